This is an optimization exercise on Yosys and OpenROAD, whose aim is small area, a short achievable clock period and few clock cycles per item, not a production implementation. Only simulation tests tie the RTL to the original design; equivalence was not proved. The runs stand in the order in which they began. Some may have run side by side, so a run need not build on the results above it, and the first need not be the original design. Some runs may be left out. An edit can pass the tests and still lose a function that they never use.

--- flow/config.mk ---
export PLATFORM = sky130hd
export DESIGN_NAME = fc_edge
export DESIGN_NICKNAME = fc_edge
export VERILOG_FILES = /design/flow/design.v
export SDC_FILE = /design/flow/constraint.sdc
export NUM_CORES = 4
export LEC_CHECK = 0
export CAP_MARGIN = 20
export CORE_MARGIN = 2
export CORE_UTILIZATION = 40
export PLACE_DENSITY = 0.6
export SLEW_MARGIN = 20
--- flow/run.sh ---
#!/bin/bash
# synth_recipe.tcl (not shown) runs the flow's synth.tcl, then flattens the netlist and writes it again
# the make line also repeats each setting of config.mk as NAME=value (left out here)
make -C /OpenROAD-flow-scripts/flow DESIGN_CONFIG=/design/flow/config.mk WORK_HOME=/design/flow/orfs CLKGATE_MAP_FILE= SYNTH_SCRIPT=/design/flow/synth_recipe.tcl finish
--- flow/design.v ---
module fc_add #(parameter W = 16) (
    input  wire [W-1:0] a,
    input  wire [W-1:0] b,
    input  wire         ci,
    output wire [W-1:0] s
);
    function integer levels(input integer n);    
        integer v;
        begin
            levels = 0;
            for (v = 1; v < n; v = v * 2)
                levels = levels + 1;
        end
    endfunction
    localparam L = levels(W + 1);
    wire [W:0] g0 = {a & b, ci};
    wire [W:0] p0 = {a ^ b, 1'b0};
    reg  [W:0] g, p;
    integer i, k;
    always @* begin
        g = g0;
        p = p0;
        for (k = 0; k < L; k = k + 1)
            for (i = W; i >= 0; i = i - 1)
                if ((i >> k) & 1) begin
                    g[i] = g[i] | (p[i] & g[((i >> k) << k) - 1]);
                    p[i] = p[i] & p[((i >> k) << k) - 1];
                end
    end
    assign s = p0[W:1] ^ g[W-1:0];
endmodule
module fc_pop6 (
    input  wire [5:0] x,
    output wire [2:0] n
);
    wire s0 = x[0] ^ x[1] ^ x[2];
    wire c0 = (x[0] & x[1]) | (x[0] & x[2]) | (x[1] & x[2]);
    wire s1 = x[3] ^ x[4] ^ x[5];
    wire c1 = (x[3] & x[4]) | (x[3] & x[5]) | (x[4] & x[5]);
    assign n[0] = s0 ^ s1;
    wire c2 = s0 & s1;
    assign n[1] = c0 ^ c1 ^ c2;
    assign n[2] = (c0 & c1) | (c0 & c2) | (c1 & c2);
endmodule
module fc_csa #(parameter W = 16) (
    input  wire [W-1:0] x,
    input  wire [W-1:0] y,
    input  wire [W-1:0] z,
    output wire [W-1:0] s,
    output wire [W-1:0] c
);
    assign s = x ^ y ^ z;
    assign c = {(x[W-2:0] & y[W-2:0]) | (x[W-2:0] & z[W-2:0]) | (y[W-2:0] & z[W-2:0]), 1'b0};
endmodule
module fc_cell_w (
    input  wire        [20:0] ua25,      
    input  wire        [20:0] ub25,      
    input  wire signed [15:0] trim,
    output wire        [20:0] w4_a,      
    output wire        [20:0] w4_b,
    output wire        [1:0]  clips      
);
    wire [22:0] t32 = {{2{trim[15]}}, trim, 5'd0};
    wire [22:0] t16 = {{3{trim[15]}}, trim, 4'd0};
    wire [22:0] t2  = {{6{trim[15]}}, trim, 1'd0};
    wire [22:0] ts, tc;
    fc_csa #(23) u_t (.x(t32), .y(t16), .z(t2), .s(ts), .c(tc));
    wire [22:0] as, ac, bs, bc, ra, rb;
    fc_csa #(23) u_ca (.x({2'd0, ua25}), .y(ts), .z(tc), .s(as), .c(ac));
    fc_csa #(23) u_cb (.x({2'd0, ub25}), .y(ts), .z(tc), .s(bs), .c(bc));
    fc_add #(23) u_aa (.a(as), .b(ac), .ci(1'b0), .s(ra));
    fc_add #(23) u_ab (.a(bs), .b(bc), .ci(1'b0), .s(rb));
    wire lo_a = ra[22];
    wire hi_a = ~ra[22] & (ra[21] | (ra[20:0] > 21'd1638400));
    wire lo_b = rb[22];
    wire hi_b = ~rb[22] & (rb[21] | (rb[20:0] > 21'd1638400));
    assign w4_a = lo_a ? 21'd0 : hi_a ? 21'd1638400 : ra[20:0];
    assign w4_b = lo_b ? 21'd0 : hi_b ? 21'd1638400 : rb[20:0];
    assign clips = {lo_b | hi_b, lo_a | hi_a};
endmodule
module fc_cell_q (
    input  wire        [20:0] w4_a,
    input  wire        [20:0] w4_b,
    input  wire        [10:0] minp,
    input  wire        [15:0] maxw,      
    input  wire        [15:0] centre,
    input  wire        [19:0] m1,        
    input  wire        [7:0]  r2,        
    output wire        [15:0] on_code,
    output wire        [15:0] off_code,
    output wire        [19:0] m1_next,
    output wire        [7:0]  r2_next,
    output wire               sat
);
    wire [23:0] xs, xc, a;
    fc_csa #(24) u_ca (.x({1'b0, w4_a, 2'd0}), .y({{3{m1[19]}}, m1, 1'b0}), .z({16'hFFFF, ~r2}),
                       .s(xs), .c(xc));
    fc_add #(24) u_a (.a(xs), .b(xc), .ci(1'b1), .s(a));
    wire [7:0]  r_a = a[7:0];
    wire [15:0] y_a = a[23:8];
    wire [24:0] t1s, t1c, t2s, t2c, t;
    fc_csa #(25) u_t1 (.x({2'd0, w4_a, 2'd0}), .y({2'd0, w4_b, 2'd0}), .z({{5{m1[19]}}, m1}),
                       .s(t1s), .c(t1c));
    fc_csa #(25) u_t2 (.x(t1s), .y(t1c), .z({17'h1FFFF, ~r2}), .s(t2s), .c(t2c));
    fc_add #(25) u_t (.a(t2s), .b(t2c), .ci(1'b1), .s(t));
    wire [16:0] th = t[24:8];
    wire [8:0]  tl = {1'b0, t[7:0]} + {1'b0, r_a};
    wire        c8  = tl[8];
    wire [7:0]  r_b = tl[7:0];
    wire [17:0] dl, dh;
    fc_add #(18) u_lo (.a({th[16], th}), .b({7'h7F, ~minp}), .ci(1'b1), .s(dl));
    fc_add #(18) u_hi (.a({2'd0, maxw}), .b(~{th[16], th}), .ci(1'b1), .s(dh));
    wire lo = c8 ? (dl[17] & ~&dl) : dl[17];
    wire hi = c8 ? (dh[17] | ~|dh) : dh[17];
    wire signed [16:0] ts = th;
    wire rb_hi = r_b > 8'd128;
    wire rb_lo = r_b < 8'd128;
    wire sl_hi0 = (ts > 17'sd1024)  | ((ts == 17'sd1024)  & rb_hi);
    wire sl_hi1 = (ts > 17'sd1023)  | ((ts == 17'sd1023)  & rb_hi);
    wire sl_lo0 = (ts < -17'sd1024) | ((ts == -17'sd1024) & rb_lo);
    wire sl_lo1 = (ts < -17'sd1025) | ((ts == -17'sd1025) & rb_lo);
    wire sh_hi0 = (ts > 17'sd52224) | ((ts == 17'sd52224) & rb_hi);
    wire sh_hi1 = (ts > 17'sd52223) | ((ts == 17'sd52223) & rb_hi);
    wire sh_lo0 = (ts < 17'sd50176) | ((ts == 17'sd50176) & rb_lo);
    wire sh_lo1 = (ts < 17'sd50175) | ((ts == 17'sd50175) & rb_lo);
    wire s_hi = lo ? (c8 ? sl_hi1 : sl_hi0) : hi & (c8 ? sh_hi1 : sh_hi0);
    wire s_lo = lo ? (c8 ? sl_lo1 : sl_lo0) : hi & (c8 ? sh_lo1 : sh_lo0);
    assign sat = s_hi | s_lo;
    wire [11:0] wl1 = th[11:0] + 12'd1;
    wire [11:0] wl  = c8 ? wl1 : th[11:0];
    assign m1_next = s_hi ? 20'd262272 :
                     s_lo ? 20'hC0080 :           
                     lo   ? {wl, r_b} :
                     hi   ? {~wl[11], wl[10:0], r_b} :
                            {12'd0, r_b};
    assign r2_next = r_a;
    wire [17:0] x, z, zs, zc;
    fc_add #(18) u_x (.a({2'd0, centre}), .b(~{{2{y_a[15]}}, y_a}), .ci(1'b1), .s(x));
    fc_csa #(18) u_cz (.x({2'd0, centre}), .y({th[16], th}), .z(~{{2{y_a[15]}}, y_a}), .s(zs), .c(zc));
    fc_add #(18) u_z (.a(zs), .b({zc[17:1], c8}), .ci(1'b1), .s(z));
    wire [15:0] on_n  = x[17] ? {x[15:11] + 5'd25, x[10:0]} : x[15:0];
    wire [15:0] off_n = z[17] ? {z[15:11] + 5'd25, z[10:0]} :
                        (z[16:11] >= 6'd25) ? {z[15:11] - 5'd25, z[10:0]} : z[15:0];
    assign on_code  = lo ? 16'hFFFF : hi ? 16'hFFFE : on_n;
    assign off_code = (lo | hi) ? 16'h0000 : off_n;
endmodule
module fc_edge (
    input  wire        clk,
    input  wire        rst,         
    input  wire        in_valid,
    output wire        in_ready,
    input  wire [2:0]  n_cells,     
    input  wire [2:0]  rot,         
    input  wire [10:0] minp,        
    input  wire [15:0] u_a,         
    input  wire [15:0] u_b,         
    input  wire [95:0] trim,        
    output reg         out_valid,
    output reg  [95:0] on_code,     
    output reg  [95:0] off_code,
    output reg  [3:0]  clip,        
    output reg  [2:0]  nssat        
);
    localparam signed [15:0] UMAX = 16'sd32440;    
    integer k;
    genvar j;
    reg        rdy;         
    reg        v0;          
    reg        p0;          
    reg [2:0]  n0, rot0;
    reg [10:0] minp0;
    reg [15:0] ua0, ub0;
    reg [63:0] trim03;      
    reg [31:0] trim45;      
    assign in_ready = rdy;
    wire accept = in_valid & rdy;
    wire two0   = n0 > 3'd4;
    always @(posedge clk) begin
        if (rst) begin
            rdy <= 1'b1;
            v0  <= 1'b0;
            p0  <= 1'b0;
        end else begin
            rdy <= ~(accept & (n_cells > 3'd4));
            v0  <= accept | (v0 & two0 & ~p0);
            p0  <= ~accept & v0 & two0 & ~p0;
        end
        trim03 <= trim[63:0];
        if (accept) begin
            n0     <= n_cells;
            rot0   <= rot;
            minp0  <= minp;
            ua0    <= u_a;
            ub0    <= u_b;
            trim45 <= trim[95:64];
        end
    end
    wire signed [15:0] ua = ua0;
    wire signed [15:0] ub = ub0;
    wire ua_hi = ua > UMAX;
    wire ua_lo = ua < -UMAX;
    wire ub_hi = ub > UMAX;
    wire ub_lo = ub < -UMAX;
    wire [15:0] ua_u = {~ua0[15], ua0[14:0]};
    wire [15:0] ub_u = {~ub0[15], ub0[14:0]};
    wire [20:0] as25, ac25, bs25, bc25, ua25u, ub25u;
    fc_csa #(21) u_ca25 (.x({1'b0, ua_u, 4'd0}), .y({2'd0, ua_u, 3'd0}), .z({5'd0, ua_u}), .s(as25), .c(ac25));
    fc_csa #(21) u_cb25 (.x({1'b0, ub_u, 4'd0}), .y({2'd0, ub_u, 3'd0}), .z({5'd0, ub_u}), .s(bs25), .c(bc25));
    fc_add #(21) u_ua25 (.a(as25), .b(ac25), .ci(1'b0), .s(ua25u));
    fc_add #(21) u_ub25 (.a(bs25), .b(bc25), .ci(1'b0), .s(ub25u));
    wire [20:0] ua25 = ua_hi ? 21'd1630200 : ua_lo ? 21'd8200 : ua25u;
    wire [20:0] ub25 = ub_hi ? 21'd1630200 : ub_lo ? 21'd8200 : ub25u;
    wire [20:0] cw_a  [0:3];
    wire [20:0] cw_b  [0:3];
    wire [1:0]  cclip [0:3];
    wire [7:0]  clip_bits;
    generate
        for (j = 0; j < 4; j = j + 1) begin : g_w
            wire [15:0] t = (j == 0) ? (p0 ? trim45[15:0]  : trim03[15:0]) :
                            (j == 1) ? (p0 ? trim45[31:16] : trim03[31:16]) :
                                       trim03[16*j +: 16];
            wire [2:0] cidx = p0 ? j + 4 : j;
            fc_cell_w u_w (
                .ua25(ua25), .ub25(ub25), .trim(t),
                .w4_a(cw_a[j]), .w4_b(cw_b[j]), .clips(cclip[j])
            );
            assign clip_bits[2*j +: 2] = (cidx < n0) ? cclip[j] : 2'd0;
        end
    endgenerate
    reg        v1, p1, last1;
    reg [2:0]  n1, rot1;
    reg [10:0] minp1;
    reg [15:0] maxw1;
    reg [9:0]  clip1;       
    reg [20:0] w_a1 [0:3];
    reg [20:0] w_b1 [0:3];
    always @(posedge clk) begin
        v1    <= v0 & ~rst;
        p1    <= p0;
        last1 <= p0 | ~two0;
        n1    <= n0;
        rot1  <= rot0;
        minp1 <= minp0;
        maxw1 <= 16'd51200 - {5'd0, minp0};
        clip1 <= {clip_bits, ~p0 & (ub_hi | ub_lo), ~p0 & (ua_hi | ua_lo)};
        for (k = 0; k < 4; k = k + 1) begin
            w_a1[k] <= cw_a[k];
            w_b1[k] <= cw_b[k];
        end
    end
    reg rst1;
    always @(posedge clk)
        rst1 <= rst;
    reg  [19:0] m1_q [0:5];
    reg  [7:0]  r2_q [0:5];
    wire [15:0] q_on  [0:3];
    wire [15:0] q_off [0:3];
    wire [19:0] q_m1  [0:3];
    wire [7:0]  q_r2  [0:3];
    wire        q_sat [0:3];
    wire        q_act [0:3];
    generate
        for (j = 0; j < 4; j = j + 1) begin : g_q
            wire [15:0] ctab [0:127];
            genvar pp, nn, rr;
            for (pp = 0; pp < 2; pp = pp + 1) begin : g_p
                for (nn = 0; nn < 8; nn = nn + 1) begin : g_n
                    for (rr = 0; rr < 8; rr = rr + 1) begin : g_r
                        localparam integer NC = (nn < 2) ? 2 : (nn > 6) ? 6 : nn;
                        localparam integer SL = (j + 4 * pp + rr) % NC;
                        assign ctab[pp*64 + nn*8 + rr] = (2 * SL * 51200 + NC) / (2 * NC);
                    end
                end
            end
            wire        pass = (j < 2) & p1;
            wire [15:0] centre = ctab[{pass, n1, rot1}];
            wire [2:0]  cidx   = pass ? j + 4 : j;
            assign q_act[j] = (cidx < n1) && !(j >= 2 && p1);
            wire [19:0] m1 = pass ? m1_q[j+4] : m1_q[j];
            wire [7:0]  r2 = pass ? r2_q[j+4] : r2_q[j];
            fc_cell_q u_q (
                .w4_a(w_a1[j]), .w4_b(w_b1[j]),
                .minp(minp1), .maxw(maxw1), .centre(centre),
                .m1(m1), .r2(r2),
                .on_code(q_on[j]), .off_code(q_off[j]),
                .m1_next(q_m1[j]), .r2_next(q_r2[j]), .sat(q_sat[j])
            );
        end
    endgenerate
    wire [5:0] sat_bits = {2'b00, q_sat[3] & q_act[3], q_sat[2] & q_act[2],
                           q_sat[1] & q_act[1], q_sat[0] & q_act[0]};
    wire [2:0] sat_cnt, clip_p;
    fc_pop6 u_psat (.x(sat_bits), .n(sat_cnt));
    fc_pop6 u_pclip (.x(clip1[5:0]), .n(clip_p));
    wire [3:0] clip_cnt = {1'b0, clip_p} + {3'd0, clip1[6]} + {3'd0, clip1[7]} +
                          {3'd0, clip1[8]} + {3'd0, clip1[9]};
    always @(posedge clk) begin
        out_valid <= v1 & last1 & ~rst;
        if (rst1) begin
            for (k = 0; k < 6; k = k + 1) begin
                m1_q[k] <= 20'd128;
                r2_q[k] <= 8'd128;
            end
        end else if (v1) begin
            for (k = 0; k < 4; k = k + 1) begin
                if (q_act[k]) begin
                    if (k < 2 && p1) begin
                        m1_q[k+4] <= q_m1[k];
                        r2_q[k+4] <= q_r2[k];
                    end else begin
                        m1_q[k] <= q_m1[k];
                        r2_q[k] <= q_r2[k];
                    end
                end
            end
        end
        if (v1) begin
            for (k = 0; k < 4; k = k + 1) begin
                if (!p1) begin
                    on_code[16*k +: 16]  <= q_act[k] ? q_on[k]  : 16'hFFFF;
                    off_code[16*k +: 16] <= q_act[k] ? q_off[k] : 16'h0000;
                end
            end
            for (k = 4; k < 6; k = k + 1) begin
                on_code[16*k +: 16]  <= (p1 && q_act[k-4]) ? q_on[k-4]  : 16'hFFFF;
                off_code[16*k +: 16] <= (p1 && q_act[k-4]) ? q_off[k-4] : 16'h0000;
            end
            clip  <= (p1 ? clip : 4'd0) + clip_cnt;
            nssat <= (p1 ? nssat : 3'd0) + sat_cnt;
        end
    end
endmodule
--- flow/constraint.sdc ---
create_clock -name core_clock -period 30.0 [get_ports {clk}]
set_input_delay 6.0000 -clock core_clock [delete_from_list [all_inputs] [get_ports {clk}]]
set_output_delay 6.0000 -clock core_clock [all_outputs]
set_load 0.01 [all_outputs]
==> impl_metrics.tcl, run 1 <==
set metrics [dict create \
    crit_path_start_kind "register" \
    cp.arrival_ps 12030 \
    setup_violations 0 \
    synth.largest_area_cell "ha_1" \
    fillers 16600 \
    antenna_found_initial 5 \
    post-route-period-util_pct 38.5 \
    post_cts_buffers 0 \
    tns_ps 0 \
    std_cell_rows 152 \
    vias 55000 \
    reg2reg_depth 41 \
    numClockSinks 724 \
    grt_max_degree 67 \
    cts_max_level 3 \
    yosys.area.top_type_share_pct 16.1 \
    relSlewSlack_pct 21.8 \
    place_inst 10200 \
    dieArea_mm2 0.177 \
    synth.area.top_cells "ha_1 (16%), fa_1 (15%), dfxtp_1 (13%), edfxtp_1 (12%), inv_1 (7.1%)" \
    required_ps 30480 \
    r2r-start "p1" \
    whs_endpoint "rot1[0]" \
    port_buffers 348 \
    hold_depth 0 \
    cts_buffers 87 \
    synth_edf_count 280 \
    ys_types 122 \
    drc 0 \
    gr-usage-all-layers_pct 24.5 \
    final_cells 10400 \
    worst_skew_pair.late_latency_ps 740 \
    crit_top_cell "ha_1" \
    synth_area_mm2 0.0694 \
    area_growth_pct 13.9 \
    path_class "reg2reg" \
    status "complete, no violations" \
    finalClockSkew_ps 34.2 \
    ys_seq_area_share_pct 24.9 \
    wl_per_cell_um 20.9 \
    min_path_type "reg2reg" \
    root_buffer "clkbuf_16" \
    grt_pass1_wl_um 328000 \
    detail-route-antenna-nets 0 \
    fmax_mhz 86.6 \
    worstHoldStart "rot0[0]" \
    clkTransAtPathRegs_ps 70 \
    via_per_inst 5.28 \
    ff2ff_setup_slack_ps 18460 \
    slew_violations 0 \
    period_needed_ps 11540 \
    die_height_um 420 \
    synthFlopType "dfxtp_1" \
    multi_input_area_mm2 0.0466 \
    rsz0062_at_grt "no" \
    grt_pass1_vias 54200 \
    worstSetupEndpointType "register" \
    drt_pre_antenna_iters 6 \
    dr.first_iter.drc_count 3833 \
    syn_area_per_cell_um2 9.09 \
    drive_gt1_share_pct 5.19 \
    die_x_um 420 \
    layout.nets 9580 \
    max_stage_delay_ps 930 \
    totalWireLength_um 217000 \
    synth_seq_cells 724 \
    synthCells 7631 \
    regToRegEndpoint "nssat[2]" \
    start_util_pct 40.4 \
    globalplace.congestion 0.959 \
    crit_slowest_cell "dfxtp_4" \
    overflow 0 \
    core_area_mm2 0.172 \
    cts_hold_buf 0 \
    cap_violations 0 \
    io_pins 349 \
    ff_latch_area_mm2 0.0173 \
    yosys_warnings 14 \
    crit_fanout 59 \
    hold_viol_final 0 \
    tritoncts "built" \
    async_flop_share_pct 0 \
    dp_hpwl_um 182000 \
    worstMarginPinSlew_ps 1170 \
    cts_resized 0 \
    clock_path_buffers 3 \
]
==> routing by layer <==
layer	global-route usage, %	wire, um	part of all wire, %	up-vias
li1	-	-	-	26600
met1	34.3	101000	46	26500
met2	37.9	94300	43	1598
met3	3.20	12400	5.7	332
met4	10.2	9600	4.4	4
met5	0	20	0.0092	-
==> per-stage QoR <==
stage / util (%) / instance area (um2) / setup slack, ps / hold slack (ps)
after global placement: 44.2 / 76000 / 18780 / 327
after CTS: 45.9 / 79000 / 18540 / 352
final: 45.9 / 79000 / 18460 / 355
after global routing: 45.9 / 79000 / 17720 / 360
after floorplan: - / 69400 / 19510 / 323
after detailed placement: 44.2 / 76000 / 18560 / 331
==> worst max path at each step <==
stage          from        to  slack (ps)  depth (start not counted)
2_1_floorplan    p1  nssat[2]       19510                         45
3_3_place_gp     p1  nssat[2]       18780                         41
3_5_place_dp     p1  nssat[2]       18560                         41
4_1_cts          p1  nssat[2]       18540                         41
5_1_grt          p1  nssat[2]       17720                         41
6_report         p1  nssat[2]       18460                         41
==> critical path: cells and delay by family (launching register included) <==
| kind | cells | cell delay [ps] |
|---|---|---|
| DFF | 1 | 930 |
| xor gates and xnor gates | 3 | 630 |
| AOI/OAI and AO/OA | 16 | 4110 |
| buffers and inverters | 4 | 1100 |
| muxes | 1 | 340 |
| and+or+nand+nor | 8 | 990 |
| adders and majority gates | 9 | 3100 |
==> cells in the mapped netlist, drive strengths merged, types with 48 or more instances <==
cell    instances
inv          1322
ha            890
nor2          566
fa            518
nand2         472
dfxtp         444
a21oi         343
xnor2         332
o21ai         288
edfxtp        280
nor3          189
xor2          179
nand3         147
a21o          122
clkbuf        106
nand2b         93
and2           92
nor2b          92
mux2i          76
and3           74
or3            69
o21a           68
a211oi         67
a31oi          48
==> area by class of cell <==
class | instances | share of cell area, %
clock buffers | 101 | 2.86
repair buffers | 440 | 5.30
inverters | 1329 | 6.32
well taps | 2310 | 3.66
multi-input cells | 5442 | 59.0
diodes | 1 | 0.00317
flip-flops and latches | 724 | 21.9
clock inverters | 61 | 0.947
==> cells in the final DEF, fill, tap and decap left out, types with 40 or more instances in the layout <==
cell / instances
a21o_1: 122
o21ai_1: 41
o211ai_1: 44
inv_1: 1317
mux2_2: 41
edfxtp_1: 280
o21a_1: 68
xnor2_1: 327
and3_1: 74
a31oi_1: 46
nand4_1: 40
a211oi_1: 62
o21ai_0: 244
ha_1: 890
mux2i_1: 74
nor2_1: 564
nor3_1: 182
or2_2: 45
or3_1: 68
nand2_1: 471
dfxtp_1: 439
clkbuf_16: 87
nand3_1: 146
and2_1: 90
clkdlybuf4s50_1: 348
fa_1: 518
buf_4: 90
xor2_1: 179
nand2b_1: 93
o21bai_1: 46
a21oi_1: 334
nor2b_1: 91
==> cell families after synthesis <==
family | share of synthesized area [%]
compound gates | 13.6
other cells | 0.00540
simple gates | 14.1
mux | 1.79
fa+ha+maj | 31.0
buf+inv | 7.97
xor+xnor | 6.52
flops | 24.9
==> sequential cells by signal, summed over array words and instances, names as in the netlist, 4 cells and up <==
| signal | cells |
|---|---|
| w_b1 | 84 |
| r2_q | 46 |
| maxw1 | 11 |
| minp1 | 11 |
| clip1 | 10 |
| ua0 | 16 |
| w_a1 | 84 |
| minp0 | 11 |
| ub0 | 16 |
| m1_q | 120 |
| trim45 | 32 |
| trim03 | 64 |
| clip | 4 |
| on_code | 96 |
| off_code | 96 |
Testbench counts, summed over its fixed seeds: cycles 24,024, items 24,000.
Power of run 1 is not shown: default switching activity piles up to over one toggle a cycle in this logic, so the estimate is an artifact.
==> inputs of run 2 (changes only) <==
--- a/flow/design.v
+++ b/flow/design.v
@@ -84,3 +84,3 @@
     input  wire        [10:0] minp,
-    input  wire        [15:0] maxw,      
+    input  wire        [15:0] maxw1,     
     input  wire        [15:0] centre,
@@ -109,7 +109,11 @@
     wire [7:0]  r_b = tl[7:0];
-    wire [17:0] dl, dh;
-    fc_add #(18) u_lo (.a({th[16], th}), .b({7'h7F, ~minp}), .ci(1'b1), .s(dl));
-    fc_add #(18) u_hi (.a({2'd0, maxw}), .b(~{th[16], th}), .ci(1'b1), .s(dh));
-    wire lo = c8 ? (dl[17] & ~&dl) : dl[17];
-    wire hi = c8 ? (dh[17] | ~|dh) : dh[17];
+    wire [24:0] l1s, l1c, l2s, l2c, h1s, h1c, h2s, h2c, dl, dh;
+    fc_csa #(25) u_l1 (.x(t2s), .y(t2c), .z({6'h3F, ~minp, 8'hFF}), .s(l1s), .c(l1c));
+    fc_csa #(25) u_l2 (.x(l1s), .y({l1c[24:1], 1'b1}), .z({17'd0, r_a}), .s(l2s), .c(l2c));
+    fc_add #(25) u_lo (.a(l2s), .b(l2c), .ci(1'b1), .s(dl));
+    fc_csa #(25) u_h1 (.x(t2s), .y(t2c), .z({1'b1, ~maxw1, 8'hFF}), .s(h1s), .c(h1c));
+    fc_csa #(25) u_h2 (.x(h1s), .y({h1c[24:1], 1'b1}), .z({17'd0, r_a}), .s(h2s), .c(h2c));
+    fc_add #(25) u_hi (.a(h2s), .b(h2c), .ci(1'b1), .s(dh));
+    wire lo = dl[24];
+    wire hi = ~dh[24];
     wire signed [16:0] ts = th;
@@ -243,3 +247,3 @@
         minp1 <= minp0;
-        maxw1 <= 16'd51200 - {5'd0, minp0};
+        maxw1 <= 16'd51201 - {5'd0, minp0};
         clip1 <= {clip_bits, ~p0 & (ub_hi | ub_lo), ~p0 & (ua_hi | ua_lo)};
@@ -278,7 +282,7 @@
             assign q_act[j] = (cidx < n1) && !(j >= 2 && p1);
-            wire [19:0] m1 = pass ? m1_q[j+4] : m1_q[j];
-            wire [7:0]  r2 = pass ? r2_q[j+4] : r2_q[j];
+            wire [19:0] m1 = m1_q[j];
+            wire [7:0]  r2 = r2_q[j];
             fc_cell_q u_q (
                 .w4_a(w_a1[j]), .w4_b(w_b1[j]),
-                .minp(minp1), .maxw(maxw1), .centre(centre),
+                .minp(minp1), .maxw1(maxw1), .centre(centre),
                 .m1(m1), .r2(r2),
@@ -305,10 +309,10 @@
             for (k = 0; k < 4; k = k + 1) begin
-                if (q_act[k]) begin
-                    if (k < 2 && p1) begin
-                        m1_q[k+4] <= q_m1[k];
-                        r2_q[k+4] <= q_r2[k];
-                    end else begin
-                        m1_q[k] <= q_m1[k];
-                        r2_q[k] <= q_r2[k];
-                    end
+                if (k < 2 && !(last1 && !p1)) begin
+                    m1_q[k]   <= m1_q[k+4];
+                    r2_q[k]   <= r2_q[k+4];
+                    m1_q[k+4] <= q_act[k] ? q_m1[k] : m1_q[k];
+                    r2_q[k+4] <= q_act[k] ? q_r2[k] : r2_q[k];
+                end else if (q_act[k]) begin
+                    m1_q[k] <= q_m1[k];
+                    r2_q[k] <= q_r2[k];
                 end
==> run 2 against run 1 <==
Largest cell class unchanged. Non-clock buffer count decreased by 1. Setup slack improved by 1800 ps. Flip-flop and latch count decreased by 4. Sequential share of layout area decreased by 1.6 points.
==> impl_metrics.tcl, run 2 <==
set metrics [dict create \
    synth_seq_cells 720 \
    period_needed_ps 9780 \
    layout.nets 10400 \
    status "complete, no violations" \
    crit_fanout 13 \
    ys_types 115 \
    clkTransAtPathRegs_ps 60 \
    die_x_um 437 \
    multi_input_area_mm2 0.0514 \
    synth.most_common_cell "inv_1" \
    drt_pre_antenna_iters 6 \
    yosys.area.top_type_share_pct 18.6 \
    dieArea_mm2 0.191 \
    fin_area_mm2 0.0846 \
    crit_path_start_kind "register" \
    grt_pass1_vias 58900 \
    dp_hpwl_um 195000 \
    area_growth_pct 13.1 \
    cap_violations 0 \
    clock_path_buffers 3 \
    synthFlopType "dfxtp_1" \
    std_cell_rows 158 \
    final_common_cell "inv_1" \
    ff2ff_setup_slack_ps 20220 \
    finalClockSkew_ps 40.9 \
    post-route-period-util_pct 32.6 \
    reg.largest.list "m1_q x118, off_code x96, on_code x96" \
    grt_max_degree 129 \
    worstMarginPinSlew_ps 1220 \
    place_area_mm2 0.0815 \
    worst_skew_pair.late_latency_ps 770 \
    top_register "m1_q" \
    wl_per_cell_um 21.2 \
    fmax_mhz 102 \
    cts_hold_buf 0 \
    crit_top_cell "fa_1" \
    grt_pass1_wl_um 356000 \
    final_cell_mix "inv_1 (1,487), ha_1 (1,113), nor2_1 (602)" \
    setup_violations 0 \
    largest_reg_flops 118 \
    hold_viol_final 0 \
    start_util_pct 40.3 \
    core_area_mm2 0.186 \
    ys_seq_area_share_pct 23.0 \
    max_stage_delay_ps 890 \
    synth_area_mm2 0.0749 \
    netlist_top_cells_count "inv_1 (1,488), ha_1 (1,113), nor2_1 (604)" \
    critical_path_buf_inv_count 3 \
    cts_buffers 90 \
    async_flop_share_pct 0 \
    via_per_inst 5.37 \
    synth.area.top_cells "ha_1 (19%), fa_1 (16%), dfxtp_1 (12%), edfxtp_1 (11%), inv_1 (7.5%)" \
    tns_ps 0 \
    die_height_um 437 \
    globalplace.congestion 0.940 \
    min_path_type "reg2reg" \
    ff_latch_area_mm2 0.0172 \
    relSlewSlack_pct 18.6 \
    drc 0 \
    dr.first_iter.drc_count 4352 \
    fillers 17800 \
    cp.arrival_ps 10260 \
    numClockSinks 720 \
    tritoncts "built" \
    drive_gt1_share_pct 4.71 \
    cts_resized 0 \
    vias 59600 \
    crit_slowest_cell "nor3b_1" \
    path_class "reg2reg" \
    required_ps 30480 \
    port_buffers 348 \
    totalWireLength_um 236000 \
    detail-route-antenna-nets 0 \
    cp_top_family "adder cells" \
    synth_edf_count 280 \
    synth.largest_area_cell "ha_1" \
    root_buffer "clkbuf_16" \
    slew_violations 0 \
    yosys_warnings 14 \
    io_pins 349 \
    gr-usage-all-layers_pct 24.3 \
    syn_area_per_cell_um2 9.13 \
    worstSetupEndpointType "register" \
    post_cts_buffers 0 \
    antenna_found_initial 3 \
    cts_max_level 3 \
    rsz0062_at_grt "no" \
    synthCells 8201 \
    overflow 0 \
]
run 2: cell count changes in the layout (fill, tap and decap cells not counted), sizes merged, moves of 23 or more:
cell and change:
nor2 +39, ha +223, nand4 +29, a31oi +31
fa +83, a22oi +47, a32o -27, xor2 +24
xnor2 -28, nor2b -23, mux2i -40, nand2b -26
inv +163, a21oi +48
run 2: per-layer routing:
metal / GRT usage [%] / up-vias / wire length, um
met4: 12.0 / 0 / 13100
met5: 0 / - / 0
met3: 2.75 / 377 / 12800
li1: - / 28600 / -
met2: 39.4 / 1757 / 107000
met1: 32.2 / 28900 / 103000
run 2: cells by family (layout without fill, tap and decap cells):
logic type | Yosys count | in the layout | synth area share [%]
AO/OA/AOI/OAI | 1544 | 1544 | 14.0
XOR/XNOR | 509 | 509 | 5.99
adder cells (fa/ha/maj) | 1721 | 1721 | 34.8
buffers and inverters | 1667 | 2095 | 8.44
flip-flops | 720 | 720 | 23.0
multiplexers | 68 | 68 | 0.963
other | 2 | 3 | 0.0100
AND/OR/NAND/NOR | 1970 | 1970 | 12.8
run 2: through the flow:
step                      util (%)  std cells  hold slack (ps)  setup WS, ps
final                         45.6      11100              340         20220
after global routing          45.6      11100              343         19810
after detailed placement      43.9      10900              328         20400
after CTS                     45.6      11100              341         20320
after floorplan                  -       8201              323         20060
after global placement        43.9      10900              326         20420
run 2: path summary, 6_finish.rpt:
check | depth (start not counted) | end | startpoint
max | 29 | nssat[2] | m1_q[2][1]
min | 0 | rot1[0] | rot0[0]
max reg2reg | 29 | nssat[2] | m1_q[2][1]
min reg2reg | 0 | rot1[0] | rot0[0]
run 2: final cells by class:
class,count,area share (%)
clock inverters,55,0.781
repair buffers,439,4.93
flip-flops and latches,720,20.4
inverters,1490,6.61
well taps,2480,3.67
diodes,1,0.00296
multi-input cells,5814,60.7
clock buffers,111,2.92
run 2: worst reg2reg max path, delay by kind of cell, from the launching register on:
| family | cells | cell delay [ps] |
|---|---|---|
| buffers and inverters | 3 | 330 |
| adder cells (fa/ha/maj) | 9 | 3480 |
| AO/OA/AOI/OAI | 8 | 1780 |
| flip-flops | 1 | 450 |
| AND/OR/NAND/NOR | 7 | 3210 |
| XOR/XNOR | 2 | 270 |
Testbench counts for the RTL of run 2, summed over its fixed seeds: cycles 24,024, items 24,000.
Power of run 2 is left out for the same reason.
==> inputs of run 3 (changes only) <==
--- a/flow/design.v
+++ b/flow/design.v
@@ -60,3 +60,3 @@
     output wire        [20:0] w4_b,
-    output wire        [1:0]  clips      
+    output wire        [3:0]  clamp      
 );
@@ -76,16 +76,19 @@
     wire hi_b = ~rb[22] & (rb[21] | (rb[20:0] > 21'd1638400));
-    assign w4_a = lo_a ? 21'd0 : hi_a ? 21'd1638400 : ra[20:0];
-    assign w4_b = lo_b ? 21'd0 : hi_b ? 21'd1638400 : rb[20:0];
-    assign clips = {lo_b | hi_b, lo_a | hi_a};
+    assign w4_a  = ra[20:0];
+    assign w4_b  = rb[20:0];
+    assign clamp = {hi_b, lo_b, hi_a, lo_a};
 endmodule
 module fc_cell_q (
-    input  wire        [20:0] w4_a,
-    input  wire        [20:0] w4_b,
+    input  wire        [20:0] w4r_a,     
+    input  wire        [20:0] w4r_b,
+    input  wire        [3:0]  clamp,     
     input  wire        [10:0] minp,
     input  wire        [15:0] maxw1,     
-    input  wire        [15:0] centre,
     input  wire        [19:0] m1,        
     input  wire        [7:0]  r2,        
-    output wire        [15:0] on_code,
-    output wire        [15:0] off_code,
+    output wire        [15:0] y_a,
+    output wire        [16:0] th,        
+    output wire               c8,
+    output wire               lo,
+    output wire               hi,
     output wire        [19:0] m1_next,
@@ -94,2 +97,4 @@
 );
+    wire [20:0] w4_a = clamp[0] ? 21'd0 : clamp[1] ? 21'd1638400 : w4r_a;
+    wire [20:0] w4_b = clamp[2] ? 21'd0 : clamp[3] ? 21'd1638400 : w4r_b;
     wire [23:0] xs, xc, a;
@@ -99,3 +104,3 @@
     wire [7:0]  r_a = a[7:0];
-    wire [15:0] y_a = a[23:8];
+    assign y_a = a[23:8];
     wire [24:0] t1s, t1c, t2s, t2c, t;
@@ -105,5 +110,5 @@
     fc_add #(25) u_t (.a(t2s), .b(t2c), .ci(1'b1), .s(t));
-    wire [16:0] th = t[24:8];
+    assign th = t[24:8];
     wire [8:0]  tl = {1'b0, t[7:0]} + {1'b0, r_a};
-    wire        c8  = tl[8];
+    assign c8  = tl[8];
     wire [7:0]  r_b = tl[7:0];
@@ -116,4 +121,4 @@
     fc_add #(25) u_hi (.a(h2s), .b(h2c), .ci(1'b1), .s(dh));
-    wire lo = dl[24];
-    wire hi = ~dh[24];
+    assign lo = dl[24];
+    assign hi = ~dh[24];
     wire signed [16:0] ts = th;
@@ -140,2 +145,13 @@
     assign r2_next = r_a;
+endmodule
+module fc_cell_o (
+    input  wire        [15:0] centre,
+    input  wire        [15:0] y_a,
+    input  wire        [16:0] th,
+    input  wire               c8,
+    input  wire               lo,
+    input  wire               hi,
+    output wire        [15:0] on_code,
+    output wire        [15:0] off_code
+);
     wire [17:0] x, z, zs, zc;
@@ -218,3 +234,3 @@
     wire [20:0] cw_b  [0:3];
-    wire [1:0]  cclip [0:3];
+    wire [3:0]  cclamp [0:3];
     wire [7:0]  clip_bits;
@@ -228,5 +244,5 @@
                 .ua25(ua25), .ub25(ub25), .trim(t),
-                .w4_a(cw_a[j]), .w4_b(cw_b[j]), .clips(cclip[j])
+                .w4_a(cw_a[j]), .w4_b(cw_b[j]), .clamp(cclamp[j])
             );
-            assign clip_bits[2*j +: 2] = (cidx < n0) ? cclip[j] : 2'd0;
+            assign clip_bits[2*j +: 2] = (cidx < n0) ? {cclamp[j][3] | cclamp[j][2], cclamp[j][1] | cclamp[j][0]} : 2'd0;
         end
@@ -240,2 +256,3 @@
     reg [20:0] w_b1 [0:3];
+    reg [3:0]  cl1  [0:3];
     always @(posedge clk) begin
@@ -252,2 +269,3 @@
             w_b1[k] <= cw_b[k];
+            cl1[k]  <= cclamp[k];
         end
@@ -259,4 +277,7 @@
     reg  [7:0]  r2_q [0:5];
-    wire [15:0] q_on  [0:3];
-    wire [15:0] q_off [0:3];
+    wire [15:0] q_ya  [0:3];
+    wire [16:0] q_th  [0:3];
+    wire        q_c8  [0:3];
+    wire        q_lo  [0:3];
+    wire        q_hi  [0:3];
     wire [19:0] q_m1  [0:3];
@@ -267,24 +288,10 @@
         for (j = 0; j < 4; j = j + 1) begin : g_q
-            wire [15:0] ctab [0:127];
-            genvar pp, nn, rr;
-            for (pp = 0; pp < 2; pp = pp + 1) begin : g_p
-                for (nn = 0; nn < 8; nn = nn + 1) begin : g_n
-                    for (rr = 0; rr < 8; rr = rr + 1) begin : g_r
-                        localparam integer NC = (nn < 2) ? 2 : (nn > 6) ? 6 : nn;
-                        localparam integer SL = (j + 4 * pp + rr) % NC;
-                        assign ctab[pp*64 + nn*8 + rr] = (2 * SL * 51200 + NC) / (2 * NC);
-                    end
-                end
-            end
             wire        pass = (j < 2) & p1;
-            wire [15:0] centre = ctab[{pass, n1, rot1}];
-            wire [2:0]  cidx   = pass ? j + 4 : j;
+            wire [2:0]  cidx = pass ? j + 4 : j;
             assign q_act[j] = (cidx < n1) && !(j >= 2 && p1);
-            wire [19:0] m1 = m1_q[j];
-            wire [7:0]  r2 = r2_q[j];
             fc_cell_q u_q (
-                .w4_a(w_a1[j]), .w4_b(w_b1[j]),
-                .minp(minp1), .maxw1(maxw1), .centre(centre),
-                .m1(m1), .r2(r2),
-                .on_code(q_on[j]), .off_code(q_off[j]),
+                .w4r_a(w_a1[j]), .w4r_b(w_b1[j]), .clamp(cl1[j]),
+                .minp(minp1), .maxw1(maxw1),
+                .m1(m1_q[j]), .r2(r2_q[j]),
+                .y_a(q_ya[j]), .th(q_th[j]), .c8(q_c8[j]), .lo(q_lo[j]), .hi(q_hi[j]),
                 .m1_next(q_m1[j]), .r2_next(q_r2[j]), .sat(q_sat[j])
@@ -293,6 +300,3 @@
     endgenerate
-    wire [5:0] sat_bits = {2'b00, q_sat[3] & q_act[3], q_sat[2] & q_act[2],
-                           q_sat[1] & q_act[1], q_sat[0] & q_act[0]};
-    wire [2:0] sat_cnt, clip_p;
-    fc_pop6 u_psat (.x(sat_bits), .n(sat_cnt));
+    wire [2:0] clip_p;
     fc_pop6 u_pclip (.x(clip1[5:0]), .n(clip_p));
@@ -300,4 +304,30 @@
                           {3'd0, clip1[8]} + {3'd0, clip1[9]};
+    reg        v2, p2, last2;
+    reg [2:0]  n2, rot2;
+    reg [3:0]  clip2;
+    reg [3:0]  sat2;
+    reg [3:0]  act2;
+    reg [15:0] ya2 [0:3];
+    reg [16:0] th2 [0:3];
+    reg        c82 [0:3];
+    reg        lo2 [0:3];
+    reg        hi2 [0:3];
+    always @(posedge clk) begin
+        v2    <= v1 & ~rst;
+        p2    <= p1;
+        last2 <= last1;
+        n2    <= n1;
+        rot2  <= rot1;
+        clip2 <= clip_cnt;
+        for (k = 0; k < 4; k = k + 1) begin
+            sat2[k] <= q_sat[k] & q_act[k];
+            act2[k] <= q_act[k];
+            ya2[k]  <= q_ya[k];
+            th2[k]  <= q_th[k];
+            c82[k]  <= q_c8[k];
+            lo2[k]  <= q_lo[k];
+            hi2[k]  <= q_hi[k];
+        end
+    end
     always @(posedge clk) begin
-        out_valid <= v1 & last1 & ~rst;
         if (rst1) begin
@@ -320,7 +350,35 @@
         end
-        if (v1) begin
+    end
+    wire [15:0] q_on  [0:3];
+    wire [15:0] q_off [0:3];
+    generate
+        for (j = 0; j < 4; j = j + 1) begin : g_o
+            wire [15:0] ctab [0:127];
+            genvar pp, nn, rr;
+            for (pp = 0; pp < 2; pp = pp + 1) begin : g_p
+                for (nn = 0; nn < 8; nn = nn + 1) begin : g_n
+                    for (rr = 0; rr < 8; rr = rr + 1) begin : g_r
+                        localparam integer NC = (nn < 2) ? 2 : (nn > 6) ? 6 : nn;
+                        localparam integer SL = (j + 4 * pp + rr) % NC;
+                        assign ctab[pp*64 + nn*8 + rr] = (2 * SL * 51200 + NC) / (2 * NC);
+                    end
+                end
+            end
+            wire        pass = (j < 2) & p2;
+            wire [15:0] centre = ctab[{pass, n2, rot2}];
+            fc_cell_o u_o (
+                .centre(centre), .y_a(ya2[j]), .th(th2[j]), .c8(c82[j]),
+                .lo(lo2[j]), .hi(hi2[j]),
+                .on_code(q_on[j]), .off_code(q_off[j])
+            );
+        end
+    endgenerate
+    wire [2:0] sat_cnt = {2'd0, sat2[0]} + {2'd0, sat2[1]} + {2'd0, sat2[2]} + {2'd0, sat2[3]};
+    always @(posedge clk) begin
+        out_valid <= v2 & last2 & ~rst;
+        if (v2) begin
             for (k = 0; k < 4; k = k + 1) begin
-                if (!p1) begin
-                    on_code[16*k +: 16]  <= q_act[k] ? q_on[k]  : 16'hFFFF;
-                    off_code[16*k +: 16] <= q_act[k] ? q_off[k] : 16'h0000;
+                if (!p2) begin
+                    on_code[16*k +: 16]  <= act2[k] ? q_on[k]  : 16'hFFFF;
+                    off_code[16*k +: 16] <= act2[k] ? q_off[k] : 16'h0000;
                 end
@@ -328,7 +386,7 @@
             for (k = 4; k < 6; k = k + 1) begin
-                on_code[16*k +: 16]  <= (p1 && q_act[k-4]) ? q_on[k-4]  : 16'hFFFF;
-                off_code[16*k +: 16] <= (p1 && q_act[k-4]) ? q_off[k-4] : 16'h0000;
+                on_code[16*k +: 16]  <= (p2 && act2[k-4]) ? q_on[k-4]  : 16'hFFFF;
+                off_code[16*k +: 16] <= (p2 && act2[k-4]) ? q_off[k-4] : 16'h0000;
             end
-            clip  <= (p1 ? clip : 4'd0) + clip_cnt;
-            nssat <= (p1 ? nssat : 3'd0) + sat_cnt;
+            clip  <= (p2 ? clip : 4'd0) + clip2;
+            nssat <= (p2 ? nssat : 3'd0) + sat_cnt;
         end
==> run 3 against run 2 <==
Still clean. Die area grew 1.4%. Worst hold slack got worse by 12 ps. Synthesized area grew 1.4%. Non-clock buffer count is 21 lower. Global-route usage fell by 0.80 points. Via count down 4.5%. Design area is 1.6% higher. Setup slack improved by 1000 ps. Clock skew is 2.7 ps higher. Critical path type unchanged. Critical endpoint is now clip1[9].
==> impl_metrics.tcl, run 3 <==
set metrics [dict create \
    largest_reg_flops 118 \
    tns_ps 0 \
    totalWireLength_um 230000 \
    dieArea_mm2 0.193 \
    grt_pass1_wl_um 346000 \
    worstMarginPinSlew_ps 1220 \
    cts_buffers 100 \
    ys_seq_area_share_pct 27.3 \
    grt_pass1_vias 56200 \
    synthFlopType "dfxtp_1" \
    core_area_mm2 0.188 \
    detail-route-antenna-nets 0 \
    dr.first_iter.drc_count 3912 \
    numClockSinks 895 \
    top_register "m1_q" \
    period_needed_ps 8750 \
    gr-usage-all-layers_pct 23.5 \
    start_util_pct 40.3 \
    root_buffer "clkbuf_16" \
    synth.area.top_cells "ha_1 (18%), fa_1 (16%), dfxtp_1 (16%), edfxtp_1 (11%), inv_1 (6.3%)" \
    hold_viol_final 0 \
    drive_gt1_share_pct 4.50 \
    via_per_inst 5.25 \
    async_flop_share_pct 0 \
    cts_max_level 3 \
    final_cell_mix "inv_1 (1,278), ha_1 (1,103), fa_1 (617)" \
    io_pins 349 \
    grt_max_degree 76 \
    finalClockSkew_ps 43.5 \
    dp_hpwl_um 192000 \
    synthCells 7912 \
    reg.largest.list "m1_q x118, off_code x96, on_code x96" \
    ys_types 102 \
    die_x_um 440 \
    overflow 0 \
    vias 56900 \
    worst_skew_pair.late_latency_ps 780 \
    port_buffers 348 \
    layout.nets 10100 \
    tritoncts "built" \
    yosys.area.top_type_share_pct 18.2 \
    clock_path_buffers 3 \
    required_ps 30600 \
    relSlewSlack_pct 19.0 \
    drt_pre_antenna_iters 6 \
    slew_violations 0 \
    synth_edf_count 280 \
    cts_resized 0 \
    die_height_um 440 \
    yosys_warnings 26 \
    globalplace.congestion 0.965 \
    antenna_found_initial 7 \
    crit_path_start_kind "register" \
    min_path_type "reg2reg" \
    netlist_top_cells_count "inv_1 (1,279), ha_1 (1,103), fa_1 (617)" \
    status "complete, no violations" \
    drc 0 \
    area_growth_pct 13.3 \
    setup_violations 0 \
    cp.arrival_ps 9350 \
    clkTransAtPathRegs_ps 60 \
    cts_hold_buf 0 \
    synth.largest_area_cell "ha_1" \
    post-route-period-util_pct 29.2 \
    cap_violations 0 \
    post_cts_buffers 0 \
    fmax_mhz 114 \
    worstSetupEndpointType "register" \
    synth.most_common_cell "inv_1" \
    synth_area_mm2 0.0759 \
    rsz0062_at_grt "no" \
    crit_slowest_cell "nor2_1" \
    std_cell_rows 159 \
    wl_per_cell_um 21.2 \
    synth_seq_cells 895 \
    max_stage_delay_ps 840 \
    crit_fanout 18 \
    syn_area_per_cell_um2 9.59 \
    path_class "reg2reg" \
    final_common_cell "inv_1" \
]
[run 3: changes by cell type after synthesis, sizes merged, moves of 36 or more]
cell,delta
a21oi,-81
and2,+36
a31oi,-40
dfxtp,+175
inv,-208
nor2,-62
a22oi,-51
[run 3: worst paths after layout]
path,startpoint,end,slack [ps],cells after the start
setup / recovery,ub0[5],clip1[9],21250,31
setup reg to reg,ub0[5],clip1[9],21250,31
hold reg to reg,rot1[1],rot2[1],330,0
hold / removal,rot1[1],rot2[1],330,0
[run 3: final cells by class]
class,count,area [um2]
Sequential cell,895,20700
Tap cell,2495,3120
Fill cell,18000,102000
Antenna cell,3,7.51
Timing Repair Buffer,418,4030
Inverter,1284,4820
Clock inverter,51,513
Multi-Input combinational cell,5562,49800
Clock buffer,138,2970
[run 3: logic make-up (layout without fill, tap and decap cells)]
logic type	after synthesis	count (layout)	synth area share, %
multiplexers	75	75	1.04
buffers and inverters	1456	1891	7.24
flip-flops	895	895	27.3
AO/OA/AOI/OAI	1298	1298	11.6
AND/OR/NAND/NOR	1961	1961	12.6
adder cells (fa/ha/maj)	1722	1722	34.5
XOR/XNOR	504	504	5.83
other	1	5	0.00494
[run 3: routing by layer]
layer | wire, um | track usage (%) | vias up
li1 | - | - | 27300
met1 | 109000 | 33.5 | 27700
met2 | 100000 | 36.5 | 1626
met3 | 13100 | 3.58 | 300
met4 | 8070 | 7.65 | 0
met5 | 0 | 0 | -
[run 3: critical path: cells and delay by family, from the launching register on]
kind	cells	cell delay [ps]
adder cells (fa/ha/maj)	4	1260
XOR/XNOR	1	160
buffers and inverters	2	350
flip-flops	1	500
AND/OR/NAND/NOR	8	2890
AO/OA/AOI/OAI	16	3460
[run 3: per-stage QoR]
| step | utilization [%] | setup slack [ps] | instance area, um2 | hold slack, ps | instances |
|---|---|---|---|---|---|
| floorplan | - | 21780 | 75900 | 310 | 7913 |
| global placement | 43.8 | 21490 | 82400 | 310 | 10700 |
| detailed placement | 43.8 | 21370 | 82500 | 314 | 10700 |
| CTS | 45.7 | 21350 | 85900 | 329 | 10800 |
| global route | 45.7 | 20630 | 86000 | 341 | 10800 |
| finish | 45.7 | 21250 | 86000 | 328 | 10800 |
Testbench counts for the RTL of run 3, summed over its fixed seeds: cycles 24,032, items 24,000.
Power of run 3 is left out for the same reason.
==> inputs of run 4 (changes only) <==
--- a/flow/design.v
+++ b/flow/design.v
@@ -70,11 +70,11 @@
     fc_csa #(23) u_cb (.x({2'd0, ub25}), .y(ts), .z(tc), .s(bs), .c(bc));
-    fc_add #(23) u_aa (.a(as), .b(ac), .ci(1'b0), .s(ra));
-    fc_add #(23) u_ab (.a(bs), .b(bc), .ci(1'b0), .s(rb));
+    assign ra = as + ac;
+    assign rb = bs + bc;
     wire lo_a = ra[22];
-    wire hi_a = ~ra[22] & (ra[21] | (ra[20:0] > 21'd1638400));
+    wire hi_a = ~ra[22] & (ra[21] | (ra[20] & ra[19] & (ra[18] | ra[17] | (ra[16] & |ra[15:4]))));
     wire lo_b = rb[22];
-    wire hi_b = ~rb[22] & (rb[21] | (rb[20:0] > 21'd1638400));
+    wire hi_b = ~rb[22] & (rb[21] | (rb[20] & rb[19] & (rb[18] | rb[17] | (rb[16] & |rb[15:4]))));
     assign w4_a  = ra[20:0];
     assign w4_b  = rb[20:0];
-    assign clamp = {hi_b, lo_b, hi_a, lo_a};
+    assign clamp = {hi_b, lo_b | hi_b, hi_a, lo_a | hi_a};
 endmodule
@@ -88,2 +88,3 @@
     input  wire        [7:0]  r2,        
+    input  wire               f,         
     output wire        [15:0] y_a,
@@ -95,8 +96,9 @@
     output wire        [7:0]  r2_next,
+    output wire               f_next,
     output wire               sat
 );
-    wire [20:0] w4_a = clamp[0] ? 21'd0 : clamp[1] ? 21'd1638400 : w4r_a;
-    wire [20:0] w4_b = clamp[2] ? 21'd0 : clamp[3] ? 21'd1638400 : w4r_b;
+    wire [20:0] w4_a = (w4r_a & {21{~clamp[0]}}) | (21'd1638400 & {21{clamp[1]}});
+    wire [20:0] w4_b = (w4r_b & {21{~clamp[2]}}) | (21'd1638400 & {21{clamp[3]}});
     wire [23:0] xs, xc, a;
-    fc_csa #(24) u_ca (.x({1'b0, w4_a, 2'd0}), .y({{3{m1[19]}}, m1, 1'b0}), .z({16'hFFFF, ~r2}),
+    fc_csa #(24) u_ca (.x({1'b0, w4_a, 2'd0}), .y({{3{m1[19]}}, m1, 1'b0}), .z({{15{~f}}, 1'b1, ~r2}),
                        .s(xs), .c(xc));
@@ -108,3 +110,3 @@
                        .s(t1s), .c(t1c));
-    fc_csa #(25) u_t2 (.x(t1s), .y(t1c), .z({17'h1FFFF, ~r2}), .s(t2s), .c(t2c));
+    fc_csa #(25) u_t2 (.x(t1s), .y(t1c), .z({{17{~f}}, ~r2}), .s(t2s), .c(t2c));    
     fc_add #(25) u_t (.a(t2s), .b(t2c), .ci(1'b1), .s(t));
@@ -114,11 +116,9 @@
     wire [7:0]  r_b = tl[7:0];
-    wire [24:0] l1s, l1c, l2s, l2c, h1s, h1c, h2s, h2c, dl, dh;
+    wire [24:0] l1s, l1c, h1s, h1c, dl, dh;
     fc_csa #(25) u_l1 (.x(t2s), .y(t2c), .z({6'h3F, ~minp, 8'hFF}), .s(l1s), .c(l1c));
-    fc_csa #(25) u_l2 (.x(l1s), .y({l1c[24:1], 1'b1}), .z({17'd0, r_a}), .s(l2s), .c(l2c));
-    fc_add #(25) u_lo (.a(l2s), .b(l2c), .ci(1'b1), .s(dl));
+    fc_add #(25) u_lo (.a(l1s), .b({l1c[24:1], 1'b1}), .ci(1'b1), .s(dl));
     fc_csa #(25) u_h1 (.x(t2s), .y(t2c), .z({1'b1, ~maxw1, 8'hFF}), .s(h1s), .c(h1c));
-    fc_csa #(25) u_h2 (.x(h1s), .y({h1c[24:1], 1'b1}), .z({17'd0, r_a}), .s(h2s), .c(h2c));
-    fc_add #(25) u_hi (.a(h2s), .b(h2c), .ci(1'b1), .s(dh));
-    assign lo = dl[24];
-    assign hi = ~dh[24];
+    fc_add #(25) u_hi (.a(h1s), .b({h1c[24:1], 1'b1}), .ci(1'b1), .s(dh));
+    assign lo = dl[24] & ~(c8 & &dl[24:8]);
+    assign hi = ~(dh[24] & ~(c8 & &dh[24:8]));
     wire signed [16:0] ts = th;
@@ -134,12 +134,11 @@
     wire sh_lo1 = (ts < 17'sd50175) | ((ts == 17'sd50175) & rb_lo);
-    wire s_hi = lo ? (c8 ? sl_hi1 : sl_hi0) : hi & (c8 ? sh_hi1 : sh_hi0);
-    wire s_lo = lo ? (c8 ? sl_lo1 : sl_lo0) : hi & (c8 ? sh_lo1 : sh_lo0);
-    assign sat = s_hi | s_lo;
-    wire [11:0] wl1 = th[11:0] + 12'd1;
-    wire [11:0] wl  = c8 ? wl1 : th[11:0];
-    assign m1_next = s_hi ? 20'd262272 :
-                     s_lo ? 20'hC0080 :           
-                     lo   ? {wl, r_b} :
-                     hi   ? {~wl[11], wl[10:0], r_b} :
-                            {12'd0, r_b};
+    wire sl_hi = c8 ? sl_hi1 : sl_hi0;
+    wire sl_lo = c8 ? sl_lo1 : sl_lo0;
+    wire sh_hi = c8 ? sh_hi1 : sh_hi0;
+    wire sh_lo = c8 ? sh_lo1 : sh_lo0;
+    assign sat = lo ? (sl_hi | sl_lo) : hi & (sh_hi | sh_lo);
+    wire [19:0] m_lo = sl_hi ? 20'd262272 : sl_lo ? 20'hC0080 : {th[11:0], r_b};    
+    wire [19:0] m_hi = sh_hi ? 20'd262272 : sh_lo ? 20'hC0080 : {~th[11], th[10:0], r_b};
+    assign m1_next = lo ? m_lo : hi ? m_hi : {12'd0, r_b};
+    assign f_next  = lo ? ~(sl_hi | sl_lo) & c8 : hi & ~(sh_hi | sh_lo) & c8;
     assign r2_next = r_a;
@@ -208,3 +207,3 @@
         trim03 <= trim[63:0];
-        if (accept) begin
+        if (rdy) begin
             n0     <= n_cells;
@@ -225,7 +224,4 @@
     wire [15:0] ub_u = {~ub0[15], ub0[14:0]};
-    wire [20:0] as25, ac25, bs25, bc25, ua25u, ub25u;
-    fc_csa #(21) u_ca25 (.x({1'b0, ua_u, 4'd0}), .y({2'd0, ua_u, 3'd0}), .z({5'd0, ua_u}), .s(as25), .c(ac25));
-    fc_csa #(21) u_cb25 (.x({1'b0, ub_u, 4'd0}), .y({2'd0, ub_u, 3'd0}), .z({5'd0, ub_u}), .s(bs25), .c(bc25));
-    fc_add #(21) u_ua25 (.a(as25), .b(ac25), .ci(1'b0), .s(ua25u));
-    fc_add #(21) u_ub25 (.a(bs25), .b(bc25), .ci(1'b0), .s(ub25u));
+    wire [20:0] ua25u = {1'b0, ua_u, 4'd0} + {2'd0, ua_u, 3'd0} + {5'd0, ua_u};
+    wire [20:0] ub25u = {1'b0, ub_u, 4'd0} + {2'd0, ub_u, 3'd0} + {5'd0, ub_u};
     wire [20:0] ua25 = ua_hi ? 21'd1630200 : ua_lo ? 21'd8200 : ua25u;
@@ -246,3 +242,3 @@
             );
-            assign clip_bits[2*j +: 2] = (cidx < n0) ? {cclamp[j][3] | cclamp[j][2], cclamp[j][1] | cclamp[j][0]} : 2'd0;
+            assign clip_bits[2*j +: 2] = (cidx < n0) ? {cclamp[j][2], cclamp[j][0]} : 2'd0;
         end
@@ -277,2 +273,3 @@
     reg  [7:0]  r2_q [0:5];
+    reg         f_q  [0:5];      
     wire [15:0] q_ya  [0:3];
@@ -284,4 +281,6 @@
     wire [7:0]  q_r2  [0:3];
+    wire        q_f   [0:3];
     wire        q_sat [0:3];
     wire        q_act [0:3];
+    wire [15:0] q_c   [0:3];
     generate
@@ -291,2 +290,15 @@
             assign q_act[j] = (cidx < n1) && !(j >= 2 && p1);
+            wire [15:0] ctab [0:127];
+            genvar pp, nn, rr;
+            for (pp = 0; pp < 2; pp = pp + 1) begin : g_p
+                for (nn = 0; nn < 8; nn = nn + 1) begin : g_n
+                    for (rr = 0; rr < 8; rr = rr + 1) begin : g_r
+                        localparam integer NC = (nn < 2) ? 2 : (nn > 6) ? 6 : nn;
+                        localparam integer SL = (j + 4 * pp + rr) % NC;
+                        assign ctab[pp*64 + nn*8 + rr] = (2 * SL * 51200 + NC) / (2 * NC);
+                    end
+                end
+            end
+            wire [15:0] centre = ctab[{pass, n1, rot1}];
+            assign q_c[j] = centre;
             fc_cell_q u_q (
@@ -294,5 +306,5 @@
                 .minp(minp1), .maxw1(maxw1),
-                .m1(m1_q[j]), .r2(r2_q[j]),
+                .m1(m1_q[j]), .r2(r2_q[j]), .f(f_q[j]),
                 .y_a(q_ya[j]), .th(q_th[j]), .c8(q_c8[j]), .lo(q_lo[j]), .hi(q_hi[j]),
-                .m1_next(q_m1[j]), .r2_next(q_r2[j]), .sat(q_sat[j])
+                .m1_next(q_m1[j]), .r2_next(q_r2[j]), .f_next(q_f[j]), .sat(q_sat[j])
             );
@@ -305,3 +317,2 @@
     reg        v2, p2, last2;
-    reg [2:0]  n2, rot2;
     reg [3:0]  clip2;
@@ -310,2 +321,3 @@
     reg [15:0] ya2 [0:3];
+    reg [15:0] c2  [0:3];
     reg [16:0] th2 [0:3];
@@ -318,4 +330,2 @@
         last2 <= last1;
-        n2    <= n1;
-        rot2  <= rot1;
         clip2 <= clip_cnt;
@@ -325,2 +335,3 @@
             ya2[k]  <= q_ya[k];
+            c2[k]   <= q_c[k];
             th2[k]  <= q_th[k];
@@ -336,2 +347,3 @@
                 r2_q[k] <= 8'd128;
+                f_q[k]  <= 1'b0;
             end
@@ -342,4 +354,6 @@
                     r2_q[k]   <= r2_q[k+4];
+                    f_q[k]    <= f_q[k+4];
                     m1_q[k+4] <= q_act[k] ? q_m1[k] : m1_q[k];
                     r2_q[k+4] <= q_act[k] ? q_r2[k] : r2_q[k];
+                    f_q[k+4]  <= q_act[k] ? q_f[k]  : f_q[k];
                 end else if (q_act[k]) begin
@@ -347,2 +361,3 @@
                     r2_q[k] <= q_r2[k];
+                    f_q[k]  <= q_f[k];
                 end
@@ -355,17 +370,4 @@
         for (j = 0; j < 4; j = j + 1) begin : g_o
-            wire [15:0] ctab [0:127];
-            genvar pp, nn, rr;
-            for (pp = 0; pp < 2; pp = pp + 1) begin : g_p
-                for (nn = 0; nn < 8; nn = nn + 1) begin : g_n
-                    for (rr = 0; rr < 8; rr = rr + 1) begin : g_r
-                        localparam integer NC = (nn < 2) ? 2 : (nn > 6) ? 6 : nn;
-                        localparam integer SL = (j + 4 * pp + rr) % NC;
-                        assign ctab[pp*64 + nn*8 + rr] = (2 * SL * 51200 + NC) / (2 * NC);
-                    end
-                end
-            end
-            wire        pass = (j < 2) & p2;
-            wire [15:0] centre = ctab[{pass, n2, rot2}];
             fc_cell_o u_o (
-                .centre(centre), .y_a(ya2[j]), .th(th2[j]), .c8(c82[j]),
+                .centre(c2[j]), .y_a(ya2[j]), .th(th2[j]), .c8(c82[j]),
                 .lo(lo2[j]), .hi(hi2[j]),
==> run 4 against run 3 <==
Critical path depth decreased by 30. Synthesized cell count rose by 5.6%. Setup slack improved by 540 ps. Via count grew 7.7%. Register-to-register slack better by 620 ps. Cell count grew 5.6%. Count of clock-buffer cells in the layout grew 14. Synthesized area grew 4.5%. Flip-flop and latch count rose by 40. Non-clock buffer count is 3 lower. Critical path type is now reg2out.
==> impl_metrics.tcl, run 4 <==
set metrics [dict create \
    synth_area_mm2 0.0793 \
    min_path_type "reg2reg" \
    crit_path_start_kind "register" \
    pre_cts_slack_ps 22060 \
    totalWireLength_um 247000 \
    ys_types 114 \
    path_class "reg2out" \
    cp.arrival_ps 2210 \
    cap_violations 0 \
    status "complete, no violations" \
    crit_fanout 46 \
    post_cts_buffers 0 \
    ys_seq_area_share_pct 27.1 \
    relSlewSlack_pct 21.2 \
    tns_ps 0 \
    netlist_top_cells_count "inv_1 (1,374), ha_1 (837), fa_1 (696)" \
    std_cell_rows 163 \
    yosys.area.top_type_share_pct 17.6 \
    cts_hold_buf 0 \
    via_per_inst 5.35 \
    synthCells 8357 \
    io_pins 349 \
    cts_resized 0 \
    dieArea_mm2 0.202 \
    drt_pre_antenna_iters 8 \
    port_buffers 348 \
    final_common_cell "inv_1" \
    synth_xor_area_share_pct 5.86 \
    synth.area.top_cells "fa_1 (18%), dfxtp_1 (17%), ha_1 (13%), edfxtp_1 (11%), inv_1 (6.5%)" \
    wl_per_cell_um 21.5 \
    crit_slowest_cell "dfxtp_4" \
    dp_hpwl_um 204000 \
    yosys.area_share.simple_pct 13.0 \
    grt_pass1_vias 60600 \
    gr-usage-all-layers_pct 24.0 \
    cp_top_family "flip-flops" \
    cts_max_level 3 \
    vias 61300 \
    numClockSinks 935 \
    clkTransAtPathRegs_ps 60 \
    area_growth_pct 13.2 \
    die_height_um 449 \
    required_ps 24000 \
    worstSetupEndpointType "output pin" \
    globalplace.congestion 0.959 \
    dr.first_iter.drc_count 4709 \
    synth_comb_area_leader "adder cells" \
    synthFlopType "dfxtp_1" \
    setup_violations 0 \
    tritoncts "built" \
    syn_area_per_cell_um2 9.49 \
    yosys_warnings 28 \
    max_stage_delay_ps 730 \
    worstMarginPinSlew_ps 1180 \
    synth_compound_area_share_pct 14.8 \
    worst_skew_pair.late_latency_ps 780 \
    reg.largest.list "m1_q x116, off_code x96, on_code x96" \
    detail-route-antenna-nets 0 \
    synthMuxAreaShare_pct 1.09 \
    finalClockSkew_ps 41.7 \
    start_util_pct 40.2 \
    top_register "m1_q" \
    period_needed_ps 8210 \
    core_area_mm2 0.197 \
    drc 0 \
    synth_fa_ha_area_share_pct 30.8 \
    slew_violations 0 \
    fin_ws_ps 21790 \
    hold_viol_final 0 \
    grt_pass1_wl_um 371000 \
    synth.most_common_cell "inv_1" \
    fmax_mhz 122 \
    synth.largest_area_cell "fa_1" \
    overflow 0 \
    antenna_found_initial 18 \
    synth_seq_cells 935 \
    cts_buffers 108 \
    layout.nets 10400 \
    drive_gt1_share_pct 4.83 \
    final_cell_mix "inv_1 (1,374), ha_1 (837), fa_1 (696)" \
    largest_reg_flops 116 \
    clock_path_buffers 3 \
    die_x_um 449 \
    grt_max_degree 72 \
    rsz0062_at_grt "no" \
    root_buffer "clkbuf_16" \
    worstPathCellList "clkdlybuf4s50_1" \
    async_flop_share_pct 0 \
    critical_path_buf_inv_count 1 \
    post-route-period-util_pct 27.4 \
    synth_edf_count 280 \
]
-- run 4: cell count changes in the layout (fill, tap and decap cells not counted), moves of 79 or more --
cell	change
a21oi_1	+96
fa_1	+79
ha_1	-266
inv_1	+96
nor2_1	-84
nor2b_1	+127
-- run 4: area by class of cell --
class,instances,area (um2)
diodes,3,7.51
inverters,1379,5180
clock inverters,51,554
well taps,2640,3300
multi-input cells,5874,52000
fillers,18800,107000
clock buffers,152,3210
flip-flops and latches,935,21500
repair buffers,415,3990
-- run 4: path summary, 6_finish.rpt --
| check | from | endpoint | slack [ps] | cells after the start |
|---|---|---|---|---|
| max | rdy | in_ready | 21790 | 1 |
| min | rot0[1] | rot1[1] | 340 | 0 |
| max reg2reg | cl1[1][0] | f_q[1] | 21870 | 26 |
| min reg2reg | rot0[1] | rot1[1] | 340 | 0 |
-- run 4: cell families (layout without fill, tap and decap cells) --
group | Yosys count | after routing
and+or+nand+nor | 2029 | 2029
AOI/OAI and AO/OA | 1696 | 1696
buffers and inverters | 1549 | 1997
adders and majority gates | 1536 | 1536
DFF | 935 | 935
xor gates and xnor gates | 528 | 528
muxes | 83 | 83
other | 1 | 5
-- run 4: metrics by stage --
| step | hold WS [ps] | cells | instance area (um2) | util, % |
|---|---|---|---|---|
| finish | 343 | 11400 | 89800 | 45.5 |
| global route | 349 | 11400 | 89800 | 45.5 |
| CTS | 345 | 11400 | 89800 | 45.5 |
| detailed placement | 330 | 11200 | 86000 | 43.6 |
| global placement | 327 | 11200 | 86000 | 43.6 |
| floorplan | 323 | 8358 | 79300 | - |
-- run 4: metal layers --
layer  part of all wire (%)  wire length (um)  up-vias  GRT usage [%]
met5                 0.0053                13        -              0
li1                       -                 -    29200              -
met4                    4.6             11200        2           10.0
met1                     45            110000    29900           32.7
met3                    6.1             15000      342           3.58
met2                     45            110000     1863           38.0
Testbench counts for the RTL of run 4, summed over its fixed seeds: cycles 24,032, items 24,000.
Power of run 4 is left out for the same reason.
==> inputs of run 5 (changes only) <==
--- a/flow/config.mk
+++ b/flow/config.mk
@@ -7,2 +7,3 @@
 export LEC_CHECK = 0
+export ABC_AREA = 1
 export CAP_MARGIN = 20
==> run 5 against run 4 <==
Synthesized cell count grew 22%. Non-clock buffer count shrank 13. Highest routed layer unchanged. Setup slack gained 500 ps. Via count grew 7.7%. Clock skew shrank 5.8 ps. Register-to-register slack gained 1300 ps. Critical path depth is the same. Worst hold slack gained 15 ps. Count of clock-buffer cells in the layout shrank 12. Routed wire length shrank 0.12%.
==> impl_metrics.tcl, run 5 <==
set metrics [dict create \
    worstPathCellList "clkdlybuf4s50_1" \
    drc 0 \
    root_buffer "clkbuf_16" \
    dp_hpwl_um 207000 \
    yosys.area.top_type_share_pct 17.2 \
    path_class "reg2out" \
    synth_seq_cells 935 \
    synth_fa_ha_area_share_pct 30.1 \
    dieArea_mm2 0.206 \
    slew_violations 0 \
    crit_fanout 2 \
    top_register "m1_q" \
    cp_top_family "buffers and inverters" \
    worstMarginPinSlew_ps 1240 \
    post_cts_buffers 0 \
    worstHoldStart "last1" \
    setup_violations 0 \
    io_pins 349 \
    die_height_um 454 \
    final_common_cell "inv_1" \
    grt_max_degree 95 \
    cp-startpoint "rdy" \
    vias 66000 \
    reg.largest.list "m1_q x116, off_code x96, on_code x96" \
    tritoncts "built" \
    area_growth_pct 12.8 \
    rsz0062_at_grt "no" \
    finalClockSkew_ps 35.9 \
    cts_resized 0 \
    met3_usage_pct 2.79 \
    drive_gt1_share_pct 4.34 \
    die_x_um 454 \
    fmax_mhz 130 \
    antenna_found_initial 20 \
    syn_area_per_cell_um2 7.95 \
    async_flop_share_pct 0 \
    status "complete, no violations" \
    period_needed_ps 7720 \
    synthMuxAreaShare_pct 0.0617 \
    detail-route-antenna-nets 0 \
    largest_reg_flops 116 \
    required_ps 24000 \
    yosys_warnings 28 \
    worst_skew_pair.late_latency_ps 770 \
    clkTransAtPathRegs_ps 60 \
    gr-usage-all-layers_pct 23.7 \
    crit_cells 1 \
    relSlewSlack_pct 17.0 \
    fillers 20100 \
    synth.largest_area_cell "fa_1" \
    post-route-period-util_pct 25.7 \
    synth.area.top_cells "fa_1 (17%), dfxtp_1 (16%), ha_1 (13%), inv_1 (11%), edfxtp_1 (10%)" \
    crit_slowest_cell "clkdlybuf4s50_1" \
    netlist_top_cells_count "inv_1 (2,269), nand2_1 (1,881), nor2_1 (851)" \
    grt_pass1_vias 64100 \
    r2r-start "ua0[7]" \
    overflow 0 \
    regToRegEndpoint "clip1[8]" \
    synth_compound_area_share_pct 8.80 \
    via_per_inst 4.95 \
    drt_pre_antenna_iters 8 \
    cp.arrival_ps 1720 \
    global_route.usage.met1_pct 34.0 \
    final_cell_mix "inv_1 (2,267), nand2_1 (1,880), nor2_1 (849)" \
    synth_area_mm2 0.0811 \
    ys_seq_area_share_pct 26.5 \
    critical_path_buf_inv_count 1 \
    endpoint "in_ready" \
    numClockSinks 935 \
    grtUsageMet2_pct 36.6 \
    port_buffers 348 \
    start_util_pct 40.2 \
    reg2reg_depth 29 \
    synth_xor_area_share_pct 4.02 \
    totalWireLength_um 246000 \
    std_cell_rows 165 \
    cts_hold_buf 0 \
    min_path_type "reg2reg" \
    max_stage_delay_ps 550 \
    cts_buffers 106 \
    synth_edf_count 280 \
    cts_max_level 3 \
    synthCells 10200 \
    busiest_layer "met2" \
    synth.most_common_cell "inv_1" \
    crit_path_start_kind "register" \
    ys_types 70 \
    core_area_mm2 0.202 \
    hold_viol_final 0 \
    clock_path_buffers 3 \
    globalplace.congestion 0.964 \
    layout.nets 12300 \
    ff2ff_setup_slack_ps 23200 \
    worstSetupEndpointType "output pin" \
    dr.first_iter.drc_count 5044 \
    synthFlopType "dfxtp_1" \
    cap_violations 0 \
    yosys.area_share.simple_pct 19.2 \
    grt_pass1_wl_um 374000 \
    tns_ps 0 \
    synth_comb_area_leader "adder cells" \
    wl_per_cell_um 18.4 \
]
## run 5: worst min-delay path by stage
stage / to / slack [ps] / depth (start not counted)
after floorplan: rot1[0] / 320 / 0
after global placement: last2 / 360 / 0
after detailed placement: last2 / 360 / 0
after CTS: last2 / 360 / 0
after global routing: last2 / 370 / 0
final: last2 / 360 / 0
## run 5: metrics by stage
stage	area [um2]	hold WS (ps)	utilization, %	worst slack, ps	instances
after floorplan	81100	323	-	21860	10200
after global placement	87800	357	43.5	23010	13100
after detailed placement	87800	356	43.5	22980	13100
after CTS	91500	363	45.3	22170	13300
after global routing	91500	372	45.3	22210	13300
final	91500	358	45.3	22280	13300
## run 5: cells by family after synthesis
| group | Yosys count |
|---|---|
| simple gates | 3650 |
| fa+ha+maj | 1533 |
| flops | 935 |
| compound gates | 1280 |
| xor+xnor | 372 |
| buf+inv | 2423 |
| mux | 5 |
| other cells | 1 |
## run 5: cell type report
type                       instances  area (um2)  area share, %
antenna                            7        17.5         0.0191
clock inverter                    59         756          0.826
clock buffer                     140        2900           3.17
inverter                        2292        8600           9.40
timing repair buffer             402        3890           4.25
sequential                       935       21500           23.5
tap                             2672        3340           3.65
multi-input combinational       6842       50500           55.1
## run 5: metal layers
metal  vias up  routed length, um
li1      32600                  -
met1     31200             116000
met2      1924             106000
met3       336              14900
met4         4               9140
met5         -                 26
Power of run 5 is left out for the same reason.
==> inputs of run 6 (changes only) <==
--- a/flow/design.v
+++ b/flow/design.v
@@ -85,3 +85,4 @@
     input  wire        [10:0] minp,
-    input  wire        [15:0] maxw1,     
+    input  wire        [15:0] nk,        
+    input  wire        [15:0] centre,
     input  wire        [19:0] m1,        
@@ -89,3 +90,3 @@
     input  wire               f,         
-    output wire        [15:0] y_a,
+    output wire        [17:0] x,         
     output wire        [16:0] th,        
@@ -106,3 +107,4 @@
     wire [7:0]  r_a = a[7:0];
-    assign y_a = a[23:8];
+    wire [15:0] y_a = a[23:8];
+    fc_add #(18) u_x (.a({2'd0, centre}), .b(~{{2{y_a[15]}}, y_a}), .ci(1'b1), .s(x));
     wire [24:0] t1s, t1c, t2s, t2c, t;
@@ -119,3 +121,3 @@
     fc_add #(25) u_lo (.a(l1s), .b({l1c[24:1], 1'b1}), .ci(1'b1), .s(dl));
-    fc_csa #(25) u_h1 (.x(t2s), .y(t2c), .z({1'b1, ~maxw1, 8'hFF}), .s(h1s), .c(h1c));
+    fc_csa #(25) u_h1 (.x(t2s), .y(t2c), .z({1'b1, nk, 8'hFF}), .s(h1s), .c(h1c));
     fc_add #(25) u_hi (.a(h1s), .b({h1c[24:1], 1'b1}), .ci(1'b1), .s(dh));
@@ -146,4 +148,3 @@
 module fc_cell_o (
-    input  wire        [15:0] centre,
-    input  wire        [15:0] y_a,
+    input  wire        [17:0] x,         
     input  wire        [16:0] th,
@@ -155,6 +156,4 @@
 );
-    wire [17:0] x, z, zs, zc;
-    fc_add #(18) u_x (.a({2'd0, centre}), .b(~{{2{y_a[15]}}, y_a}), .ci(1'b1), .s(x));
-    fc_csa #(18) u_cz (.x({2'd0, centre}), .y({th[16], th}), .z(~{{2{y_a[15]}}, y_a}), .s(zs), .c(zc));
-    fc_add #(18) u_z (.a(zs), .b({zc[17:1], c8}), .ci(1'b1), .s(z));
+    wire [17:0] z;
+    fc_add #(18) u_z (.a(x), .b({th[16], th}), .ci(c8), .s(z));
     wire [15:0] on_n  = x[17] ? {x[15:11] + 5'd25, x[10:0]} : x[15:0];
@@ -248,3 +247,2 @@
     reg [10:0] minp1;
-    reg [15:0] maxw1;
     reg [9:0]  clip1;       
@@ -260,3 +258,2 @@
         minp1 <= minp0;
-        maxw1 <= 16'd51201 - {5'd0, minp0};
         clip1 <= {clip_bits, ~p0 & (ub_hi | ub_lo), ~p0 & (ua_hi | ua_lo)};
@@ -274,3 +271,4 @@
     reg         f_q  [0:5];      
-    wire [15:0] q_ya  [0:3];
+    wire [15:0] nk1 = {5'd0, minp1} + 16'd14334;   
+    wire [17:0] q_x   [0:3];
     wire [16:0] q_th  [0:3];
@@ -305,5 +303,5 @@
                 .w4r_a(w_a1[j]), .w4r_b(w_b1[j]), .clamp(cl1[j]),
-                .minp(minp1), .maxw1(maxw1),
+                .minp(minp1), .nk(nk1), .centre(q_c[j]),
                 .m1(m1_q[j]), .r2(r2_q[j]), .f(f_q[j]),
-                .y_a(q_ya[j]), .th(q_th[j]), .c8(q_c8[j]), .lo(q_lo[j]), .hi(q_hi[j]),
+                .x(q_x[j]), .th(q_th[j]), .c8(q_c8[j]), .lo(q_lo[j]), .hi(q_hi[j]),
                 .m1_next(q_m1[j]), .r2_next(q_r2[j]), .f_next(q_f[j]), .sat(q_sat[j])
@@ -320,4 +318,3 @@
     reg [3:0]  act2;
-    reg [15:0] ya2 [0:3];
-    reg [15:0] c2  [0:3];
+    reg [17:0] x2  [0:3];
     reg [16:0] th2 [0:3];
@@ -334,4 +331,3 @@
             act2[k] <= q_act[k];
-            ya2[k]  <= q_ya[k];
-            c2[k]   <= q_c[k];
+            x2[k]   <= q_x[k];
             th2[k]  <= q_th[k];
@@ -371,3 +367,3 @@
             fc_cell_o u_o (
-                .centre(c2[j]), .y_a(ya2[j]), .th(th2[j]), .c8(c82[j]),
+                .x(x2[j]), .th(th2[j]), .c8(c82[j]),
                 .lo(lo2[j]), .hi(hi2[j]),
==> run 6 against run 5 <==
Critical path type unchanged. Via count down 2.5%. Count of clock-buffer cells in the layout down 3. Still clean on timing, DRC and antenna. Flip-flop and latch count decreased by 43. Synthesized area shrank 3.8%. Design area shrank 3.5%. Die area decreased by 3.8%. Critical path depth did not move. First-iteration DRC count fell by 9.2%.
==> impl_metrics.tcl, run 6 <==
set metrics [dict create \
    status "complete, no violations" \
    top_register "m1_q" \
    clock_path_buffers 3 \
    finalClockSkew_ps 41.3 \
    netlist_top_cells_count "inv_1 (2,068), nand2_1 (1,820), ha_1 (829)" \
    fillers 19200 \
    required_ps 24000 \
    hold_depth 0 \
    die_height_um 446 \
    globalplace.congestion 0.954 \
    ys_seq_area_share_pct 26.5 \
    cts_resized 0 \
    cap_violations 0 \
    layout.nets 11800 \
    post_cts_buffers 0 \
    max_stage_delay_ps 710 \
    reg2reg_depth 37 \
    crit_slowest_cell "dfxtp_4" \
    setup_violations 0 \
    yosys.area.top_type_share_pct 16.4 \
    yosys_warnings 26 \
    ff2ff_setup_slack_ps 22860 \
    post-route-period-util_pct 27.1 \
    largest_reg_flops 116 \
    grt_max_degree 75 \
    dp_hpwl_um 201000 \
    fmax_mhz 123 \
    die_x_um 446 \
    reg.largest.list "m1_q x116, off_code x96, on_code x96" \
    start_util_pct 40.1 \
    root_buffer "clkbuf_16" \
    crit_cells 1 \
    clkTransAtPathRegs_ps 60 \
    dieArea_mm2 0.199 \
    synth.most_common_cell "inv_1" \
    worst_skew_pair.late_latency_ps 780 \
    relSlewSlack_pct 20.5 \
    dr.first_iter.drc_count 4582 \
    regToRegEndpoint "clip1[5]" \
    worstHoldStart "minp0[7]" \
    cts_max_level 3 \
    crit_fanout 29 \
    numClockSinks 892 \
    tns_ps 0 \
    area_growth_pct 13.1 \
    synth_area_mm2 0.0780 \
    synth.largest_area_cell "fa_1" \
    synth_seq_cells 892 \
    vias 64400 \
    core_area_mm2 0.194 \
    async_flop_share_pct 0 \
    synthFlopType "dfxtp_1" \
    slew_violations 0 \
    std_cell_rows 162 \
    hold_viol_final 0 \
    cts_hold_buf 0 \
    cp.arrival_ps 2130 \
    synthCells 9786 \
    io_pins 349 \
    drt_pre_antenna_iters 6 \
    ys_types 71 \
    syn_area_per_cell_um2 7.97 \
    tritoncts "built" \
    period_needed_ps 8130 \
    gr-usage-all-layers_pct 24.3 \
    worstMarginPinSlew_ps 1180 \
    cp_top_family "flip-flops" \
    port_buffers 348 \
    detail-route-antenna-nets 0 \
    worstSetupEndpointType "output pin" \
    totalWireLength_um 242000 \
    crit_path_start_kind "register" \
    critical_path_buf_inv_count 1 \
    final_cell_mix "inv_1 (2,066), nand2_1 (1,819), ha_1 (829)" \
    grt_pass1_vias 63900 \
    cts_buffers 102 \
    overflow 0 \
    rsz0062_at_grt "no" \
    path_class "reg2out" \
    r2r-start "ub0[5]" \
    synth.area.top_cells "fa_1 (16%), dfxtp_1 (16%), ha_1 (13%), edfxtp_1 (11%), inv_1 (9.9%)" \
    grt_pass1_wl_um 372000 \
    via_per_inst 5.02 \
    synth_edf_count 280 \
    min_path_type "reg2reg" \
    worstPathCellList "clkdlybuf4s50_1" \
    whs_endpoint "minp1[7]" \
    final_common_cell "inv_1" \
    antenna_found_initial 4 \
    drive_gt1_share_pct 4.91 \
    wl_per_cell_um 18.9 \
    drc 0 \
]
## run 6: changes by cell type after synthesis, moves of 21 or more
cell	previous run	this run
a21oi_1	635	614
dfxtp_1	655	612
fa_1	696	640
inv_1	2269	2068
nand2_1	1881	1820
nand3_1	487	454
nor2_1	851	821
o21ai_0	325	272
xor2_1	229	266
## run 6: worst max-delay path by stage
stage | start | to
finish | rdy | in_ready
global route | rdy | in_ready
CTS | rdy | in_ready
detailed placement | rdy | in_ready
global placement | rdy | in_ready
floorplan | rdy | in_ready
## run 6: final cells by class
| type | count | area, um2 | area share [%] |
|---|---|---|---|
| repair buffers | 421 | 4050 | 4.59 |
| well taps | 2542 | 3180 | 3.60 |
| multi-input cells | 6675 | 49100 | 55.6 |
| clock buffers | 137 | 2800 | 3.17 |
| clock inverters | 57 | 614 | 0.696 |
| inverters | 2092 | 7850 | 8.90 |
| flip-flops and latches | 892 | 20700 | 23.4 |
| diodes | 1 | 2.50 | 0.00284 |
## run 6: cell families after synthesis
family | Yosys count | share of synthesized area [%]
AO/OA/AOI/OAI | 1235 | 8.93
other | 1 | 0.00481
flip-flops | 892 | 26.5
buffers and inverters | 2220 | 10.8
AND/OR/NAND/NOR | 3551 | 19.4
XOR/XNOR | 417 | 4.68
adder cells (fa/ha/maj) | 1469 | 29.7
multiplexers | 1 | 0.0128
## run 6: metrics by stage
step	worst slack [ps]	instances	hold WS [ps]	cell area, um2	utilization [%]
2_1_floorplan	21860	9787	323	78000	-
3_3_place_gp	22590	12600	324	84800	43.6
3_5_place_dp	22590	12600	327	84800	43.6
4_1_cts	21760	12800	328	88200	45.4
5_1_grt	21760	12800	329	88200	45.4
6_report	21870	12800	322	88200	45.4
## run 6: layer usage
metal	up-vias	track usage, %	part of all wire, %
met5	-	0	0.0058
met3	383	3.56	6.2
li1	31500	-	-
met4	2	10.3	4.5
met1	30700	33.2	45
met2	1780	38.4	44
Testbench counts for the RTL of run 6, summed over its fixed seeds: cycles 24,032, items 24,000.
Power of run 6 is left out for the same reason.
==> inputs of run 7 (changes only) <==
--- a/flow/design.v
+++ b/flow/design.v
@@ -85,3 +85,5 @@
     input  wire        [10:0] minp,
-    input  wire        [15:0] nk,        
+    input  wire        [11:0] mm1,       
+    input  wire        [17:0] kh0,       
+    input  wire        [17:0] kh1,       
     input  wire        [15:0] centre,
@@ -118,9 +120,9 @@
     wire [7:0]  r_b = tl[7:0];
-    wire [24:0] l1s, l1c, h1s, h1c, dl, dh;
-    fc_csa #(25) u_l1 (.x(t2s), .y(t2c), .z({6'h3F, ~minp, 8'hFF}), .s(l1s), .c(l1c));
-    fc_add #(25) u_lo (.a(l1s), .b({l1c[24:1], 1'b1}), .ci(1'b1), .s(dl));
-    fc_csa #(25) u_h1 (.x(t2s), .y(t2c), .z({1'b1, nk, 8'hFF}), .s(h1s), .c(h1c));
-    fc_add #(25) u_hi (.a(h1s), .b({h1c[24:1], 1'b1}), .ci(1'b1), .s(dh));
-    assign lo = dl[24] & ~(c8 & &dl[24:8]);
-    assign hi = ~(dh[24] & ~(c8 & &dh[24:8]));
+    wire [17:0] dl0, dl1, dh0, dh1;
+    fc_add #(18) u_l0 (.a({th[16], th}), .b(~{7'd0, minp}), .ci(1'b1), .s(dl0));
+    fc_add #(18) u_l1 (.a({th[16], th}), .b(~{{6{mm1[11]}}, mm1}), .ci(1'b1), .s(dl1));
+    fc_add #(18) u_h0 (.a({th[16], th}), .b(kh0), .ci(1'b0), .s(dh0));
+    fc_add #(18) u_h1 (.a({th[16], th}), .b(kh1), .ci(1'b0), .s(dh1));
+    assign lo = c8 ? dl1[17] : dl0[17];
+    assign hi = c8 ? ~dh1[17] : ~dh0[17];
     wire signed [16:0] ts = th;
@@ -271,3 +273,5 @@
     reg         f_q  [0:5];      
-    wire [15:0] nk1 = {5'd0, minp1} + 16'd14334;   
+    wire [11:0] mm1 = {1'b0, minp1} - 12'd1;
+    wire [17:0] kh0 = {7'd0, minp1} - 18'd51201;
+    wire [17:0] kh1 = {7'd0, minp1} - 18'd51200;
     wire [17:0] q_x   [0:3];
@@ -303,3 +307,3 @@
                 .w4r_a(w_a1[j]), .w4r_b(w_b1[j]), .clamp(cl1[j]),
-                .minp(minp1), .nk(nk1), .centre(q_c[j]),
+                .minp(minp1), .mm1(mm1), .kh0(kh0), .kh1(kh1), .centre(q_c[j]),
                 .m1(m1_q[j]), .r2(r2_q[j]), .f(f_q[j]),
==> run 7 against run 6 <==
Non-clock buffer count fell by 12. Clock skew grew 11 ps. Worst hold slack gained 9.4 ps. Global-route usage down 0.54 points. Register-to-register slack hardly changed. Utilization grew 0.39 points. Die area decreased by 6.4%. Critical endpoint unchanged.
==> impl_metrics.tcl, run 7 <==
set metrics [dict create \
    status "complete, no violations" \
    yosys_warnings 26 \
    ys_types 66 \
    via_per_inst 4.98 \
    fin_area_mm2 0.0829 \
    synth.area.top_cells "dfxtp_1 (17%), fa_1 (15%), ha_1 (14%), edfxtp_1 (12%), inv_1 (9.1%)" \
    final_cells 11900 \
    overflow 0 \
    crit_slowest_cell "dfxtp_4" \
    std_cell_rows 156 \
    pre_cts_slack_ps 22460 \
    dp_hpwl_um 184000 \
    tritoncts "built" \
    reg.largest.list "m1_q x118, off_code x96, on_code x96" \
    worst_skew_pair.late_latency_ps 780 \
    rsz0062_at_grt "no" \
    vias 59100 \
    worstMarginPinSlew_ps 1130 \
    synth_seq_cells 892 \
    slew_violations 0 \
    numClockSinks 892 \
    dr.first_iter.drc_count 3531 \
    required_ps 24000 \
    antenna_found_initial 5 \
    yosys.area.top_type_share_pct 16.8 \
    crit_fanout 47 \
    post-route-period-util_pct 27.7 \
    totalWireLength_um 223000 \
    gr-usage-all-layers_pct 23.8 \
    grt_pass1_wl_um 340000 \
    worstSetupEndpointType "output pin" \
    worstPathCellList "clkdlybuf4s50_1" \
    post_cts_buffers 0 \
    fmax_mhz 120 \
    port_buffers 348 \
    cp.arrival_ps 2300 \
    synth_area_mm2 0.0730 \
    die_height_um 431 \
    tns_ps 0 \
    wl_per_cell_um 18.8 \
    min_path_type "reg2reg" \
    cap_violations 0 \
    max_stage_delay_ps 850 \
    path_class "reg2out" \
    io_pins 349 \
    cp_top_family "flip-flops" \
    clkTransAtPathRegs_ps 60 \
    critical_path_buf_inv_count 1 \
    layout.nets 10900 \
    cts_max_level 3 \
    period_needed_ps 8300 \
    die_x_um 431 \
    root_buffer "clkbuf_16" \
    drive_gt1_share_pct 5.25 \
    cts_hold_buf 0 \
    netlist_top_cells_count "inv_1 (1,770), nand2_1 (1,655), ha_1 (829)" \
    async_flop_share_pct 0 \
    hold_viol_final 0 \
    relSlewSlack_pct 24.5 \
    drc 0 \
    top_register "m1_q" \
    ys_seq_area_share_pct 28.3 \
    place_inst 11700 \
    detail-route-antenna-nets 0 \
    area_growth_pct 13.6 \
    largest_reg_flops 118 \
    setup_violations 0 \
    start_util_pct 40.3 \
    crit_path_start_kind "register" \
    final_cell_mix "inv_1 (1,771), nand2_1 (1,654), ha_1 (829)" \
    dieArea_mm2 0.186 \
    synthFlopType "dfxtp_1" \
    place_area_mm2 0.0795 \
    synthCells 9011 \
    final_common_cell "inv_1" \
    fin_ws_ps 21700 \
    globalplace.congestion 0.980 \
    syn_area_per_cell_um2 8.10 \
    cts_resized 0 \
    drt_pre_antenna_iters 9 \
    finalClockSkew_ps 52.0 \
    grt_pass1_vias 58400 \
    synth.largest_area_cell "dfxtp_1" \
    cts_buffers 103 \
    synth.most_common_cell "inv_1" \
    core_area_mm2 0.181 \
    synth_edf_count 280 \
    grt_max_degree 92 \
    clock_path_buffers 3 \
]
-- run 7: final timing paths --
check	startpoint	to	slack (ps)	cells after the start
max	rdy	in_ready	21700	1
min	last1	last2	330	0
max reg2reg	cl1[0][0]	m1_q[0][9]	22870	33
min reg2reg	last1	last2	330	0
-- run 7: through the flow --
stage               util, %  hold WS (ps)
floorplan                 -           323
global placement       43.9           331
detailed placement     43.9           333
CTS                    45.8           334
global route           45.8           366
finish                 45.8           331
-- run 7: logic make-up (layout without fill, tap and decap cells) --
logic type	count (synthesis)	count (layout)	share of synthesized area (%)
AO/OA/AOI/OAI	1220	1220	9.39
XOR/XNOR	351	351	4.22
adder cells (fa/ha/maj)	1371	1371	29.1
buffers and inverters	1923	2402	9.97
flip-flops	892	892	28.3
other	1	3	0.00514
AND/OR/NAND/NOR	3253	3253	19.1
-- run 7: area by class of cell --
class                   instances  area (um2)
repair buffers                409        3940
flip-flops and latches        892       20700
fillers                     17700       98200
diodes                          1        2.50
well taps                    2370        2970
inverters                    1800        6760
clock inverters                63         681
clock buffers                 130        2800
multi-input cells            6197       45100
-- run 7: per-layer routing --
layer | wire length (um) | track usage [%]
met5 | 27 | 0
met4 | 9630 | 9.45
met2 | 98100 | 37.8
met3 | 12100 | 3.28
met1 | 103000 | 32.7
Testbench counts for the RTL of run 7, summed over its fixed seeds: cycles 24,032, items 24,000.
Power of run 7 is left out for the same reason.
==> inputs of run 8 (changes only) <==
--- a/flow/design.v
+++ b/flow/design.v
@@ -208,3 +208,3 @@
         trim03 <= trim[63:0];
-        if (rdy) begin
+        if (!(v0 & two0 & ~p0)) begin
             n0     <= n_cells;
==> run 8 against run 7 <==
Synthesized area barely moved. Worst hold slack improved by 14 ps. Cell count rose by 0.31%. Design area fell by 0.19%. Clock skew fell by 13 ps. Routed wire length fell by 0.42%. Sequential share of layout area barely moved. Critical path type unchanged. Largest cell class unchanged. Highest routed layer is now met4.
==> impl_metrics.tcl, run 8 <==
set metrics [dict create \
    status "complete, no violations" \
    synth.largest_area_cell "dfxtp_1" \
    synthCells 9064 \
    async_flop_share_pct 0 \
    reg.largest.list "m1_q x118, off_code x96, on_code x96" \
    worstMarginPinSlew_ps 1220 \
    drc 0 \
    cts_max_level 3 \
    wl_per_cell_um 18.6 \
    ff2ff_setup_slack_ps 23120 \
    cp_top_family "buffers and inverters" \
    ys_seq_area_share_pct 28.3 \
    fmax_mhz 131 \
    synth.most_common_cell "inv_1" \
    met3_usage_pct 3.37 \
    grtUsageMet2_pct 36.8 \
    core_area_mm2 0.181 \
    cts_resized 0 \
    grt_pass1_vias 57800 \
    finalClockSkew_ps 39.2 \
    drt_pre_antenna_iters 7 \
    path_class "reg2out" \
    gr-usage-all-layers_pct 23.6 \
    crit_path_start_kind "register" \
    tritoncts "built" \
    synthMuxAreaShare_pct 0 \
    start_util_pct 40.3 \
    synth.area.top_cells "dfxtp_1 (17%), fa_1 (15%), ha_1 (14%), edfxtp_1 (12%), inv_1 (9.2%)" \
    io_pins 349 \
    tns_ps 0 \
    layout.nets 11000 \
    syn_area_per_cell_um2 8.05 \
    yosys.area_share.simple_pct 19.3 \
    root_buffer "clkbuf_16" \
    totalWireLength_um 222000 \
    detail-route-antenna-nets 0 \
    via_per_inst 4.98 \
    std_cell_rows 156 \
    period_needed_ps 7640 \
    grt_pass1_wl_um 337000 \
    synthFlopType "dfxtp_1" \
    crit_slowest_cell "clkdlybuf4s50_1" \
    required_ps 24000 \
    relSlewSlack_pct 18.1 \
    synth_edf_count 280 \
    antenna_found_initial 4 \
    clock_path_buffers 3 \
    worstPathCellList "clkdlybuf4s50_1" \
    busiest_layer "met2" \
    die_x_um 431 \
    dr.first_iter.drc_count 4064 \
    hold_viol_final 0 \
    final_cell_mix "inv_1 (1,783), nand2_1 (1,713), ha_1 (831)" \
    cts_hold_buf 0 \
    place_inst 11700 \
    dp_hpwl_um 183000 \
    rsz0062_at_grt "no" \
    area_growth_pct 13.5 \
    yosys_warnings 26 \
    post_cts_buffers 0 \
    final_cells 11900 \
    port_buffers 348 \
    synth_comb_area_leader "adder cells" \
    synth_xor_area_share_pct 4.18 \
    setup_violations 0 \
    cp.arrival_ps 1640 \
    globalplace.congestion 0.968 \
    overflow 0 \
    slew_violations 0 \
    numClockSinks 892 \
    global_route.usage.met1_pct 32.5 \
    worst_skew_pair.late_latency_ps 750 \
    netlist_top_cells_count "inv_1 (1,782), nand2_1 (1,714), ha_1 (831)" \
    vias 59300 \
    min_path_type "reg2reg" \
    drive_gt1_share_pct 4.67 \
    yosys.area.top_type_share_pct 16.8 \
    synth_seq_cells 892 \
    ys_types 63 \
    synth_fa_ha_area_share_pct 29.1 \
    final_common_cell "inv_1" \
    critical_path_buf_inv_count 1 \
    max_stage_delay_ps 540 \
    synth_area_mm2 0.0730 \
    worstSetupEndpointType "output pin" \
    cap_violations 0 \
    clkTransAtPathRegs_ps 60 \
    synth_compound_area_share_pct 9.03 \
    largest_reg_flops 118 \
    grt_max_degree 129 \
    top_register "m1_q" \
    dieArea_mm2 0.186 \
    post-route-period-util_pct 25.5 \
    die_height_um 431 \
    crit_fanout 2 \
    cts_buffers 99 \
]
run 8: changes by cell type in the layout (fill, tap and decap cells not counted), moves of 8 or more:
cell	delta
nand4_1	-11
inv_1	+12
o21ai_1	-19
nand3_1	+21
a21oi_2	-21
a21boi_0	-10
nand2_2	-31
nand2_1	+59
o21ai_0	+23
nor2_1	+14
inv_2	+10
a21oi_1	+8
clkinv_2	-15
run 8: worst paths after layout:
| kind | endpoint | depth (start not counted) | from |
|---|---|---|---|
| hold / removal | minp1[9] | 0 | minp0[9] |
| setup / recovery | clip[1] | 1 | clip[1] |
| hold reg to reg | minp1[9] | 0 | minp0[9] |
| setup reg to reg | m1_q[3][7] | 33 | cl1[3][0] |
run 8: stage by stage:
step	setup WS, ps	hold slack, ps	utilization (%)	area, um2
global placement	23020	333	43.9	79400
finish	22360	345	45.8	82800
global route	22280	348	45.8	82800
detailed placement	23040	332	43.9	79400
CTS	22290	346	45.7	82800
floorplan	22020	323	-	73000
run 8: area by class of cell:
type / instances / area [um2]
Tap cell: 2370 / 2970
Clock inverter: 50 / 566
Inverter: 1817 / 6820
Antenna cell: 1 / 2.50
Fill cell: 17700 / 98200
Sequential cell: 892 / 20700
Clock buffer: 136 / 2840
Multi-Input combinational cell: 6228 / 45000
Timing Repair Buffer: 405 / 3920
run 8: layer usage:
layer / routed length, um / vias to the layer above / part of all wire (%)
met2: 95600 / 1744 / 43
li1: - / 29400 / -
met1: 102000 / 27800 / 46
met3: 13200 / 321 / 5.9
met4: 10700 / 0 / 4.8
met5: 0 / - / 0
run 8: logic make-up (layout without fill, tap and decap cells):
| family | count (synthesis) | after routing |
|---|---|---|
| buffers and inverters | 1945 | 2408 |
| XOR/XNOR | 348 | 348 |
| AND/OR/NAND/NOR | 3309 | 3309 |
| other | 1 | 3 |
| adder cells (fa/ha/maj) | 1373 | 1373 |
| flip-flops | 892 | 892 |
| AO/OA/AOI/OAI | 1196 | 1196 |
Testbench counts for the RTL of run 8, summed over its fixed seeds: cycles 24,032, items 24,000.
Power of run 8 is left out for the same reason.
==> inputs of run 9 (changes only) <==
--- a/flow/design.v
+++ b/flow/design.v
@@ -322,3 +322,3 @@
     reg [3:0]  act2;
-    reg [17:0] x2  [0:3];
+    reg [16:0] x2  [0:3];      
     reg [16:0] th2 [0:3];
@@ -335,3 +335,3 @@
             act2[k] <= q_act[k];
-            x2[k]   <= q_x[k];
+            x2[k]   <= q_x[k][16:0];
             th2[k]  <= q_th[k];
@@ -371,3 +371,3 @@
             fc_cell_o u_o (
-                .x(x2[j]), .th(th2[j]), .c8(c82[j]),
+                .x({x2[j][16], x2[j]}), .th(th2[j]), .c8(c82[j]),
                 .lo(lo2[j]), .hi(hi2[j]),
@@ -378,2 +378,4 @@
     wire [2:0] sat_cnt = {2'd0, sat2[0]} + {2'd0, sat2[1]} + {2'd0, sat2[2]} + {2'd0, sat2[3]};
+    reg [3:0] clip_acc;
+    reg [2:0] sat_acc;
     always @(posedge clk) begin
@@ -391,4 +393,6 @@
             end
-            clip  <= (p2 ? clip : 4'd0) + clip2;
-            nssat <= (p2 ? nssat : 3'd0) + sat_cnt;
+            clip  <= (p2 ? clip_acc : 4'd0) + clip2;
+            nssat <= (p2 ? sat_acc : 3'd0) + sat_cnt;
+            clip_acc <= clip2;
+            sat_acc  <= sat_cnt;
         end
==> run 9 against run 8 <==
Still clean. Fmax is 0.77% lower. Count of clock-buffer cells in the layout is 12 lower. Sequential share of layout area grew 0.14 points. Die area fell by 0.20%. Synthesized area is 0.21% lower. Synthesized cell count decreased by 1.2%.
==> impl_metrics.tcl, run 9 <==
set metrics [dict create \
    whs_endpoint "minp1[4]" \
    regToRegEndpoint "f_q[5]" \
    worstSetupEndpointType "output pin" \
    required_ps 24000 \
    period_needed_ps 7700 \
    syn_area_per_cell_um2 8.13 \
    fmax_mhz 130 \
    hold_depth 0 \
    crit_slowest_cell "clkdlybuf4s50_1" \
    overflow 0 \
    die_x_um 431 \
    critical_path_buf_inv_count 1 \
    clkTransAtPathRegs_ps 60 \
    die_height_um 431 \
    final_cells 11800 \
    dp_hpwl_um 182000 \
    worstPathCellList "clkdlybuf4s50_1" \
    dieArea_mm2 0.185 \
    worstMarginPinSlew_ps 1170 \
    ys_seq_area_share_pct 28.6 \
    synth_area_mm2 0.0728 \
    via_per_inst 5.00 \
    min_path_type "reg2reg" \
    post-route-period-util_pct 25.7 \
    async_flop_share_pct 0 \
    std_cell_rows 156 \
    largest_reg_flops 118 \
    globalplace.congestion 0.960 \
    detail-route-antenna-nets 0 \
    clock_path_buffers 3 \
    fillers 17600 \
    grt_max_degree 97 \
    worstHoldStart "minp0[4]" \
    fin_area_mm2 0.0828 \
    grt_pass1_vias 57600 \
    tns_ps 0 \
    cts_hold_buf 0 \
    wl_per_cell_um 18.7 \
    ys_types 61 \
    fin_ws_ps 22300 \
    r2r-start "cl1[1][0]" \
    final_common_cell "inv_1" \
    cts_buffers 103 \
    tritoncts "built" \
    gr-usage-all-layers_pct 23.5 \
    dr.first_iter.drc_count 4322 \
    drt_pre_antenna_iters 6 \
    drive_gt1_share_pct 5.40 \
    port_buffers 348 \
    hold_viol_final 0 \
    synth.most_common_cell "inv_1" \
    place_area_mm2 0.0792 \
    ff2ff_setup_slack_ps 22960 \
    antenna_found_initial 4 \
    drc 0 \
    totalWireLength_um 221000 \
    top_register "m1_q" \
    pre_cts_slack_ps 22860 \
    cts_max_level 3 \
    cp.arrival_ps 1700 \
    post_cts_buffers 0 \
    synthFlopType "dfxtp_1" \
    crit_fanout 1 \
    rsz0062_at_grt "no" \
    worst_skew_pair.late_latency_ps 800 \
    start_util_pct 40.3 \
    layout.nets 10800 \
    numClockSinks 895 \
    path_class "reg2out" \
    synth.area.top_cells "dfxtp_1 (17%), fa_1 (15%), ha_1 (14%), edfxtp_1 (12%), inv_1 (9.1%)" \
    reg2reg_depth 34 \
    synth_seq_cells 895 \
    root_buffer "clkbuf_16" \
    cap_violations 0 \
    setup_violations 0 \
    vias 59000 \
    yosys_warnings 26 \
    reg.largest.list "m1_q x118, off_code x96, on_code x96" \
    core_area_mm2 0.181 \
    synth_edf_count 287 \
    slew_violations 0 \
    relSlewSlack_pct 22.0 \
    final_cell_mix "inv_1 (1,756), nand2_1 (1,639), ha_1 (823)" \
    finalClockSkew_ps 77.4 \
    io_pins 349 \
    status "complete, no violations" \
    max_stage_delay_ps 550 \
    yosys.area.top_type_share_pct 16.7 \
    crit_path_start_kind "register" \
    synthCells 8955 \
    place_inst 11600 \
    area_growth_pct 13.8 \
    grt_pass1_wl_um 337000 \
    netlist_top_cells_count "inv_1 (1,758), nand2_1 (1,641), ha_1 (823)" \
    synth.largest_area_cell "dfxtp_1" \
    cp_top_family "buffers and inverters" \
    cts_resized 0 \
]
==> run 9: worst max-delay path by stage <==
stage,from,endpoint,slack (ps),cells after the start
6_report,on_code[94],on_code[94],22300,1
5_1_grt,off_code[81],off_code[81],22220,1
4_1_cts,off_code[71],off_code[71],22230,1
3_5_place_dp,rst,v0,22860,5
3_3_place_gp,rst,v0,22910,5
2_1_floorplan,v2,off_code[0],21860,2
==> run 9: layout make-up <==
| class | count | area (um2) | share of cell area [%] |
|---|---|---|---|
| Multi-Input combinational cell | 6140 | 44800 | 54.1 |
| Sequential cell | 895 | 20800 | 25.1 |
| Inverter | 1794 | 6740 | 8.13 |
| Timing Repair Buffer | 401 | 3880 | 4.69 |
| Tap cell | 2370 | 2970 | 3.58 |
| Clock buffer | 124 | 2770 | 3.34 |
| Clock inverter | 71 | 875 | 1.06 |
| Antenna cell | 2 | 5.00 | 0.00604 |
==> run 9: cells by family after synthesis <==
family,after synthesis,share of synthesized area [%]
AO/OA/AOI/OAI,1208,9.35
XOR/XNOR,348,4.19
other,1,0.00515
buffers and inverters,1921,9.97
adder cells (fa/ha/maj),1364,29.0
AND/OR/NAND/NOR,3218,18.9
flip-flops,895,28.6
==> run 9: through the flow <==
step                      util, %  hold WS (ps)
after CTS                    45.8           361
after global routing         45.8           374
after detailed placement     43.8           327
final                        45.8           364
after global placement       43.8           334
after floorplan                 -           323
==> run 9: routing by layer <==
metal	vias to the layer above	wire, um	track usage (%)	part of all wire [%]
li1	29100	-	-	-
met1	27800	105000	33.6	48
met4	0	10000	9.54	4.6
met2	1694	94000	36.1	43
met5	-	0	0	0
met3	345	11700	2.80	5.3
Testbench counts for the RTL of run 9, summed over its fixed seeds: cycles 24,032, items 24,000.
Power of run 9 is left out for the same reason.
==> inputs of run 10 (changes only) <==
--- a/flow/design.v
+++ b/flow/design.v
@@ -70,4 +70,4 @@
     fc_csa #(23) u_cb (.x({2'd0, ub25}), .y(ts), .z(tc), .s(bs), .c(bc));
-    assign ra = as + ac;
-    assign rb = bs + bc;
+    fc_add #(23) u_aa (.a(as), .b(ac), .ci(1'b0), .s(ra));
+    fc_add #(23) u_ab (.a(bs), .b(bc), .ci(1'b0), .s(rb));
     wire lo_a = ra[22];
==> run 10 against run 9 <==
Still clean on timing, DRC and antenna. Critical path depth did not move. Fmax is 0.59% higher. Sequential share of layout area rose by 0.28 points. Via count decreased by 3.4%. Clock skew down 36 ps. Largest cell class unchanged.
==> impl_metrics.tcl, run 10 <==
set metrics [dict create \
    gr-usage-all-layers_pct 23.2 \
    globalplace.congestion 0.971 \
    synth_xor_area_share_pct 3.68 \
    dieArea_mm2 0.184 \
    synth.most_common_cell "inv_1" \
    synth_edf_count 287 \
    synth.area.top_cells "dfxtp_1 (17%), fa_1 (15%), ha_1 (14%), edfxtp_1 (12%), inv_1 (9.3%)" \
    ys_types 68 \
    final_cell_mix "inv_1 (1,792), nand2_1 (1,531), ha_1 (823)" \
    synth_area_mm2 0.0720 \
    crit_path_start_kind "register" \
    cp.arrival_ps 1650 \
    synth_compound_area_share_pct 8.82 \
    ys_seq_area_share_pct 28.9 \
    path_class "reg2out" \
    numClockSinks 895 \
    worstPathCellList "clkdlybuf4s50_1" \
    fin_ws_ps 22350 \
    whs_endpoint "minp1[10]" \
    die_x_um 428 \
    syn_area_per_cell_um2 8.22 \
    clock_path_buffers 3 \
    slew_violations 0 \
    cts_hold_buf 0 \
    tritoncts "built" \
    worstHoldStart "minp0[10]" \
    synthCells 8760 \
    critical_path_buf_inv_count 1 \
    r2r-start "cl1[1][2]" \
    reg2reg_depth 28 \
    yosys.area.top_type_share_pct 16.9 \
    worst_skew_pair.late_latency_ps 770 \
    synth.largest_area_cell "dfxtp_1" \
    cts_resized 0 \
    antenna_found_initial 6 \
    required_ps 24000 \
    cp_top_family "buffers and inverters" \
    totalWireLength_um 215000 \
    crit_slowest_cell "clkdlybuf4s50_1" \
    area_growth_pct 13.7 \
    final_common_cell "inv_1" \
    grt_pass1_wl_um 328000 \
    start_util_pct 40.3 \
    hold_depth 0 \
    period_needed_ps 7650 \
    wl_per_cell_um 18.6 \
    status "complete, no violations" \
    post-route-period-util_pct 25.5 \
    cts_buffers 102 \
    drc 0 \
    layout.nets 10700 \
    synthFlopType "dfxtp_1" \
    grt_pass1_vias 55600 \
    io_pins 349 \
    post_cts_buffers 0 \
    via_per_inst 4.92 \
    max_stage_delay_ps 550 \
    dr.first_iter.drc_count 4198 \
    tns_ps 0 \
    vias 57000 \
    root_buffer "clkbuf_16" \
    cts_max_level 3 \
    finalClockSkew_ps 41.1 \
    grt_max_degree 92 \
    yosys_warnings 27 \
    netlist_top_cells_count "inv_1 (1,794), nand2_1 (1,531), ha_1 (823)" \
    yosys.area_share.simple_pct 18.5 \
    overflow 0 \
    die_height_um 428 \
    relSlewSlack_pct 24.0 \
    ff2ff_setup_slack_ps 22780 \
    drt_pre_antenna_iters 7 \
    synth_fa_ha_area_share_pct 29.8 \
    rsz0062_at_grt "no" \
    min_path_type "reg2reg" \
    top_register "m1_q" \
    async_flop_share_pct 0 \
    dp_hpwl_um 177000 \
    worstMarginPinSlew_ps 1130 \
    std_cell_rows 155 \
    crit_fanout 1 \
    synth_comb_area_leader "adder cells" \
    port_buffers 348 \
    pre_cts_slack_ps 22640 \
    detail-route-antenna-nets 0 \
    core_area_mm2 0.179 \
    hold_viol_final 0 \
    largest_reg_flops 118 \
    worstSetupEndpointType "output pin" \
    clkTransAtPathRegs_ps 60 \
    regToRegEndpoint "m1_q[1][13]" \
    synthMuxAreaShare_pct 0.0834 \
    fmax_mhz 131 \
    drive_gt1_share_pct 5.37 \
    setup_violations 0 \
    reg.largest.list "m1_q x118, off_code x96, on_code x96" \
    synth_seq_cells 895 \
    cap_violations 0 \
]
-- run 10: kinds of logic after synthesis --
logic type / count (synthesis)
DFF: 895
AOI/OAI and AO/OA: 1114
xor gates and xnor gates: 302
adders and majority gates: 1380
other: 1
muxes: 6
and+or+nand+nor: 3114
buffers and inverters: 1948
-- run 10: stage by stage --
step / utilization, % / instances / hold WS [ps] / cell area (um2)
after global routing: 45.9 / 11600 / 357 / 81900
after global placement: 43.9 / 11400 / 332 / 78400
final: 45.9 / 11600 / 348 / 81900
after floorplan: - / 8761 / 323 / 72000
after detailed placement: 43.9 / 11400 / 340 / 78400
after CTS: 45.8 / 11600 / 354 / 81900
-- run 10: how the worst max path moves through the flow --
stage / start / cells past startpoint / end
6_report: on_code[79] / 1 / on_code[79]
5_1_grt: on_code[3] / 1 / on_code[3]
4_1_cts: off_code[88] / 1 / off_code[88]
3_5_place_dp: rst / 2 / out_valid
3_3_place_gp: rst / 2 / out_valid
2_1_floorplan: v2 / 2 / off_code[0]
-- run 10: routing by layer --
| layer | global-route usage, % | part of all wire, % |
|---|---|---|
| met5 | 0 | 0.0093 |
| met4 | 9.86 | 4.4 |
| met3 | 3.41 | 5.7 |
| met2 | 35.5 | 43 |
| met1 | 32.6 | 47 |
-- run 10: area by class of cell --
type                            instances  area [um2]
Sequential cell                       895       20800
Antenna cell                            2        5.00
Clock inverter                         61         639
Fill cell                           17500       96700
Clock buffer                          131        2830
Inverter                             1816        6830
Timing Repair Buffer                  407        3950
Multi-Input combinational cell       5918       43900
Tap cell                             2355        2950
Testbench counts for the RTL of run 10, summed over its fixed seeds: cycles 24,032, items 24,000.
Power of run 10 is left out for the same reason.
==> inputs of run 11 (changes only) <==
--- a/flow/design.v
+++ b/flow/design.v
@@ -85,5 +85,4 @@
     input  wire        [10:0] minp,
-    input  wire        [11:0] mm1,       
+    input  wire        [17:0] nminp,     
     input  wire        [17:0] kh0,       
-    input  wire        [17:0] kh1,       
     input  wire        [15:0] centre,
@@ -120,9 +119,7 @@
     wire [7:0]  r_b = tl[7:0];
-    wire [17:0] dl0, dl1, dh0, dh1;
-    fc_add #(18) u_l0 (.a({th[16], th}), .b(~{7'd0, minp}), .ci(1'b1), .s(dl0));
-    fc_add #(18) u_l1 (.a({th[16], th}), .b(~{{6{mm1[11]}}, mm1}), .ci(1'b1), .s(dl1));
-    fc_add #(18) u_h0 (.a({th[16], th}), .b(kh0), .ci(1'b0), .s(dh0));
-    fc_add #(18) u_h1 (.a({th[16], th}), .b(kh1), .ci(1'b0), .s(dh1));
-    assign lo = c8 ? dl1[17] : dl0[17];
-    assign hi = c8 ? ~dh1[17] : ~dh0[17];
+    wire [17:0] dl, dh;
+    fc_add #(18) u_lo (.a({th[16], th}), .b(nminp), .ci(c8), .s(dl));
+    fc_add #(18) u_hi (.a({th[16], th}), .b(kh0), .ci(c8), .s(dh));
+    assign lo = dl[17];
+    assign hi = ~dh[17];
     wire signed [16:0] ts = th;
@@ -273,5 +270,4 @@
     reg         f_q  [0:5];      
-    wire [11:0] mm1 = {1'b0, minp1} - 12'd1;
-    wire [17:0] kh0 = {7'd0, minp1} - 18'd51201;
-    wire [17:0] kh1 = {7'd0, minp1} - 18'd51200;
+    wire [17:0] nminp = 18'd0 - {7'd0, minp1};
+    wire [17:0] kh0   = {7'd0, minp1} - 18'd51201;
     wire [17:0] q_x   [0:3];
@@ -307,3 +303,3 @@
                 .w4r_a(w_a1[j]), .w4r_b(w_b1[j]), .clamp(cl1[j]),
-                .minp(minp1), .mm1(mm1), .kh0(kh0), .kh1(kh1), .centre(q_c[j]),
+                .minp(minp1), .nminp(nminp), .kh0(kh0), .centre(q_c[j]),
                 .m1(m1_q[j]), .r2(r2_q[j]), .f(f_q[j]),
==> run 11 against run 10 <==
Highest routed layer is now met4. Worst hold slack improved by 23 ps. Count of clock-buffer cells in the layout rose by 16. Synthesized cell count fell by 2.9%. Clock skew rose by 2.9 ps. Design area fell by 2.0%. Critical path type unchanged. Sequential share of layout area rose by 0.51 points.
==> impl_metrics.tcl, run 11 <==
set metrics [dict create \
    status "complete, no violations" \
    totalWireLength_um 207000 \
    die_height_um 423 \
    crit_slowest_cell "clkdlybuf4s50_1" \
    syn_area_per_cell_um2 8.26 \
    synth_edf_count 287 \
    rsz0062_at_grt "no" \
    worst_skew_pair.late_latency_ps 760 \
    reg2reg_depth 41 \
    netlist_top_cells_count "inv_1 (1,705), nand2_1 (1,581), ha_1 (749)" \
    hold_depth 0 \
    critical_path_buf_inv_count 1 \
    via_per_inst 4.92 \
    ys_seq_area_share_pct 29.6 \
    clock_path_buffers 3 \
    crit_fanout 1 \
    grt_pass1_wl_um 318000 \
    detail-route-antenna-nets 0 \
    tritoncts "built" \
    final_util_pct 46.1 \
    post_cts_buffers 0 \
    antenna_found_initial 5 \
    cp_top_family "buffers and inverters" \
    tns_ps 0 \
    drive_gt1_share_pct 5.50 \
    relSlewSlack_pct 26.1 \
    grt_max_degree 79 \
    required_ps 24000 \
    die_x_um 423 \
    area_growth_pct 14.3 \
    numClockSinks 895 \
    path_class "reg2out" \
    drc 0 \
    final_cell_mix "inv_1 (1,704), nand2_1 (1,580), ha_1 (749)" \
    synthFlopType "dfxtp_1" \
    synth.largest_area_cell "dfxtp_1" \
    core_area_mm2 0.174 \
    synth.most_common_cell "inv_1" \
    start_util_pct 40.3 \
    fmax_mhz 130 \
    synth_seq_cells 895 \
    drt_pre_antenna_iters 5 \
    slew_violations 0 \
    port_buffers 348 \
    globalplace.congestion 0.992 \
    worstMarginPinSlew_ps 1100 \
    cp.arrival_ps 1670 \
    yosys.area.top_type_share_pct 17.3 \
    wl_per_cell_um 18.3 \
    cts_buffers 105 \
    period_needed_ps 7670 \
    largest_reg_flops 118 \
    worstPathCellList "clkdlybuf4s50_1" \
    crit_path_start_kind "register" \
    crit_cells 1 \
    min_path_type "reg2reg" \
    yosys_warnings 27 \
    clkTransAtPathRegs_ps 60 \
    async_flop_share_pct 0 \
    root_buffer "clkbuf_16" \
    io_pins 349 \
    grt_pass1_vias 54400 \
    overflow 0 \
    dieArea_mm2 0.179 \
    top_register "m1_q" \
    layout.nets 10300 \
    vias 55700 \
    hold_viol_final 0 \
    dr.first_iter.drc_count 3619 \
    setup_violations 0 \
    cts_hold_buf 0 \
    std_cell_rows 153 \
    max_stage_delay_ps 570 \
    synth.area.top_cells "dfxtp_1 (17%), fa_1 (16%), ha_1 (13%), edfxtp_1 (12%), inv_1 (9.1%)" \
    final_cells 11300 \
    place_inst 11100 \
    post-route-period-util_pct 25.6 \
    reg.largest.list "m1_q x118, off_code x96, on_code x96" \
    synth_area_mm2 0.0703 \
    synthCells 8504 \
    finalClockSkew_ps 44.0 \
    worstSetupEndpointType "output pin" \
    cap_violations 0 \
    final_common_cell "inv_1" \
    dp_hpwl_um 170000 \
    hold_slack_ps 370 \
    gr-usage-all-layers_pct 23.0 \
    ys_types 63 \
    cts_resized 0 \
    cts_max_level 3 \
]
## run 11: cells by family after synthesis
kind of cell	synth area share (%)
multiplexers	0.0285
buffers and inverters	9.98
adder cells (fa/ha/maj)	29.0
AND/OR/NAND/NOR	19.0
AO/OA/AOI/OAI	8.33
flip-flops	29.6
XOR/XNOR	4.03
other	0.00534
## run 11: metrics by stage
| step | area [um2] | worst slack [ps] |
|---|---|---|
| 3_5_place_dp | 76700 | 23060 |
| 4_1_cts | 80300 | 22280 |
| 5_1_grt | 80300 | 22270 |
| 3_3_place_gp | 76700 | 23090 |
| 6_report | 80300 | 22330 |
| 2_1_floorplan | 70300 | 21860 |
## run 11: final cells by class
class	count	area, um2
Antenna cell	5	12.5
Clock buffer	147	3030
Clock inverter	51	599
Fill cell	16900	93900
Inverter	1725	6480
Multi-Input combinational cell	5759	42500
Sequential cell	895	20800
Tap cell	2325	2910
Timing Repair Buffer	409	3940
## run 11: worst paths after layout
| path | from | endpoint | slack [ps] |
|---|---|---|---|
| min | last1 | last2 | 370 |
| min reg2reg | last1 | last2 | 370 |
| max reg2reg | ub0[4] | clip1[9] | 23240 |
| max | on_code[9] | on_code[9] | 22330 |
## run 11: layer usage
metal	global-route usage, %	share of wire (%)
met5	0	0
met4	8.37	3.6
met3	2.91	6.1
met2	35.6	44
met1	32.8	47
Testbench counts for the RTL of run 11, summed over its fixed seeds: cycles 24,032, items 24,000.
Power of run 11 is left out for the same reason.
==> inputs of run 12 (changes only) <==
--- a/flow/config.mk
+++ b/flow/config.mk
@@ -10,4 +10,4 @@
 export CORE_MARGIN = 2
-export CORE_UTILIZATION = 40
-export PLACE_DENSITY = 0.6
+export CORE_UTILIZATION = 60
+export PLACE_DENSITY = 0.75
 export SLEW_MARGIN = 20
==> run 12 against run 11 <==
Synthesized cell count is the same. Clock skew shrank 21 ps. Non-clock buffer count grew 1. Count of clock-buffer cells in the layout shrank 21. Fmax grew 0.73%. Largest cell class unchanged. Sequential share of layout area grew 0.42 points. Design area shrank 1.6%.
==> impl_metrics.tcl, run 12 <==
set metrics [dict create \
    status "complete, no violations" \
    regToRegEndpoint "clip1[9]" \
    worstSetupEndpointType "output pin" \
    ys_types 63 \
    yosys_warnings 27 \
    critical_path_buf_inv_count 1 \
    overflow 0 \
    rsz0062_at_grt "no" \
    synth.area.top_cells "dfxtp_1 (17%), fa_1 (16%), ha_1 (13%), edfxtp_1 (12%), inv_1 (9.1%)" \
    fillers 9328 \
    vias 56900 \
    globalplace.congestion 1.01 \
    totalWireLength_um 197000 \
    synth.most_common_cell "inv_1" \
    dr.first_iter.drc_count 4573 \
    drt_pre_antenna_iters 6 \
    r2r-start "ub0[4]" \
    final_common_cell "inv_1" \
    gr-usage-all-layers_pct 32.9 \
    global_route.usage.met1_pct 44.9 \
    core_area_mm2 0.116 \
    yosys.area.top_type_share_pct 17.3 \
    top_register "m1_q" \
    grt_pass1_wl_um 307000 \
    reg.largest.list "m1_q x118, off_code x96, on_code x96" \
    met3_usage_pct 5.44 \
    post-route-period-util_pct 25.4 \
    async_flop_share_pct 0 \
    die_x_um 346 \
    numClockSinks 895 \
    crit_path_start_kind "register" \
    finalClockSkew_ps 23.4 \
    final_cell_mix "inv_1 (1,705), nand2_1 (1,580), ha_1 (749)" \
    fmax_mhz 131 \
    post_cts_buffers 0 \
    syn_area_per_cell_um2 8.26 \
    grt_max_degree 79 \
    crit_fanout 2 \
    grtUsageMet2_pct 51.5 \
    cap_violations 0 \
    io_pins 349 \
    netlist_top_cells_count "inv_1 (1,705), nand2_1 (1,581), ha_1 (749)" \
    cts_hold_buf 0 \
    die_height_um 346 \
    path_class "reg2out" \
    tns_ps 0 \
    min_path_type "reg2reg" \
    synth_area_mm2 0.0703 \
    worstPathCellList "clkdlybuf4s50_1" \
    ff2ff_setup_slack_ps 22900 \
    setup_violations 0 \
    synth.largest_area_cell "dfxtp_1" \
    area_growth_pct 12.5 \
    cp.arrival_ps 1610 \
    ff_latch_area_mm2 0.0208 \
    port_buffers 348 \
    largest_reg_flops 118 \
    cp-startpoint "rdy" \
    synthFlopType "dfxtp_1" \
    antenna_found_initial 4 \
    endpoint "in_ready" \
    synth_seq_cells 895 \
    detail-route-antenna-nets 0 \
    tritoncts "built" \
    slew_violations 0 \
    clock_path_buffers 3 \
    ys_seq_area_share_pct 29.6 \
    grt_pass1_vias 55600 \
    drive_gt1_share_pct 5.41 \
    hold_viol_final 0 \
    root_buffer "clkbuf_16" \
    multi_input_area_mm2 0.0425 \
    synth_edf_count 287 \
    worst_skew_pair.late_latency_ps 700 \
    cts_resized 0 \
    cts_buffers 96 \
    wl_per_cell_um 18.8 \
    required_ps 24000 \
    drc 0 \
    start_util_pct 60.5 \
    busiest_layer "met2" \
    synthCells 8504 \
    worstMarginPinSlew_ps 1150 \
    diodes 0 \
    crit_cells 1 \
    std_cell_rows 125 \
    cts_max_level 3 \
    period_needed_ps 7610 \
    max_stage_delay_ps 550 \
    layout.nets 10300 \
    clkTransAtPathRegs_ps 60 \
    cp_top_family "buffers and inverters" \
    dp_hpwl_um 161000 \
    relSlewSlack_pct 22.4 \
    crit_slowest_cell "clkdlybuf4s50_1" \
    reg2reg_depth 41 \
    via_per_inst 5.42 \
    dieArea_mm2 0.120 \
]
==> run 12: final cells by class <==
cell class,count,area share [%]
Multi-Input combinational cell,5759,53.8
Sequential cell,895,26.3
Inverter,1725,8.20
Timing Repair Buffer,410,5.00
Clock buffer,126,3.45
Tap cell,1524,2.41
Clock inverter,56,0.812
==> run 12: cell families after synthesis <==
group,Yosys count,share of synthesized area [%]
fa+ha+maj,1300,29.0
buf+inv,1851,9.98
simple gates,3102,19.0
xor+xnor,323,4.03
mux,2,0.0285
compound gates,1030,8.33
flops,895,29.6
other cells,1,0.00534
==> run 12: routing by layer <==
| metal | share of wire [%] | routed length [um] |
|---|---|---|
| met3 | 8.0 | 15800 |
| met5 | 0.0061 | 12 |
| met1 | 43 | 85500 |
| met4 | 4.9 | 9590 |
| met2 | 44 | 86100 |
==> run 12: worst min-delay path by stage <==
stage	start	end	slack (ps)	cells after the start
after global placement	minp0[2]	minp1[2]	330	0
final	minp0[7]	minp1[7]	350	0
after CTS	minp0[9]	minp1[9]	350	0
after global routing	minp0[7]	minp1[7]	350	0
after floorplan	minp0[0]	minp1[0]	320	0
after detailed placement	minp0[2]	minp1[2]	330	0
==> run 12: per-stage QoR <==
step / setup WS [ps] / utilization (%) / instance area [um2] / hold WS (ps) / std cells
4_1_cts: 22350 / 68.0 / 79000 / 349 / 10500
2_1_floorplan: 21860 / - / 70300 / 323 / 8505
5_1_grt: 22220 / 68.0 / 79000 / 353 / 10500
3_5_place_dp: 22950 / 65.1 / 75600 / 330 / 10300
6_report: 22390 / 68.0 / 79000 / 348 / 10500
3_3_place_gp: 23020 / 65.1 / 75600 / 326 / 10300
Power of run 12 is left out for the same reason.
==> inputs of run 13 (changes only) <==
--- a/flow/design.v
+++ b/flow/design.v
@@ -58,4 +58,4 @@
     input  wire signed [15:0] trim,
-    output wire        [20:0] w4_a,      
-    output wire        [20:0] w4_b,
+    output wire        [20:0] nw4_a,     
+    output wire        [20:0] nw4_b,
     output wire        [3:0]  clamp      
@@ -76,4 +76,4 @@
     wire hi_b = ~rb[22] & (rb[21] | (rb[20] & rb[19] & (rb[18] | rb[17] | (rb[16] & |rb[15:4]))));
-    assign w4_a  = ra[20:0];
-    assign w4_b  = rb[20:0];
+    assign nw4_a = ~ra[20:0];
+    assign nw4_b = ~rb[20:0];
     assign clamp = {hi_b, lo_b | hi_b, hi_a, lo_a | hi_a};
@@ -81,4 +81,4 @@
 module fc_cell_q (
-    input  wire        [20:0] w4r_a,     
-    input  wire        [20:0] w4r_b,
+    input  wire        [20:0] nw4r_a,    
+    input  wire        [20:0] nw4r_b,
     input  wire        [3:0]  clamp,     
@@ -101,4 +101,4 @@
 );
-    wire [20:0] w4_a = (w4r_a & {21{~clamp[0]}}) | (21'd1638400 & {21{clamp[1]}});
-    wire [20:0] w4_b = (w4r_b & {21{~clamp[2]}}) | (21'd1638400 & {21{clamp[3]}});
+    wire [20:0] w4_a = ~(nw4r_a | {21{clamp[0]}}) | (21'd1638400 & {21{clamp[1]}});
+    wire [20:0] w4_b = ~(nw4r_b | {21{clamp[2]}}) | (21'd1638400 & {21{clamp[3]}});
     wire [23:0] xs, xc, a;
@@ -238,3 +238,3 @@
                 .ua25(ua25), .ub25(ub25), .trim(t),
-                .w4_a(cw_a[j]), .w4_b(cw_b[j]), .clamp(cclamp[j])
+                .nw4_a(cw_a[j]), .nw4_b(cw_b[j]), .clamp(cclamp[j])
             );
@@ -302,3 +302,3 @@
             fc_cell_q u_q (
-                .w4r_a(w_a1[j]), .w4r_b(w_b1[j]), .clamp(cl1[j]),
+                .nw4r_a(w_a1[j]), .nw4r_b(w_b1[j]), .clamp(cl1[j]),
                 .minp(minp1), .nminp(nminp), .kh0(kh0), .centre(q_c[j]),
==> run 13 against run 12 <==
Critical path depth did not move. First-iteration DRC count rose by 4.2%. Sequential share of layout area rose by 0.18 points. Die area fell by 0.78%. Synthesized cell count fell by 0.12%. Non-clock buffer count rose by 4. Register-to-register slack improved by 30 ps. Worst hold slack improved by 5.1 ps. Setup slack got worse by 7.5 ps. Utilization fell by 0.20 points. Routed wire length fell by 0.73%. Critical endpoint is now off_code[19].
==> impl_metrics.tcl, run 13 <==
set metrics [dict create \
    relSlewSlack_pct 15.9 \
    drt_pre_antenna_iters 7 \
    via_per_inst 5.43 \
    drc 0 \
    path_class "reg2out" \
    totalWireLength_um 196000 \
    core_area_mm2 0.116 \
    async_flop_share_pct 0 \
    ys_seq_area_share_pct 29.8 \
    synth_edf_count 287 \
    cts_resized 0 \
    synth_area_mm2 0.0697 \
    synthCells 8494 \
    post-route-period-util_pct 25.4 \
    start_util_pct 60.2 \
    max_stage_delay_ps 570 \
    cap_violations 0 \
    root_buffer "clkbuf_16" \
    netlist_top_cells_count "nand2_1 (1,663), inv_1 (1,589), nor2_1 (788)" \
    reg.largest.list "m1_q x118, off_code x96, on_code x96" \
    largest_reg_flops 118 \
    gr-usage-all-layers_pct 33.0 \
    post_cts_buffers 0 \
    setup_violations 0 \
    top_register "m1_q" \
    rsz0062_at_grt "no" \
    crit_fanout 1 \
    die_height_um 345 \
    globalplace.congestion 0.995 \
    synthFlopType "dfxtp_1" \
    yosys_warnings 27 \
    crit_slowest_cell "clkdlybuf4s50_1" \
    detail-route-antenna-nets 0 \
    synth_seq_cells 895 \
    grt_pass1_wl_um 304000 \
    antenna_found_initial 4 \
    overflow 0 \
    syn_area_per_cell_um2 8.21 \
    std_cell_rows 125 \
    synth.most_common_cell "nand2_1" \
    ys_types 64 \
    final_common_cell "nand2_1" \
    dieArea_mm2 0.119 \
    critical_path_buf_inv_count 1 \
    numClockSinks 895 \
    dp_hpwl_um 158000 \
    worstSetupEndpointType "output pin" \
    min_path_type "reg2reg" \
    cp.arrival_ps 1620 \
    grt_max_degree 76 \
    clock_path_buffers 3 \
    final_cell_mix "nand2_1 (1,662), inv_1 (1,587), nor2_1 (786)" \
    fmax_mhz 131 \
    wl_per_cell_um 18.6 \
    grt_pass1_vias 54700 \
    tns_ps 0 \
    tritoncts "built" \
    port_buffers 348 \
    finalClockSkew_ps 39.8 \
    slew_violations 0 \
    yosys.area.top_type_share_pct 17.5 \
    synth.largest_area_cell "dfxtp_1" \
    cts_max_level 3 \
    period_needed_ps 7620 \
    status "complete, no violations" \
    layout.nets 10300 \
    clkTransAtPathRegs_ps 70 \
    required_ps 24000 \
    io_pins 349 \
    die_x_um 345 \
    cts_buffers 96 \
    synth.area.top_cells "dfxtp_1 (17%), fa_1 (16%), ha_1 (13%), edfxtp_1 (12%), nand2_1 (9.0%)" \
    cp_top_family "buffers and inverters" \
    worst_skew_pair.late_latency_ps 700 \
    dr.first_iter.drc_count 4766 \
    hold_viol_final 0 \
    worstPathCellList "clkdlybuf4s50_1" \
    cts_hold_buf 0 \
    area_growth_pct 12.6 \
    worstMarginPinSlew_ps 1250 \
    crit_path_start_kind "register" \
    drive_gt1_share_pct 4.61 \
    vias 57000 \
]
[run 13: cell types whose count changed after synthesis, moves of 18 or more]
cell     change
o21ai_1     -19
o21ai_0     +63
a21oi_1     +39
xor2_1      -18
nand4_1     +24
nand2_1     +82
nor2_1      +43
nand3_2     -18
inv_1      -116
nand3_1     +32
a21oi_2     -19
[run 13: metrics by stage]
step                area [um2]  util [%]  hold WS (ps)  worst slack, ps  std cells
floorplan                69700         -           323            21860       8495
detailed placement       75100      64.9           329            22630      10300
global route             78500      67.8           364            22330      10500
global placement         75100      64.9           328            22600      10300
finish                   78500      67.8           353            22380      10500
CTS                      78500      67.8           351            22330      10500
[run 13: cells by family (layout without fill, tap and decap cells)]
| group | count (synthesis) | count (layout) | share of synthesized area [%] |
|---|---|---|---|
| AO/OA/AOI/OAI | 1042 | 1042 | 8.20 |
| buffers and inverters | 1731 | 2199 | 9.40 |
| other | 1 | 4 | 0.00538 |
| multiplexers | 3 | 3 | 0.0431 |
| XOR/XNOR | 314 | 314 | 3.95 |
| adder cells (fa/ha/maj) | 1297 | 1297 | 29.2 |
| AND/OR/NAND/NOR | 3211 | 3211 | 19.4 |
| flip-flops | 895 | 895 | 29.8 |
[run 13: final cells by class]
| type | count | area, um2 |
|---|---|---|
| repair buffers | 414 | 3980 |
| well taps | 1524 | 1910 |
| multi-input cells | 5869 | 42400 |
| inverters | 1605 | 6030 |
| clock inverters | 62 | 687 |
| flip-flops and latches | 895 | 20800 |
| clock buffers | 118 | 2650 |
| diodes | 2 | 5.00 |
| fillers | 9432 | 37300 |
[run 13: per-layer routing]
layer  part of all wire, %  vias up  GRT usage, %  routed length (um)
met1                    44    26700          46.4               86100
met3                   8.8      359          5.84               17200
met4                   3.9        0          12.2                7720
li1                      -    27700             -                   -
met5                     0        -             0                   0
met2                    43     2317          50.9               84500
[run 13: path summary, 6_finish.rpt]
path	end	depth (start not counted)	start	slack, ps
worst max register to register	m1_q[4][14]	28	f_q[0]	22930
worst min-delay path	minp1[7]	0	minp0[7]	350
worst max-delay path	off_code[19]	1	off_code[19]	22380
worst min register to register	minp1[7]	0	minp0[7]	350
Testbench counts for the RTL of run 13, summed over its fixed seeds: cycles 24,032, items 24,000.
Power of run 13 is left out for the same reason.
==> inputs of run 14 (changes only) <==
--- a/flow/config.mk
+++ b/flow/config.mk
@@ -10,4 +10,4 @@
 export CORE_MARGIN = 2
-export CORE_UTILIZATION = 60
-export PLACE_DENSITY = 0.75
+export CORE_UTILIZATION = 70
+export PLACE_DENSITY = 0.85
 export SLEW_MARGIN = 20
==> run 14 against run 13 <==
Still clean on timing, DRC and antenna. Global-route usage increased by 5.7 points. Highest routed layer unchanged. Critical endpoint is now in_ready. Cell count decreased by 2.4%. Worst hold slack improved by 11 ps. Sequential share of layout area increased by 0.16 points. Routed wire length increased by 1.4%. Flip-flop and latch count unchanged. Clock skew decreased by 17 ps. Utilization increased by 11 points. Register-to-register slack about the same. Die area decreased by 14%. Synthesized area unchanged.
==> impl_metrics.tcl, run 14 <==
set metrics [dict create \
    cts_buffers 94 \
    antenna_found_initial 4 \
    synth_comb_area_leader "adder cells" \
    slew_violations 0 \
    synth_xor_area_share_pct 3.95 \
    cap_violations 0 \
    globalplace.congestion 1.02 \
    fillers 6636 \
    cp-startpoint "rdy" \
    crit_fanout 2 \
    synth_compound_area_share_pct 8.20 \
    dp_hpwl_um 158000 \
    worstMarginPinSlew_ps 1220 \
    drt_pre_antenna_iters 7 \
    syn_area_per_cell_um2 8.21 \
    die_height_um 320 \
    std_cell_rows 115 \
    ff2ff_setup_slack_ps 22940 \
    grt_pass1_wl_um 310000 \
    rsz0062_at_grt "no" \
    synth.most_common_cell "nand2_1" \
    synthCells 8494 \
    worstSetupEndpointType "output pin" \
    grt_max_degree 82 \
    cts_max_level 3 \
    diodes 0 \
    synth_seq_cells 895 \
    post-route-period-util_pct 25.4 \
    detail-route-antenna-nets 0 \
    io_pins 349 \
    ys_types 64 \
    tritoncts "built" \
    cp.arrival_ps 1620 \
    netlist_top_cells_count "nand2_1 (1,663), inv_1 (1,589), nor2_1 (788)" \
    numClockSinks 895 \
    status "complete, no violations" \
    hold_depth 0 \
    synth.area.top_cells "dfxtp_1 (17%), fa_1 (16%), ha_1 (13%), edfxtp_1 (12%), nand2_1 (9.0%)" \
    critical_path_buf_inv_count 1 \
    via_per_inst 5.75 \
    crit_path_start_kind "register" \
    worstHoldStart "rot0[0]" \
    clock_path_buffers 3 \
    port_buffers 348 \
    regToRegEndpoint "sat2[2]" \
    worstPathCellList "clkdlybuf4s50_1" \
    largest_reg_flops 118 \
    synthMuxAreaShare_pct 0.0431 \
    vias 58900 \
    period_needed_ps 7620 \
    yosys_warnings 27 \
    ys_seq_area_share_pct 29.8 \
    core_area_mm2 0.0986 \
    root_buffer "clkbuf_16" \
    final_common_cell "nand2_1" \
    cts_hold_buf 0 \
    path_class "reg2out" \
    worst_skew_pair.late_latency_ps 700 \
    relSlewSlack_pct 18.0 \
    synthFlopType "dfxtp_1" \
    whs_endpoint "rot1[0]" \
    area_growth_pct 11.9 \
    min_path_type "reg2reg" \
    finalClockSkew_ps 23.2 \
    drive_gt1_share_pct 4.47 \
    fmax_mhz 131 \
    setup_violations 0 \
    hold_viol_final 0 \
    final_cell_mix "nand2_1 (1,662), inv_1 (1,587), nor2_1 (786)" \
    clkTransAtPathRegs_ps 60 \
    async_flop_share_pct 0 \
    drc 0 \
    post_cts_buffers 0 \
    tns_ps 0 \
    cts_resized 0 \
    required_ps 24000 \
    synth_area_mm2 0.0697 \
    die_x_um 320 \
    top_register "m1_q" \
    synth_fa_ha_area_share_pct 29.2 \
    grt_pass1_vias 57700 \
    totalWireLength_um 198000 \
    max_stage_delay_ps 560 \
    synth.largest_area_cell "dfxtp_1" \
    layout.nets 10300 \
    dieArea_mm2 0.102 \
    cp_top_family "buffers and inverters" \
    dr.first_iter.drc_count 6004 \
    wl_per_cell_um 19.4 \
    synth_edf_count 287 \
    overflow 0 \
    yosys.area_share.simple_pct 19.4 \
    r2r-start "cl1[2][2]" \
    yosys.area.top_type_share_pct 17.5 \
    start_util_pct 70.7 \
    crit_slowest_cell "clkdlybuf4s50_1" \
    reg.largest.list "m1_q x118, off_code x96, on_code x96" \
    reg2reg_depth 24 \
    gr-usage-all-layers_pct 38.7 \
]
## run 14: cell counts after synthesis
Identical to the previous run, type by type.
## run 14: worst register-to-register path, cell delays in order (launching register included)
cell       delay [ps]
dfxtp_1           830
nor2_1            230
fa_1              570
inv_1              50
fa_1              470
inv_1              40
ha_1              330
nand2_1            80
o21ai_1           340
a21oi_1           130
nand2_2           200
inv_1             100
fa_1              430
xor2_1            460
inv_1             290
ha_1              380
nand3_1            90
a31oi_1            80
a2111oi_0         400
nand2_1           170
nand2_1            90
nand2_1            60
nand2_1           180
nand2_1           300
a21oi_1           590
## run 14: kinds of logic after synthesis
group           count (synthesis)
simple gates                 3211
fa+ha+maj                    1297
other cells                     1
compound gates               1042
mux                             3
flops                         895
buf+inv                      1731
xor+xnor                      314
## run 14: stage by stage
stage / hold slack [ps] / utilization, % / worst slack (ps) / std cells / cell area (um2)
after global placement: 325 / 75.9 / 22730 / 10100 / 74800
after floorplan: 323 / - / 21860 / 8495 / 69700
final: 364 / 79.1 / 22380 / 10200 / 78000
after global routing: 369 / 79.1 / 22330 / 10200 / 78000
after detailed placement: 329 / 75.9 / 22730 / 10100 / 74800
after CTS: 362 / 79.1 / 22360 / 10200 / 78000
## run 14: area by class of cell
type | count | area, um2 | area share (%)
Sequential cell | 895 | 20800 | 26.7
Timing Repair Buffer | 412 | 3960 | 5.08
Clock inverter | 43 | 493 | 0.632
Inverter | 1605 | 6030 | 7.73
Clock buffer | 131 | 2680 | 3.44
Multi-Input combinational cell | 5869 | 42400 | 54.4
Tap cell | 1287 | 1610 | 2.06
## run 14: layer usage
| layer | vias to the layer above | part of all wire, % | track usage, % |
|---|---|---|---|
| li1 | 27700 | - | - |
| met1 | 27500 | 40 | 51.4 |
| met2 | 3192 | 44 | 60.5 |
| met3 | 578 | 10 | 7.14 |
| met4 | 0 | 6.0 | 20.7 |
| met5 | - | 0 | 0 |
## run 14: worst max path at each step
stage,to,slack [ps],depth (start not counted)
floorplan,off_code[0],21860,2
global placement,v0,22730,4
detailed placement,v0,22730,4
CTS,off_code[19],22360,1
global route,on_code[14],22330,1
finish,in_ready,22380,1
Power of run 14 is left out for the same reason.

==> separate check: timing with driven ports <==
In the flow no input, the clock included, has a driving cell. The finished layouts below were timed again as built, in two steps. Step 1 (the two cells are an assumption about what drives the block):
set clk [get_ports {clk}]
set_driving_cell -lib_cell sky130_fd_sc_hd__clkbuf_16 $clk
set_driving_cell -lib_cell sky130_fd_sc_hd__buf_2 [delete_from_list [all_inputs] $clk]
Step 2 adds t to the input delays and takes it off the output delays; t is the mean of the earliest and latest rising clock arrival at the registers after step 1. Input paths then give back, and output paths get back, about the clock's delay inside the block. Three values: no drivers, after step 1, after step 2; two values: the first two.
| run | t (ns) | setup WS [ns] | clock arrival spread, ns | worst slew at a driven data input, ns | cell pins on the clock port's net |
|---|---|---|---|---|---|
| run 1 | 0.796 | 18.456 / 18.456 / 18.456 | 0.034 / 0.034 | 0.07 | 1 |
| run 2 | 0.828 | 20.225 / 20.225 / 20.225 | 0.042 / 0.041 | 0.11 | 1 |
| run 3 | 0.832 | 21.249 / 21.249 / 21.249 | 0.049 / 0.049 | 0.06 | 1 |
| run 4 | 0.847 | 21.788 / 21.700 / 21.874 | 0.045 / 0.045 | 0.17 | 1 |
| run 5 | 0.837 | 22.285 / 22.200 / 22.961 | 0.039 / 0.039 | 0.06 | 1 |
| run 6 | 0.852 | 21.867 / 21.781 / 22.633 | 0.050 / 0.050 | 0.06 | 1 |
| run 7 | 0.836 | 21.700 / 21.617 / 22.453 | 0.058 / 0.058 | 0.04 | 1 |
| run 8 | 0.813 | 22.360 / 22.283 / 23.040 | 0.045 / 0.046 | 0.05 | 1 |
| run 9 | 0.843 | 22.301 / 22.221 / 22.889 | 0.081 / 0.081 | 0.05 | 1 |
| run 10 | 0.826 | 22.346 / 22.267 / 22.669 | 0.046 / 0.046 | 0.05 | 1 |
| run 11 | 0.814 | 22.335 / 22.257 / 23.039 | 0.047 / 0.047 | 0.05 | 1 |
| run 12 | 0.770 | 22.390 / 22.309 / 22.898 | 0.027 / 0.027 | 0.07 | 1 |
| run 13 | 0.760 | 22.383 / 22.305 / 22.557 | 0.041 / 0.041 | 0.06 | 1 |
| run 14 | 0.766 | 22.379 / 22.301 / 22.616 | 0.027 / 0.027 | 0.06 | 1 |
After both steps setup and hold are still met in every run listed.
